This design comes from an exercise in tuning for small area, a short achievable clock period and few clock cycles per item on the open sky130 flow, not from production work. At most, simulation tests tie the RTL to the original design; equivalence was not proved. Order is by start time. A run may have started before the one above it ended, and the first run may already hold edits. Not every run is shown, and edits may drop behaviour that the tests do not exercise. The RTL of run 3 was laid out without a check of its function.

==> design/flow/design.v <==
module lys_comp (
    input  wire        clk,
    input  wire        rst,
    input  wire        start,
    input  wire        clear,
    input  wire        handover,
    input  wire        form,       
    input  wire        unwind,
    input  wire [31:0] r,
    input  wire [31:0] y,
    input  wire [31:0] u0,
    input  wire [31:0] b0,
    input  wire [31:0] b1,
    input  wire [31:0] b2,
    input  wire [31:0] a1,
    input  wire [31:0] a2,
    input  wire [31:0] ki,
    input  wire [31:0] umin,
    input  wire [31:0] umax,
    input  wire [31:0] imin,
    input  wire [31:0] imax,
    output reg         done,
    output reg  [31:0] u,
    output reg         sat
);
    localparam [2:0] S_IDLE = 3'd0,
                     S_MAC0 = 3'd1,
                     S_MAC1 = 3'd2,
                     S_MAC2 = 3'd3,
                     S_MAC3 = 3'd4,
                     S_MAC4 = 3'd5,
                     S_MACI = 3'd6,
                     S_FIN  = 3'd7;
    reg [2:0] state;
    reg signed [31:0] e1, e2;    
    reg signed [31:0] h1, h2;    
    reg signed [31:0] ireg;      
    reg signed [31:0] e;
    reg signed [63:0] acc;
    reg signed [31:0] it;
    function signed [31:0] sat32_33;
        input signed [32:0] v;
        begin
            if (v > 33'sh0_7FFF_FFFF)
                sat32_33 = 32'sh7FFF_FFFF;
            else if (v < -33'sh0_8000_0000)
                sat32_33 = 32'sh8000_0000;
            else
                sat32_33 = v[31:0];
        end
    endfunction
    function signed [63:0] sat64_65;
        input signed [64:0] v;
        begin
            if (v[64] != v[63])
                sat64_65 = v[64] ? 64'sh8000_0000_0000_0000 : 64'sh7FFF_FFFF_FFFF_FFFF;
            else
                sat64_65 = v[63:0];
        end
    endfunction
    function signed [31:0] move27;
        input signed [63:0] a;
        reg signed [37:0] q;
        reg        [26:0] rem;
        reg               up;
        begin
            q   = {{1{a[63]}}, a[63:27]};
            rem = a[26:0];
            up  = (rem > 27'h400_0000) || ((rem == 27'h400_0000) && q[0]);
            q   = q + {37'd0, up};
            if (q > 38'sh0_7FFF_FFFF)
                move27 = 32'sh7FFF_FFFF;
            else if (q < -38'sh0_8000_0000)
                move27 = 32'sh8000_0000;
            else
                move27 = q[31:0];
        end
    endfunction
    function move_sat;
        input signed [63:0] a;
        reg signed [37:0] qq;
        reg        [26:0] rem;
        reg               up;
        begin
            qq  = {{1{a[63]}}, a[63:27]};
            rem = a[26:0];
            up  = (rem > 27'h400_0000) || ((rem == 27'h400_0000) && qq[0]);
            qq  = qq + {37'd0, up};
            move_sat = (qq > 38'sh0_7FFF_FFFF) || (qq < -38'sh0_8000_0000);
        end
    endfunction
    function signed [31:0] clamp32;
        input signed [31:0] v;
        input signed [31:0] lo;
        input signed [31:0] hi;
        begin
            if (lo > hi)
                clamp32 = lo;
            else if (v < lo)
                clamp32 = lo;
            else if (v > hi)
                clamp32 = hi;
            else
                clamp32 = v;
        end
    endfunction
    reg signed [31:0] mul_a, mul_b;
    always @(*) begin
        case (state)
            S_MAC1:  begin mul_a = e1; mul_b = b1; end
            S_MAC2:  begin mul_a = e2; mul_b = b2; end
            S_MAC3:  begin mul_a = h1; mul_b = a1; end
            S_MAC4:  begin mul_a = h2; mul_b = a2; end
            S_MACI:  begin mul_a = e;  mul_b = ki; end
            default: begin mul_a = e;  mul_b = b0; end
        endcase
    end
    wire signed [63:0] prod = mul_a * mul_b;
    wire signed [64:0] acc_add = {acc[63], acc} + {prod[63], prod};
    wire signed [64:0] acc_sub = {acc[63], acc} - {prod[63], prod};
    wire signed [63:0] ai = {{5{ireg[31]}}, ireg, 27'd0} + prod;
    wire signed [31:0] e_new    = sat32_33({r[31], r} - {y[31], y});
    wire signed [31:0] u0_uclmp = clamp32(u0, umin, umax);
    wire signed [31:0] u0_iclmp = clamp32(u0, imin, imax);
    wire signed [31:0] q     = move27(acc);
    wire signed [31:0] uraw  = sat32_33({it[31], it} + {q[31], q});
    wire signed [31:0] smin  = umin;
    wire signed [31:0] smax  = umax;
    wire               lim_bad = smin > smax;
    wire signed [31:0] u_2p2z   = clamp32(q, umin, umax);
    wire               sat_2p2z = lim_bad || (q < smin) || (q > smax) || move_sat(acc);
    wire signed [31:0] u_3p3z   = clamp32(uraw, umin, umax);
    wire               sat_3p3z = lim_bad || (uraw < smin) || (uraw > smax);
    wire               hi_side  = uraw > smax;
    reg signed [31:0] i_next;
    always @(*) begin
        if (!sat_3p3z)
            i_next = it;
        else if (unwind && hi_side)
            i_next = (it < ireg) ? it : ireg;
        else if (unwind)
            i_next = (it > ireg) ? it : ireg;
        else
            i_next = ireg;
    end
    always @(posedge clk) begin
        if (rst) begin
            state <= S_IDLE;
            done  <= 1'b0;
            u     <= 32'd0;
            sat   <= 1'b0;
            e1    <= 32'd0;
            e2    <= 32'd0;
            h1    <= 32'd0;
            h2    <= 32'd0;
            ireg  <= 32'd0;
            e     <= 32'd0;
            acc   <= 64'd0;
            it    <= 32'd0;
        end else begin
            done <= 1'b0;
            case (state)
                S_IDLE: begin
                    if (clear) begin
                        e1   <= 32'd0;
                        e2   <= 32'd0;
                        h1   <= 32'd0;
                        h2   <= 32'd0;
                        ireg <= 32'd0;
                    end else if (start) begin
                        e <= e_new;
                        if (handover) begin
                            e1   <= 32'd0;
                            e2   <= 32'd0;
                            h1   <= form ? 32'd0 : u0_uclmp;
                            h2   <= form ? 32'd0 : u0_uclmp;
                            ireg <= u0_iclmp;
                        end
                        state <= S_MAC0;
                    end
                end
                S_MAC0: begin
                    acc   <= prod;
                    state <= S_MAC1;
                end
                S_MAC1: begin
                    acc   <= sat64_65(acc_add);
                    state <= S_MAC2;
                end
                S_MAC2: begin
                    acc   <= sat64_65(acc_add);
                    state <= S_MAC3;
                end
                S_MAC3: begin
                    acc   <= sat64_65(acc_sub);
                    state <= S_MAC4;
                end
                S_MAC4: begin
                    acc   <= sat64_65(acc_sub);
                    state <= form ? S_MACI : S_FIN;
                end
                S_MACI: begin
                    it    <= clamp32(move27(ai), imin, imax);
                    state <= S_FIN;
                end
                S_FIN: begin
                    e2 <= e1;
                    e1 <= e;
                    h2 <= h1;
                    if (form) begin
                        h1   <= q;
                        ireg <= i_next;
                        u    <= u_3p3z;
                        sat  <= sat_3p3z;
                    end else begin
                        h1   <= u_2p2z;
                        u    <= u_2p2z;
                        sat  <= sat_2p2z;
                    end
                    done  <= 1'b1;
                    state <= S_IDLE;
                end
                default: state <= S_IDLE;
            endcase
        end
    end
endmodule
==> design/flow/run.sh <==
#!/bin/bash
# synth_recipe.tcl (not shown) runs the flow's synth.tcl, then flattens the netlist and writes it again
# the make line also repeats each setting of config.mk as NAME=value (left out here)
make -C /OpenROAD-flow-scripts/flow DESIGN_CONFIG=/design/flow/config.mk WORK_HOME=/design/flow/orfs CLKGATE_MAP_FILE= SYNTH_SCRIPT=/design/flow/synth_recipe.tcl finish
==> design/flow/config.mk <==
export PLATFORM = sky130hd
export DESIGN_NAME = lys_comp
export DESIGN_NICKNAME = lys_comp
export VERILOG_FILES = /design/flow/design.v
export SDC_FILE = /design/flow/constraint.sdc
export NUM_CORES = 4
export LEC_CHECK = 0
export CAP_MARGIN = 20
export CORE_MARGIN = 2
export CORE_UTILIZATION = 40
export SLEW_MARGIN = 20
==> design/flow/constraint.sdc <==
create_clock -name core_clock -period 21.0 [get_ports {clk}]
set_input_delay 4.2000 -clock core_clock [delete_from_list [all_inputs] [get_ports {clk}]]
set_output_delay 4.2000 -clock core_clock [all_outputs]
set_load 0.01 [all_outputs]
==> Flow_metrics.wiki, run 1 <==
{| class="wikitable"
! Metric !! Value
|-
| Antenna-violating nets left || 0
|-
| Total buffers and inverters traversed by the critical path || 6
|-
| Final-layout setup total negative slack || 0 ps
|-
| Critical path depth in cells || 53
|-
| Post-synth design cell area || roughly 0.077 mm²
|-
| Crit start category || input port
|-
| DR iter-0 viols || 7,211
|-
| Worst setup path endpoint || it[20]$_SDFFE_PP0N_
|-
| Synthesized area per cell || slightly above 8 µm²
|-
| Launch point of the worst path || a1[8]
|-
| Final critical delay including setup and external delays || 20,140 ps
|-
| FF-to-FF path depth || 60
|-
| Gpl congestion || around 1
|-
| Delay of the slowest cell on the worst path || between 600 and 700 ps
|-
| Port buffer count || 456
|-
| Global-route wire length before repair || 466,000 µm
|-
| Overall Global Routing Usage || 31.1%
|-
| Initial antenna violation count || 12
|-
| Worst-path fanout max || 13
|-
| Maximum Capacitance Violations || 0
|-
| Count of final max-slew check failures || 0
|-
| Final hold viol count || 0
|-
| Via-per-instance ratio || roughly 6
|-
| Worst min-delay path class || reg -> reg
|-
| Initial core utilization || 40.3%
|-
| Number of global-route vias before repair || ~72,000
|-
| Hold Buf Count CTS || 0
|-
| Crit Path Class || in -> reg
|-
| Post-synthesis net count || 11,900
|-
| Number of gates resized after cts || 0
|-
| Required time at the endpoint of the critical path || 21,530 ps
|-
| Syn-to-layout area delta || 12.4%
|-
| R2R Setup Slk || 2020 ps
|-
| Total clock buffers created by CTS || 40
|-
| DIE WIDTH || 444 µm
|-
| End of the worst register-to-register path || it[20]$_SDFFE_PP0N_
|-
| Setup repair after global routing missed its margin || false
|-
| Pin count of the biggest net entering global routing || 99
|-
| Worst relative slew slack || 18.9%
|-
| Share of layout cells above drive strength 1 || 4.86%
|-
| Signal arrival time at the worst endpoint || 20,670 ps
|-
| Vias || 72,900
|-
| Final setup violation count || 0
|-
| Unique masters post-synth || 108
|-
| Critical path's most frequent cell || fa_1
|-
| Remaining Overflow, GRT || 0
|-
| Die outline height || 444 µm
|-
| Total Nets Final || 12,200
|-
| Number of register bits inferred by synthesis || 325
|-
| Cell count after synthesis || approximately 9,600
|-
| Most used DFF post-synth || dfxtp_1
|-
| Status || timing/DRC/antenna clean
|-
| IO Count || 457
|-
| Clock skew after layout || 33.2 ps
|-
| Total Die Area || 0.197 mm²
|-
| TritonCTS clock tree || built
|-
| Post-detailed-routing wire length || 313,000 µm
|-
| Worst slew pin tran || around 1200 ps
|-
| Number of synthesized flops with an enable pin || 0
|-
| Origin of the critical flop-to-flop path || state[0]$_SDFFE_PP0P_
|-
| Post-route DRC || 0
|-
| Post-synthesis async set-or-reset flop share || 0%
|-
| Latest clock arrival within the worst-skew pair || 630 ps
|-
| TritonCTS sink count || 325
|-
| Sequential fraction of the synthesis area || about 8.4%
|-
| CP top delay family || adder cells
|-
| CTS Root Buffer Type || clkbuf_16
|-
| Detailed-route wire length per cell || 25.3 µm
|-
| Number of core rows || 161
|-
| Slowest cell on crit path || o31ai_1
|-
| Highest attainable clock frequency || 49.6 MHz
|-
| Total iterations of the first detailed-routing run || 8
|-
| Nature of the critical path endpoint || register
|-
| Final cycle utilization of the critical path || 95.9%
|-
| Level count of the clock H-tree || 2
|-
| Total number of yosys warnings || 1
|-
| Maximum buffer depth of the clock tree || 3
|-
| Post-detail-place hpwl || 257,000 µm
|-
| Clock transition time at the flip-flop clock pins of the worst setup and hold paths || roughly 60 ps
|-
| Core footprint || 0.192 mm²
|}
-- cells by family after synthesis --
logic type | share of synthesized area (%)
and+or+nand+nor | 15.6
AOI/OAI and AO/OA | 19.6
adders and majority gates | 41.6
buffers and inverters | 8.95
xor gates and xnor gates | 3.79
DFF | 8.40
muxes | 2.01
-- cell type report --
cell class | instances | area [µm²]
tap | 2526 | 3160
clock buffer | 53 | 1110
antenna | 7 | 17.5
multi-input combinational | 7437 | 64500
fill | 19000 | 105000
inverter | 1309 | 4910
clock inverter | 21 | 360
timing repair buffer | 698 | 6460
sequential | 325 | 6510
-- worst min-delay path, delay by kind of cell, from the launching register on --
family          cells  cell delay [ps]
simple gates        1               50
flops               1              310
compound gates      1               50
-- flip-flops by register name, indices dropped and copies added, names as in the netlist --
name	flops
it	32
ireg	32
done	1
acc	64
e2	32
e1	32
h1	32
u	32
state	3
h2	32
e	32
sat	1
-- cells in the mapped netlist, drive strengths merged, types with 66 or more instances --
library cell	n	area, µm²
a21o	233	1750
xor2	105	927
nand2b	103	644
xnor2	228	2000
nand3	90	450
clkbuf	448	1690
a221o	66	661
o21bai	90	676
nor2	1099	4130
o21ai	464	2400
fa	1087	21800
ha	830	10400
nand4	123	776
mux2i	133	1330
buf	66	324
inv	1307	4910
o21a	88	661
dfxtp	325	6510
nand2	905	3400
nor3	107	536
a211oi	151	1190
a21oi	581	2930
nor2b	97	607
a22oi	162	1220
-- metal layers --
metal,up-vias,global-route usage [%],share of wire [%]
met5,-,0,0.036
met4,16,12.5,4.8
met3,595,5.80,8.7
met2,3216,48.0,44
met1,36400,42.9,42
li1,32600,-,-
-- timing repair --
item,4_1_cts,5_1_grt
setup buffers,0,2
endpoints found under the setup margin,0,7
hold endpoints to repair,0,0
-- layout by cell type (no fill, tap or decap), types with 142 or more instances in the layout --
master              n
inv_1            1305
nor2_1           1089
fa_1             1087
nand2_1           905
ha_1              830
a21oi_1           562
clkdlybuf4s50_1   454
o21ai_0           392
dfxtp_1           325
buf_4             236
a21o_1            232
xnor2_1           227
a22oi_1           162
a211oi_1          142
-- per-stage QoR --
stage	worst slack (ps)	area [µm²]	hold slack (ps)	cells	utilization (%)
2_1_floorplan	2220	77400	454	9585	-
3_3_place_gp	616	85500	441	12300	44.4
3_5_place_dp	460	85500	446	12300	44.4
4_1_cts	1040	86900	453	12400	45.2
5_1_grt	28.8	87000	471	12400	45.2
6_report	856	87000	454	12400	45.2
-- worst min path at each step --
stage	start	end	slack (ps)	cells after the start
2_1_floorplan	h1[13]$_SDFFE_PP0P_	h2[13]$_SDFFE_PP0P_	450	2
3_3_place_gp	u[5]$_SDFFE_PP0P_	u[5]$_SDFFE_PP0P_	440	2
3_5_place_dp	u[23]$_SDFFE_PP0P_	u[23]$_SDFFE_PP0P_	450	2
4_1_cts	u[23]$_SDFFE_PP0P_	u[23]$_SDFFE_PP0P_	450	2
5_1_grt	u[23]$_SDFFE_PP0P_	u[23]$_SDFFE_PP0P_	470	2
6_report	u[23]$_SDFFE_PP0P_	u[23]$_SDFFE_PP0P_	450	2
Testbench counts, summed over its fixed seeds: cycles 16,385, steps 1,920.
Power of run 1 is not shown: default switching activity piles up to over one toggle a cycle in this logic, so the estimate is an artifact.
==> run 2: too many edits to list; what changed since run 1 <==
design/flow/design.v: 227 -> 2808 lines; modules unchanged: 0
  lys_comp: edited, 227 -> 176 lines
  lys_mul: new, 2632 lines, shown in part
==> module lys_comp as of run 2 <==
module lys_comp (
    input  wire        clk,
    input  wire        rst,
    input  wire        start,
    input  wire        clear,
    input  wire        handover,
    input  wire        form,       
    input  wire        unwind,
    input  wire [31:0] r,
    input  wire [31:0] y,
    input  wire [31:0] u0,
    input  wire [31:0] b0,
    input  wire [31:0] b1,
    input  wire [31:0] b2,
    input  wire [31:0] a1,
    input  wire [31:0] a2,
    input  wire [31:0] ki,
    input  wire [31:0] umin,
    input  wire [31:0] umax,
    input  wire [31:0] imin,
    input  wire [31:0] imax,
    output reg         done,
    output reg  [31:0] u,
    output reg         sat
);
    reg  [3:0] ph;
    reg        fq, hq, uq;
    reg signed [31:0] e1, e2, h1, h2, ireg;
    reg signed [32:0] ed;        
    reg        [31:0] xc;        
    reg        [63:0] ps, pc;    
    reg signed [63:0] acc;
    reg signed [31:0] q;         
    reg               msq;       
    reg signed [31:0] it;
    reg               itlt;      
    reg f_ulo, f_uhi, f_ubad, f_ilo, f_ihi, f_ibad;
    wire signed [31:0] s_u0   = u0;
    wire signed [31:0] s_umin = umin;
    wire signed [31:0] s_umax = umax;
    wire signed [31:0] s_imin = imin;
    wire signed [31:0] s_imax = imax;
    wire signed [31:0] e = ed[31:0];
    wire fin = fq ? (ph == 4'd8) : (ph == 4'd7);
    reg [31:0] ma;
    reg        msub;
    always @(*) begin
        msub = 1'b0;
        case (ph)
            4'd1:    ma = e1;
            4'd2:    ma = e;
            4'd3:    ma = fq ? e : e2;
            4'd4:    begin ma = fq ? e2 : h1; msub = ~fq; end
            4'd5:    begin ma = fq ? h1 : h2; msub = 1'b1; end
            default: begin ma = h2; msub = 1'b1; end
        endcase
    end
    reg [31:0] xn;
    always @(*) begin
        case (ph)
            4'd0:    xn = b1;
            4'd1:    xn = fq ? ki : b0;
            4'd2:    xn = fq ? b0 : b2;
            4'd3:    xn = fq ? b2 : a1;
            4'd4:    xn = fq ? a1 : a2;
            default: xn = a2;
        endcase
    end
    wire [63:0] ms, mc;
    lys_mul mul (.a(ma), .x(xc), .sub(msub), .s(ms), .c(mc));
    wire a_first = (ph == 4'd2);
    wire a_int   = fq && (ph == 4'd3);
    wire [63:0] opa = a_first ? 64'd0 :
                      a_int   ? {{5{ireg[31]}}, ireg, 27'd0} : acc;
    wire [63:0] tsum = opa + ps + pc;
    wire [63:0] psum = ps + pc;
    wire        ovf  = (opa[63] == psum[63]) && (tsum[63] != opa[63]);
    wire [63:0] asat = ovf ? (opa[63] ? 64'h8000_0000_0000_0000
                                      : 64'h7FFF_FFFF_FFFF_FFFF) : tsum;
    wire        mv_up  = tsum[26] & ((|tsum[25:0]) | tsum[27]);
    wire        mv_ok  = ((tsum[63:58] == 6'd0) && !((&tsum[57:27]) && mv_up)) ||
                         (tsum[63:58] == 6'h3F);
    wire [31:0] mv_q   = tsum[58:27] + {31'd0, mv_up};
    wire        a_msat = ovf || !mv_ok;
    wire [31:0] a_q    = a_msat ? ((ovf ? opa[63] : tsum[63]) ? 32'h8000_0000 : 32'h7FFF_FFFF)
                                : mv_q;
    wire [31:0] cu = (f_ubad || f_ulo) ? umin : f_uhi ? umax : u0;
    wire [31:0] ci = (f_ibad || f_ilo) ? imin : f_ihi ? imax : u0;
    wire [31:0] itc = (f_ibad || (q < s_imin)) ? imin : (q > s_imax) ? imax : q;
    wire signed [32:0] usum = {it[31], it} + {q[31], q};
    wire signed [31:0] uraw = (usum[32] != usum[31]) ? (usum[32] ? 32'sh8000_0000 : 32'sh7FFF_FFFF)
                                                     : usum[31:0];
    wire signed [31:0] v    = fq ? uraw : q;
    wire        v_lo = f_ubad || (v < s_umin);
    wire        v_hi = v > s_umax;
    wire [31:0] u_n  = v_lo ? umin : v_hi ? umax : v;
    wire        sat_n = v_lo || v_hi || (!fq && msq);
    wire [31:0] i_n  = !sat_n ? it :
                       !uq    ? ireg :
                       v_hi   ? (itlt ? it : ireg) :
                                (itlt ? ireg : it);
    wire signed [32:0] e_sub = {r[31], r} - {y[31], y};
    always @(posedge clk) begin
        fq     <= form;
        hq     <= handover;
        uq     <= unwind;
        f_ulo  <= s_u0 < s_umin;
        f_uhi  <= s_u0 > s_umax;
        f_ubad <= s_umin > s_umax;
        f_ilo  <= s_u0 < s_imin;
        f_ihi  <= s_u0 > s_imax;
        f_ibad <= s_imin > s_imax;
        xc     <= xn;
        ps     <= ms;
        pc     <= mc;
        q      <= a_q;
        msq    <= a_msat;
        if (ph == 4'd0)
            ed <= e_sub;
        else if (ph == 4'd1)
            ed <= (ed[32] != ed[31]) ? (ed[32] ? 33'h1_8000_0000 : 33'h0_7FFF_FFFF) : ed;
        if (a_first || (ph > 4'd2 && !a_int))
            acc <= asat;
        if (ph == 4'd4)
            it <= itc;
        if (ph == 4'd5)
            itlt <= it < ireg;
        if (fin) begin
            u   <= u_n;
            sat <= sat_n;
        end
    end
    always @(posedge clk) begin
        if (rst) begin
            ph   <= 4'd0;
            done <= 1'b0;
            e1   <= 32'd0;
            e2   <= 32'd0;
            h1   <= 32'd0;
            h2   <= 32'd0;
            ireg <= 32'd0;
        end else begin
            done <= fin;
            if (ph == 4'd0) begin
                if (clear) begin
                    e1   <= 32'd0;
                    e2   <= 32'd0;
                    h1   <= 32'd0;
                    h2   <= 32'd0;
                    ireg <= 32'd0;
                end else if (start) begin
                    ph <= 4'd1;
                    if (handover) begin
                        e1 <= 32'd0;
                        e2 <= 32'd0;
                    end
                end
            end else if (fin) begin
                ph <= 4'd0;
                e2 <= e1;
                e1 <= e;
                h2 <= h1;
                h1 <= fq ? q : u_n;
                if (fq)
                    ireg <= i_n;
            end else begin
                ph <= ph + 4'd1;
                if (ph == 4'd1 && hq) begin
                    h1   <= fq ? 32'd0 : cu;
                    h2   <= fq ? 32'd0 : cu;
                    ireg <= ci;
                end
            end
        end
    end
endmodule
==> module lys_mul as of run 2, first 132 of 2632 lines <==
module lys_mul (
    input  wire [31:0] a,
    input  wire [31:0] x,
    input  wire        sub,
    output wire [63:0] s,
    output wire [63:0] c
);
  wire hs1;
  wire hc2;
  wire hs3;
  wire hc4;
  wire fs5;
  wire fc6;
  wire hs7;
  wire hc8;
  wire fs9;
  wire fc10;
  wire hs11;
  wire hc12;
  wire fs13;
  wire fc14;
  wire fs15;
  wire fc16;
  wire hs17;
  wire hc18;
  wire fs19;
  wire fc20;
  wire fs21;
  wire fc22;
  wire hs23;
  wire hc24;
  wire fs25;
  wire fc26;
  wire fs27;
  wire fc28;
  wire fs29;
  wire fc30;
  wire hs31;
  wire hc32;
  wire fs33;
  wire fc34;
  wire fs35;
  wire fc36;
  wire fs37;
  wire fc38;
  wire hs39;
  wire hc40;
  wire fs41;
  wire fc42;
  wire fs43;
  wire fc44;
  wire fs45;
  wire fc46;
  wire fs47;
  wire fc48;
  wire fs49;
  wire fc50;
  wire fs51;
  wire fc52;
  wire fs53;
  wire fc54;
  wire hs55;
  wire hc56;
  wire fs57;
  wire fc58;
  wire fs59;
  wire fc60;
  wire fs61;
  wire fc62;
  wire fs63;
  wire fc64;
  wire fs65;
  wire fc66;
  wire hs67;
  wire hc68;
  wire fs69;
  wire fc70;
  wire fs71;
  wire fc72;
  wire fs73;
  wire fc74;
  wire hs75;
  wire hc76;
  wire fs77;
  wire fc78;
  wire hs79;
  wire hc80;
  wire hs81;
  wire hc82;
  wire hs83;
  wire hc84;
  wire fs85;
  wire fc86;
  wire hs87;
  wire hc88;
  wire fs89;
  wire fc90;
  wire hs91;
  wire hc92;
  wire fs93;
  wire fc94;
  wire fs95;
  wire fc96;
  wire hs97;
  wire hc98;
  wire fs99;
  wire fc100;
  wire fs101;
  wire fc102;
  wire hs103;
  wire hc104;
  wire fs105;
  wire fc106;
  wire fs107;
  wire fc108;
  wire fs109;
  wire fc110;
  wire hs111;
  wire hc112;
  wire fs113;
  wire fc114;
  wire fs115;
  wire fc116;
  wire fs117;
  wire fc118;
  wire hs119;
  wire hc120;
  wire fs121;
  wire fc122;
  wire fs123;
  wire fc124;
  wire fs125;
==> run 2 against run 1 <==
Via count decreased by 19%. Routed wire length shrank 13%. Clock-buffer cell count is 35 higher. First-iteration DRC count decreased by 8.9%. Flip-flop and latch count is 202 higher. Critical path depth is 24 lower. Worst hold slack got worse by 3.6 ps. Sequential share of layout area grew 9.4 points. Cell area is 17% lower. Global-route usage is 1.7 points higher. Highest routed layer unchanged. Synthesized cell count down 23%.
==> Flow_metrics.wiki, run 2 <==
{| class="wikitable"
! Metric !! Value
|-
| Minimum setup slack in the final design || 10,080 ps (was 856 ps)
|-
| Signal arrival time at the worst endpoint || 11,530 ps (was 20,670 ps)
|-
| Top layer reached by signal wires || met5 (unchanged)
|-
| Post-synthesis async set-or-reset flop share || 0% (unchanged)
|-
| Required time at the endpoint of the critical path || 21,610 ps (was 21,530 ps)
|-
| Total Nets Final || 9,046 (was 12,200)
|-
| Core footprint || 0.156 mm² (was 0.192 mm²)
|-
| Count of buffers added by post-CTS timing repair for setup || 0 (unchanged)
|-
| Pre-CTS setup slack || 10,740 ps (was 460 ps)
|-
| Number of synthesized flops with an enable pin || 163 (was 0)
|-
| Number of global-route vias before repair || 58,700 (was 72,300)
|-
| R2R Setup Slk || 10,080 ps (was 2020 ps)
|-
| Routed length on met2 || 123,000 µm (was 138,000 µm)
|-
| Worst setup path endpoint || h1[21]$_SDFFE_PP0P_ (was it[20]$_SDFFE_PP0N_)
|-
| Overall Global Routing Usage || 32.8% (was 31.1%)
|-
| Metal3 WL || 27,500 µm (was 27,300 µm)
|-
| Final-layout setup total negative slack || 0 ps (unchanged)
|-
| Slowest cell on crit path || nor4_1 (was o31ai_1)
|-
| CTS Root Buffer Type || clkbuf_16 (unchanged)
|-
| TritonCTS clock tree || built (unchanged)
|-
| Total Die Area || 0.161 mm² (was 0.197 mm²)
|-
| Final hold viol count || 0 (unchanged)
|-
| Most used cells in the layout excluding fill and tap cells || nand2_1 (681), inv_1 (651), ha_1 (600) (was inv_1 (1,305), nor2_1 (1,089), fa_1 (1,087))
|-
| Synth cell count leaders || nand2_1 (682), inv_1 (654), ha_1 (613) (was inv_1 (1,306), nor2_1 (1,098), fa_1 (1,087))
|-
| Pin count of the biggest net entering global routing || 97 (was 99)
|-
| Critical path's most frequent cell || a21o_1 (was fa_1)
|-
| Maximum Capacitance Violations || 0 (unchanged)
|-
| FF-to-FF path depth || 29 (was 60)
|-
| Launch point of the worst path || q[1]$_DFF_P_ (was a1[8])
|-
| Crit start category || register (was input port)
|-
| Post-synth design cell area || 0.0631 mm² (was 0.0774 mm²)
|-
| Total clock buffers created by CTS || 68 (was 40)
|-
| Post-route met1 wirelength || 110,000 µm (was 133,000 µm)
|-
| Setup repair after global routing missed its margin || false (unchanged)
|-
| Post-route DRC || 0 (unchanged)
|-
| Number of core rows || 145 (was 161)
|-
| Area contributors post-synth || fa_1 (15%), ha_1 (12%), dfxtp_1 (12%) (was fa_1 (28%), ha_1 (13%), dfxtp_1 (8.4%))
|-
| Origin of the critical flop-to-flop path || q[1]$_DFF_P_ (was state[0]$_SDFFE_PP0P_)
|-
| Final cycle utilization of the critical path || 52.0% (was 95.9%)
|-
| Share of layout cells above drive strength 1 || 5.44% (was 4.86%)
|-
| Total iterations of the first detailed-routing run || 9 (was 8)
|-
| Vias || 59,200 (was 72,900)
|-
| Number of register bits inferred by synthesis || 527 (was 325)
|-
| Min Hold Slack || 450 ps (was 454 ps)
|-
| Gpl congestion || 1.02 (was 1.01)
|-
| Worst relative slew slack || 13.0% (was 18.9%)
|-
| Number of gates resized after cts || 0 (unchanged)
|-
| Remaining Overflow, GRT || 0 (unchanged)
|-
| Post-place instance area || 0.0698 mm² (was 0.0855 mm²)
|-
| Nature of the critical path endpoint || register (unchanged)
|-
| Worst slew pin tran || 1290 ps (was 1210 ps)
|-
| Cell with the most instances after synthesis || nand2_1 (was inv_1)
|-
| Status || timing/DRC/antenna clean (unchanged)
|-
| Via-per-instance ratio || 6.14 (was 5.89)
|-
| Antenna-violating nets left || 0 (unchanged)
|-
| Hold Buf Count CTS || 0 (unchanged)
|-
| DIE WIDTH || 401 µm (was 444 µm)
|-
| Delay of the slowest cell on the worst path || 1090 ps (was 620 ps)
|-
| Count of final max-slew check failures || 0 (unchanged)
|-
| Most frequent standard cell in the layout excluding fill and tap cells || nand2_1 (was inv_1)
|-
| Initial antenna violation count || 30 (was 12)
|-
| Syn-to-layout area delta || 14.3% (was 12.4%)
|-
| Largest register by flop count || acc (unchanged)
|-
| Crit Path Class || reg -> reg (was in -> reg)
|-
| Most used DFF post-synth || dfxtp_1 (unchanged)
|-
| Total number of yosys warnings || 1 (unchanged)
|-
| Detailed-route wire length per cell || 28.3 µm (was 25.3 µm)
|-
| Post-synthesis net count || 8,885 (was 11,900)
|-
| Portion of synthesized cell area occupied by the leading cell type || 15.2% (was 28.1%)
|-
| Post-detailed-routing wire length || 273,000 µm (was 313,000 µm)
|-
| Maximum buffer depth of the clock tree || 3 (unchanged)
|-
| Final critical delay including setup and external delays || 10,920 ps (was 20,140 ps)
|-
| Cell count after synthesis || 7,370 (was 9,585)
|-
| Unique masters post-synth || 109 (was 108)
|-
| Global-route wire length before repair || 394,000 µm (was 466,000 µm)
|-
| Sequential fraction of the synthesis area || 19.3% (was 8.40%)
|-
| Latest clock arrival within the worst-skew pair || 670 ps (was 630 ps)
|-
| Die outline height || 401 µm (was 444 µm)
|-
| Total non-filler cell area in the finished layout || 0.0721 mm² (was 0.0870 mm²)
|-
| Leading registers by flop count || acc: 64 flops, ps: 63 flops, pc: 62 flops
|-
| Level count of the clock H-tree || 3 (was 2)
|-
| Number of flip-flops in the largest register || 64 (unchanged)
|-
| Synthesized area per cell || 8.56 µm² (was 8.08 µm²)
|-
| IO Count || 457 (unchanged)
|-
| Highest attainable clock frequency || 91.6 MHz (was 49.6 MHz)
|-
| Final setup violation count || 0 (unchanged)
|-
| TritonCTS sink count || 527 (was 325)
|-
| DR iter-0 viols || 6,569 (was 7,211)
|-
| Clock skew after layout || 37.8 ps (was 33.2 ps)
|-
| Initial core utilization || 40.3% (about the same)
|-
| Port buffer count || 456 (unchanged)
|-
| Post-detail-place hpwl || 202,000 µm (was 257,000 µm)
|-
| Synth area leader || fa_1 (unchanged)
|-
| Worst-path fanout max || 27 (was 13)
|-
| Worst min-delay path class || reg -> reg (unchanged)
|-
| End of the worst register-to-register path || h1[21]$_SDFFE_PP0P_ (was it[20]$_SDFFE_PP0N_)
|-
| Clock transition time at the flip-flop clock pins of the worst setup and hold paths || 60 ps (about the same)
|}
==> run 2: routing by layer <==
metal | up-vias | track usage [%]
li1 | 26300 | -
met1 | 28900 | 42.4
met2 | 3380 | 52.0
met3 | 654 | 8.21
met4 | 16 | 13.9
met5 | - | 0
==> run 2: worst min path at each step <==
stage / startpoint / endpoint / slack (ps) / cells after the start
floorplan: h2[23]$_SDFFE_PP0P_ / h2[23]$_SDFFE_PP0P_ / 430 / 2
finish: e2[27]$_SDFFE_PP0P_ / e2[27]$_SDFFE_PP0P_ / 450 / 2
CTS: e2[11]$_SDFFE_PP0P_ / e2[11]$_SDFFE_PP0P_ / 450 / 2
global route: e2[5]$_SDFFE_PP0P_ / e2[5]$_SDFFE_PP0P_ / 460 / 2
detailed placement: e2[7]$_SDFFE_PP0P_ / e2[7]$_SDFFE_PP0P_ / 440 / 2
global placement: e2[3]$_SDFFE_PP0P_ / e2[3]$_SDFFE_PP0P_ / 440 / 2
==> run 2: critical path: cells and delay by family (launching register included) <==
family	cells	cell delay (ps)
DFF	1	510
xor gates and xnor gates	1	150
buffers and inverters	2	1430
and+or+nand+nor	7	2550
AOI/OAI and AO/OA	16	4920
adders and majority gates	3	1250
==> run 2: metrics by stage <==
stage | util [%] | std cells
after floorplan | - | 7370
after global placement | 44.6 | 9519
after detailed placement | 44.6 | 9519
after CTS | 46.1 | 9643
after global routing | 46.1 | 9644
final | 46.1 | 9653
==> run 2: kinds of logic after synthesis <==
family | synth area share, %
AND/OR/NAND/NOR | 12.7
flip-flops | 19.3
XOR/XNOR | 9.74
buffers and inverters | 7.09
adder cells (fa/ha/maj) | 27.4
AO/OA/AOI/OAI | 21.4
multiplexers | 2.34
==> run 2: area by class of cell <==
cell class / count / area, µm²
diodes: 10 / 25.0
well taps: 2058 / 2570
clock buffers: 88 / 1910
multi-input cells: 5670 / 46900
repair buffers: 605 / 5690
flip-flops and latches: 527 / 12200
fillers: 15200 / 84300
inverters: 659 / 2480
clock inverters: 36 / 390
Testbench counts for the RTL of run 2, summed over its fixed seeds: cycles 18,305, steps 1,920.
Power of run 2 is left out for the same reason.
==> run 3: changes to the inputs <==
--- a/design/flow/design.v
+++ b/design/flow/design.v
@@ -21,59 +21,41 @@
     input  wire [31:0] imax,
     output reg         done,
-    output reg  [31:0] u,
+    output wire [31:0] u,
     output reg         sat
 );
-    reg  [3:0] ph;
+    reg  [9:1] p;                
+    wire       p0 = ~|p;
     reg        fq, hq, uq;
     reg signed [31:0] e1, e2, h1, h2, ireg;
-    reg signed [32:0] ed;        
+    reg signed [31:0] lo_u, hi_u, lo_i, hi_i;   
+    reg signed [31:0] ed;        
     reg        [31:0] xc;        
     reg        [63:0] ps, pc;    
-    reg signed [63:0] acc;
+    reg               pneg;      
+    reg signed [63:0] acc;       
     reg signed [31:0] q;         
     reg               msq;       
-    reg signed [31:0] it;
+    reg signed [31:0] it;        
     reg               itlt;      
-    reg f_ulo, f_uhi, f_ubad, f_ilo, f_ihi, f_ibad;
-    wire signed [31:0] s_u0   = u0;
-    wire signed [31:0] s_umin = umin;
-    wire signed [31:0] s_umax = umax;
-    wire signed [31:0] s_imin = imin;
-    wire signed [31:0] s_imax = imax;
-    wire signed [31:0] e = ed[31:0];
-    wire fin = fq ? (ph == 4'd8) : (ph == 4'd7);
-    reg [31:0] ma;
-    reg        msub;
-    always @(*) begin
-        msub = 1'b0;
-        case (ph)
-            4'd1:    ma = e1;
-            4'd2:    ma = e;
-            4'd3:    ma = fq ? e : e2;
-            4'd4:    begin ma = fq ? e2 : h1; msub = ~fq; end
-            4'd5:    begin ma = fq ? h1 : h2; msub = 1'b1; end
-            default: begin ma = h2; msub = 1'b1; end
-        endcase
-    end
-    reg [31:0] xn;
-    always @(*) begin
-        case (ph)
-            4'd0:    xn = b1;
-            4'd1:    xn = fq ? ki : b0;
-            4'd2:    xn = fq ? b0 : b2;
-            4'd3:    xn = fq ? b2 : a1;
-            4'd4:    xn = fq ? a1 : a2;
-            default: xn = a2;
-        endcase
-    end
+    reg               f_ubad, f_ibad;
+    reg               sm_e1, sm_e, sm_e2, sm_h1, sm_h2, msub;
+    reg               af, ai, aa;   
+    assign u = it;
+    wire fin = (p[7] & ~fq) | p[9];
+    wire [31:0] ma = ({32{sm_e1}} & e1) | ({32{sm_e}} & ed) | ({32{sm_e2}} & e2) |
+                     ({32{sm_h1}} & h1) | ({32{sm_h2}} & h2);
     wire [63:0] ms, mc;
     lys_mul mul (.a(ma), .x(xc), .sub(msub), .s(ms), .c(mc));
-    wire a_first = (ph == 4'd2);
-    wire a_int   = fq && (ph == 4'd3);
-    wire [63:0] opa = a_first ? 64'd0 :
-                      a_int   ? {{5{ireg[31]}}, ireg, 27'd0} : acc;
+    wire m_neg = (|ma) & (|xc) & (ma[31] ^ xc[31] ^ msub);
+    wire [31:0] xn = ({32{p0}}          & b1) |
+                     ({32{p[1] &  fq}}  & ki) |
+                     ({32{(p[1] & ~fq) | (p[2] & fq)}} & b0) |
+                     ({32{(p[2] & ~fq) | (p[3] & fq)}} & b2) |
+                     ({32{(p[3] & ~fq) | (p[4] & fq)}} & a1) |
+                     ({32{(p[4] & ~fq) | p[5]}}        & a2);
+    wire [63:0] opa  = ({64{~af & ~ai}} & acc) |
+                       ({64{ai}} & {{5{ireg[31]}}, ireg, 27'd0});
     wire [63:0] tsum = opa + ps + pc;
-    wire [63:0] psum = ps + pc;
-    wire        ovf  = (opa[63] == psum[63]) && (tsum[63] != opa[63]);
+    wire        ovf  = (opa[63] == pneg) && (tsum[63] != opa[63]);
     wire [63:0] asat = ovf ? (opa[63] ? 64'h8000_0000_0000_0000
                                       : 64'h7FFF_FFFF_FFFF_FFFF) : tsum;
@@ -85,14 +67,16 @@
     wire [31:0] a_q    = a_msat ? ((ovf ? opa[63] : tsum[63]) ? 32'h8000_0000 : 32'h7FFF_FFFF)
                                 : mv_q;
-    wire [31:0] cu = (f_ubad || f_ulo) ? umin : f_uhi ? umax : u0;
-    wire [31:0] ci = (f_ibad || f_ilo) ? imin : f_ihi ? imax : u0;
-    wire [31:0] itc = (f_ibad || (q < s_imin)) ? imin : (q > s_imax) ? imax : q;
+    wire signed [31:0] w = p[1] ? hi_i : p[2] ? it : q;
+    wire        w_lo = w < lo_i;
+    wire        w_hi = w > hi_i;
+    wire [31:0] itc  = (f_ibad || w_lo) ? lo_i : w_hi ? hi_i : w;
     wire signed [32:0] usum = {it[31], it} + {q[31], q};
     wire signed [31:0] uraw = (usum[32] != usum[31]) ? (usum[32] ? 32'sh8000_0000 : 32'sh7FFF_FFFF)
                                                      : usum[31:0];
-    wire signed [31:0] v    = fq ? uraw : q;
-    wire        v_lo = f_ubad || (v < s_umin);
-    wire        v_hi = v > s_umax;
-    wire [31:0] u_n  = v_lo ? umin : v_hi ? umax : v;
+    wire signed [31:0] v = p[1] ? hi_u : p[2] ? it : fq ? acc[31:0] : q;
+    wire        v_lt = v < lo_u;
+    wire        v_lo = f_ubad || v_lt;
+    wire        v_hi = v > hi_u;
+    wire [31:0] u_n  = v_lo ? lo_u : v_hi ? hi_u : v;
     wire        sat_n = v_lo || v_hi || (!fq && msq);
     wire [31:0] i_n  = !sat_n ? it :
@@ -100,38 +84,55 @@
                        v_hi   ? (itlt ? it : ireg) :
                                 (itlt ? ireg : it);
-    wire signed [32:0] e_sub = {r[31], r} - {y[31], y};
+    wire signed [32:0] e_sub = {acc[31], acc[31:0]} - {acc[63], acc[63:32]};
     always @(posedge clk) begin
-        fq     <= form;
-        hq     <= handover;
-        uq     <= unwind;
-        f_ulo  <= s_u0 < s_umin;
-        f_uhi  <= s_u0 > s_umax;
-        f_ubad <= s_umin > s_umax;
-        f_ilo  <= s_u0 < s_imin;
-        f_ihi  <= s_u0 > s_imax;
-        f_ibad <= s_imin > s_imax;
-        xc     <= xn;
-        ps     <= ms;
-        pc     <= mc;
-        q      <= a_q;
-        msq    <= a_msat;
-        if (ph == 4'd0)
-            ed <= e_sub;
-        else if (ph == 4'd1)
-            ed <= (ed[32] != ed[31]) ? (ed[32] ? 33'h1_8000_0000 : 33'h0_7FFF_FFFF) : ed;
-        if (a_first || (ph > 4'd2 && !a_int))
+        fq    <= form;
+        hq    <= handover;
+        uq    <= unwind;
+        lo_u  <= umin;
+        hi_u  <= umax;
+        lo_i  <= imin;
+        hi_i  <= imax;
+        xc    <= xn;
+        ps    <= ms;
+        pc    <= mc;
+        pneg  <= m_neg;
+        q     <= a_q;
+        msq   <= a_msat;
+        sm_e1 <= p0;
+        sm_e  <= p[1] | (p[2] & fq);
+        sm_e2 <= (p[2] & ~fq) | (p[3] & fq);
+        sm_h1 <= (p[3] & ~fq) | (p[4] & fq);
+        sm_h2 <= (p[4] & ~fq) | p[5];
+        msub  <= (p[3] & ~fq) | p[4] | p[5];
+        af    <= p[1];
+        ai    <= p[2] & fq;
+        aa    <= p[1] | (p[2] & ~fq) | p[3] | p[4] | p[5] | (p[6] & fq);
+        if (p0)
+            acc <= {y, r};
+        else if (p[8])
+            acc <= {q, uraw};
+        else if (aa)
             acc <= asat;
-        if (ph == 4'd4)
+        if (p[1])
+            ed <= (e_sub[32] != e_sub[31]) ? (e_sub[32] ? 32'h8000_0000 : 32'h7FFF_FFFF)
+                                           : e_sub[31:0];
+        if (p[1]) begin
+            f_ubad <= v_lt;
+            f_ibad <= w_lo;
+        end
+        if (p0)
+            it <= u0;
+        else if (p[4])
             it <= itc;
-        if (ph == 4'd5)
+        else if (fin)
+            it <= u_n;
+        if (p[5])
             itlt <= it < ireg;
-        if (fin) begin
-            u   <= u_n;
+        if (fin)
             sat <= sat_n;
-        end
     end
     always @(posedge clk) begin
         if (rst) begin
-            ph   <= 4'd0;
+            p    <= 9'd0;
             done <= 1'b0;
             e1   <= 32'd0;
@@ -142,5 +143,6 @@
         end else begin
             done <= fin;
-            if (ph == 4'd0) begin
+            p    <= {p[8], p[7] & fq, p[6:1] & {6{~fin}}, p0 & start};
+            if (p0) begin
                 if (clear) begin
                     e1   <= 32'd0;
@@ -149,26 +151,19 @@
                     h2   <= 32'd0;
                     ireg <= 32'd0;
-                end else if (start) begin
-                    ph <= 4'd1;
-                    if (handover) begin
-                        e1 <= 32'd0;
-                        e2 <= 32'd0;
-                    end
+                end else if (start && handover) begin
+                    e1 <= 32'd0;
+                    e2 <= 32'd0;
                 end
             end else if (fin) begin
-                ph <= 4'd0;
                 e2 <= e1;
-                e1 <= e;
+                e1 <= ed;
                 h2 <= h1;
-                h1 <= fq ? q : u_n;
+                h1 <= fq ? acc[63:32] : u_n;
                 if (fq)
                     ireg <= i_n;
-            end else begin
-                ph <= ph + 4'd1;
-                if (ph == 4'd1 && hq) begin
-                    h1   <= fq ? 32'd0 : cu;
-                    h2   <= fq ? 32'd0 : cu;
-                    ireg <= ci;
-                end
+            end else if (p[2] && hq) begin
+                h1   <= fq ? 32'd0 : u_n;
+                h2   <= fq ? 32'd0 : u_n;
+                ireg <= itc;
             end
         end
==> design/flow/flow/run.sh (new file) <==
#!/bin/bash
# Own layout flow: the standard synthesis and ORFS layout unchanged, except
# that timing repair (floorplan, CTS, global route) is asked for a setup slack
# of SETUP_SLACK_MARGIN ns, so that the design is sized for a shorter period
# than the clock's. Each step's full output goes to a log file here.
set -uo pipefail
export SETUP_SLACK_MARGIN=15
bash standard.sh synth > log_synth.txt 2>&1 || exit 1
bash standard.sh finish > log_finish.txt 2>&1 || exit 1
==> design/flow/standard.sh (new file) <==
#!/bin/bash
# synth_recipe.tcl (not shown) runs the flow's synth.tcl, then flattens the netlist and writes it again
# the make line also repeats each setting of config.mk as NAME=value (left out here)
make -C /OpenROAD-flow-scripts/flow DESIGN_CONFIG=/design/flow/config.mk WORK_HOME=/design/flow/orfs CLKGATE_MAP_FILE= SYNTH_SCRIPT=/design/flow/synth_recipe.tcl "${@:-finish}"
removed: design/flow/run.sh
==> run 3 against run 2 <==
Still clean on timing, DRC and antenna. Critical path depth is 28 lower. Global-route usage is 3.3 points higher. Register-to-register slack improved by 5000 ps. First-iteration DRC count is 22% higher. Non-clock buffer count rose by 31. Area after synthesis decreased by 5.7%. Routed wire length up 3.9%. Maximum frequency is 82% higher. Flip-flop and latch count rose by 106. Critical path type is now reg -> out.
==> Flow_metrics.wiki, run 3 <==
{| class="wikitable"
! Metric !! Value
|-
| Vias || 56,500 (was 59,200)
|-
| Detailed-route wire length per cell || 31.9 µm (was 28.3 µm)
|-
| CP top delay family || buffers and inverters (was compound AO/OA/AOI/OAI gates)
|-
| Post-route insts no fill || 8,875 (was 9,653)
|-
| CTS Root Buffer Type || clkbuf_16 (unchanged)
|-
| Cell count after synthesis || 6,676 (was 7,370)
|-
| Worst min-delay path class || reg -> reg (unchanged)
|-
| Final setup violation count || 0 (unchanged)
|-
| DR iter-0 viols || 8,018 (was 6,569)
|-
| Synth area leader || dfxtp_1 (was fa_1)
|-
| Post-detailed-routing wire length || 283,000 µm (was 273,000 µm)
|-
| Total iterations of the first detailed-routing run || 10 (was 9)
|-
| Post-detail-place hpwl || 208,000 µm (was 202,000 µm)
|-
| Initial core utilization || 40.3% (about the same)
|-
| Synth cell count leaders || a22oi_1 (662), inv_1 (610), xnor2_1 (530) (was nand2_1 (682), inv_1 (654), ha_1 (613))
|-
| Cell with the most instances after synthesis || a22oi_1 (was nand2_1)
|-
| Die outline height || 390 µm (was 401 µm)
|-
| Cells after DPL || 8,665 (was 9,519)
|-
| Via-per-instance ratio || 6.36 (was 6.14)
|-
| End-of-flow core utilization || 46.8% (was 46.1%)
|-
| Post-synthesis net count || 7,935 (was 8,885)
|-
| Number of global-route vias before repair || 55,100 (was 58,700)
|-
| DIE WIDTH || 390 µm (was 401 µm)
|-
| Total number of yosys warnings || 1 (unchanged)
|-
| Global-route wire length before repair || 397,000 µm (was 394,000 µm)
|-
| Largest register by flop count || acc (unchanged)
|-
| Status || timing/DRC/antenna clean (unchanged)
|-
| IO Count || 457 (unchanged)
|-
| Syn-to-layout area delta || 16.2% (was 14.3%)
|-
| Crit start category || register (unchanged)
|-
| Share of layout cells above drive strength 1 || 7.19% (was 5.44%)
|-
| Latest clock arrival within the worst-skew pair || 710 ps (was 670 ps)
|-
| Slowest cell on crit path || clkdlybuf4s50_1 (was nor4_1)
|-
| Worst relative slew slack || 21.2% (was 13.0%)
|-
| Worst slew pin tran || 1180 ps (was 1290 ps)
|-
| TritonCTS sink count || 633 (was 527)
|-
| Number of core rows || 141 (was 145)
|-
| Synthesized area per cell || 8.92 µm² (was 8.56 µm²)
|-
| Overall Global Routing Usage || 36.1% (was 32.8%)
|-
| Port buffer count || 456 (unchanged)
|-
| TritonCTS clock tree || built (unchanged)
|-
| Clock skew after layout || 33.9 ps (was 37.8 ps)
|-
| Final critical delay including setup and external delays || 5990 ps (was 10,920 ps)
|-
| Final cycle utilization of the critical path || 28.5% (was 52.0%)
|-
| Number of register bits inferred by synthesis || 633 (was 527)
|-
| Total Die Area || 0.152 mm² (was 0.161 mm²)
|-
| Pin count of the biggest net entering global routing || 80 (was 97)
|-
| Most frequent standard cell in the layout excluding fill and tap cells || a22oi_1 (was nand2_1)
|-
| Initial antenna violation count || 42 (was 30)
|-
| Total buffers and inverters traversed by the critical path || 1 (was 2)
|-
| Remaining Overflow, GRT || 0 (unchanged)
|-
| Final-layout setup total negative slack || 0 ps (unchanged)
|-
| Core footprint || 0.148 mm² (was 0.156 mm²)
|-
| Final hold viol count || 0 (unchanged)
|-
| Highest attainable clock frequency || 167 MHz (was 91.6 MHz)
|-
| Clock transition time at the flip-flop clock pins of the worst setup and hold paths || 60 ps (about the same)
|-
| Post-route DRC || 0 (unchanged)
|-
| Nature of the critical path endpoint || output port (was register)
|-
| Antenna-violating nets left || 0 (unchanged)
|-
| Pre-CTS setup slack || 13,740 ps (was 10,740 ps)
|-
| Most used cells in the layout excluding fill and tap cells || a22oi_1 (661), inv_1 (607), xnor2_1 (513) (was nand2_1 (681), inv_1 (651), ha_1 (600))
|-
| Number of flip-flops in the largest register || 64 (unchanged)
|-
| Post-synthesis async set-or-reset flop share || 0% (unchanged)
|-
| Signal arrival time at the worst endpoint || 1790 ps (was 11,530 ps)
|-
| Cells along the critical path || clkdlybuf4s50_1
|-
| Minimum setup slack in the final design || 15,010 ps (was 10,080 ps)
|-
| Sequential fraction of the synthesis area || 23.5% (was 19.3%)
|-
| Unique masters post-synth || 98 (was 109)
|-
| Portion of synthesized cell area occupied by the leading cell type || 16.8% (was 15.2%)
|-
| Level count of the clock H-tree || 3 (unchanged)
|-
| Total clock buffers created by CTS || 77 (was 68)
|-
| Gpl congestion || 1.05 (was 1.02)
|-
| Maximum Capacitance Violations || 0 (unchanged)
|-
| Leading registers by flop count || acc: 64 flops, ps: 63 flops, pc: 62 flops (unchanged)
|-
| Required time at the endpoint of the critical path || 16,800 ps (was 21,610 ps)
|-
| Setup repair after global routing missed its margin || true (was false)
|-
| Post-synth design cell area || 0.0595 mm² (was 0.0631 mm²)
|-
| Number of synthesized flops with an enable pin || 132 (was 163)
|-
| Crit Path Class || reg -> out (was reg -> reg)
|-
| Hold Buf Count CTS || 0 (unchanged)
|-
| Delay of the slowest cell on the worst path || 660 ps (was 1090 ps)
|-
| Area contributors post-synth || dfxtp_1 (17%), fa_1 (16%), a22oi_1 (8.3%) (was fa_1 (15%), ha_1 (12%), dfxtp_1 (12%))
|-
| Most used DFF post-synth || dfxtp_1 (unchanged)
|-
| Worst-path fanout max || 2 (was 27)
|-
| Total Nets Final || 8,125 (was 9,046)
|-
| Maximum buffer depth of the clock tree || 3 (unchanged)
|-
| Count of final max-slew check failures || 0 (unchanged)
|}
-- run 3: path summary, 6_finish.rpt --
kind,from,end,slack [ps],cells past startpoint
setup reg to reg,fq$_DFF_P_,it[28]$_DFFE_PP_,15040,18
setup / recovery,it[1]$_DFFE_PP_,u[1],15010,1
hold / removal,p[7]$_SDFF_PP0_,p[8]$_SDFF_PP0_,470,2
hold reg to reg,p[7]$_SDFF_PP0_,p[8]$_SDFF_PP0_,470,2
-- run 3: final cells by class --
| cell class | count | area [µm²] |
|---|---|---|
| clock buffers | 103 | 2190 |
| multi-input cells | 4902 | 41800 |
| clock inverters | 35 | 387 |
| inverters | 616 | 2330 |
| fillers | 14200 | 78700 |
| flip-flops and latches | 633 | 14000 |
| repair buffers | 636 | 5980 |
| well taps | 1930 | 2410 |
| diodes | 20 | 50.0 |
-- run 3: stage by stage --
stage / instance area (µm²) / hold WS, ps
after floorplan: 59500 / 430
after global placement: 65800 / 451
after detailed placement: 65800 / 456
after CTS: 68700 / 471
after global routing: 69100 / 499
final: 69200 / 471
-- run 3: logic make-up (layout without fill, tap and decap cells) --
kind of cell	count (synthesis)	after routing	synth area share [%]
flip-flops	633	633	23.5
other	0	20	0
adder cells (fa/ha/maj)	838	838	23.6
buffers and inverters	1145	1390	7.38
AO/OA/AOI/OAI	1976	1976	22.8
XOR/XNOR	681	681	10.0
AND/OR/NAND/NOR	1234	1238	9.80
multiplexers	169	169	2.85
-- run 3: layer usage --
layer  GRT usage [%]  wire [µm]  vias up
li1                -          -    24000
met2            55.3     123000     3924
met3            9.40      32100      922
met1            45.6     108000    27600
met5          0.0319        135        -
met4            22.0      20900       22
-- run 3: tightest hold or removal path: cells and delay by family, from the launching register on --
family,cells,cell delay (ps)
and+or+nand+nor,2,110
DFF,1,320
-- run 3: timing repair --
action	CTS	global route
endpoints found under the setup margin	195	228
pin swaps	1	5
setup buffers	34	14
gates cloned	2	2
resized for setup	30	72
Power of run 3 is left out for the same reason.
==> run 4: changes to the inputs <==
--- a/design/flow/design.v
+++ b/design/flow/design.v
@@ -40,4 +40,5 @@
     reg               f_ubad, f_ibad;
     reg               sm_e1, sm_e, sm_e2, sm_h1, sm_h2, msub;
+    reg               clr_q;
     reg               af, ai, aa;   
     assign u = it;
@@ -99,5 +100,6 @@
         q     <= a_q;
         msq   <= a_msat;
-        sm_e1 <= p0;
+        sm_e1 <= p0 & ~handover;    
+        clr_q <= clear | rst;
         sm_e  <= p[1] | (p[2] & fq);
         sm_e2 <= (p[2] & ~fq) | (p[3] & fq);
@@ -136,4 +138,9 @@
             p    <= 9'd0;
             done <= 1'b0;
+        end else begin
+            done <= fin;
+            p    <= {p[8], p[7] & fq, p[6:1] & {6{~fin}}, p0 & start};
+        end
+        if (clr_q) begin
             e1   <= 32'd0;
             e2   <= 32'd0;
@@ -141,30 +148,18 @@
             h2   <= 32'd0;
             ireg <= 32'd0;
-        end else begin
-            done <= fin;
-            p    <= {p[8], p[7] & fq, p[6:1] & {6{~fin}}, p0 & start};
-            if (p0) begin
-                if (clear) begin
-                    e1   <= 32'd0;
-                    e2   <= 32'd0;
-                    h1   <= 32'd0;
-                    h2   <= 32'd0;
-                    ireg <= 32'd0;
-                end else if (start && handover) begin
-                    e1 <= 32'd0;
-                    e2 <= 32'd0;
-                end
-            end else if (fin) begin
-                e2 <= e1;
-                e1 <= ed;
-                h2 <= h1;
-                h1 <= fq ? acc[63:32] : u_n;
-                if (fq)
-                    ireg <= i_n;
-            end else if (p[2] && hq) begin
-                h1   <= fq ? 32'd0 : u_n;
-                h2   <= fq ? 32'd0 : u_n;
-                ireg <= itc;
-            end
+        end else if (fin) begin
+            e2 <= e1;
+            e1 <= ed;
+            h2 <= h1;
+            h1 <= fq ? acc[63:32] : u_n;
+            if (fq)
+                ireg <= i_n;
+        end else if (p[1] && hq) begin
+            e1 <= 32'd0;
+            e2 <= 32'd0;
+        end else if (p[2] && hq) begin
+            h1   <= fq ? 32'd0 : u_n;
+            h2   <= fq ? 32'd0 : u_n;
+            ireg <= itc;
         end
     end
==> run 4 against run 3 <==
Flip-flop and latch count increased by 1. Utilization grew 0.48 points. Synthesized cell count grew 1.0%. Register-to-register slack got worse by 60 ps. Die area grew 0.71%. Area after synthesis is 0.71% higher. Highest routed layer unchanged. Worst hold slack worse by 15 ps. Critical path depth is 14 higher. Non-clock buffer count grew 26. First-iteration DRC count rose by 8.5%.
==> Flow_metrics.wiki, run 4 <==
{| class="wikitable"
! Metric !! Value
|-
| Number of synthesized flops with an enable pin || 132 (unchanged)
|-
| IO Count || 457 (unchanged)
|-
| Status || timing/DRC/antenna clean (unchanged)
|-
| Delay of the slowest cell on the worst path || 710 ps (was 660 ps)
|-
| Pin count of the biggest net entering global routing || 98 (was 80)
|-
| Global-route wire length before repair || 406,000 µm (was 397,000 µm)
|-
| Cell count after synthesis || 6,743 (was 6,676)
|-
| Sequential fraction of the synthesis area || 23.4% (was 23.5%)
|-
| Number of global-route vias before repair || 54,700 (was 55,100)
|-
| Clock skew after layout || 59.4 ps (was 33.9 ps)
|-
| Total Nets Final || 8,204 (was 8,125)
|-
| Final hold viol count || 0 (unchanged)
|-
| Most used cells in the layout excluding fill and tap cells || a22oi_1 (658), inv_1 (600), xnor2_1 (510) (was a22oi_1 (661), inv_1 (607), xnor2_1 (513))
|-
| Final-layout setup total negative slack || 0 ps (unchanged)
|-
| Post-synth design cell area || 0.0600 mm² (was 0.0595 mm²)
|-
| CP top delay family || compound AO/OA/AOI/OAI gates (was buffers and inverters)
|-
| Number of register bits inferred by synthesis || 634 (was 633)
|-
| Critical path's most frequent cell || or4_1
|-
| TritonCTS sink count || 634 (was 633)
|-
| Total buffers and inverters traversed by the critical path || 2 (was 1)
|-
| Crit Path Class || reg -> reg (was reg -> out)
|-
| Latest clock arrival within the worst-skew pair || 730 ps (was 710 ps)
|-
| Count of final max-slew check failures || 0 (unchanged)
|-
| Remaining Overflow, GRT || 0 (unchanged)
|-
| Worst min-delay path class || reg -> reg (unchanged)
|-
| Die outline height || 391 µm (was 390 µm)
|-
| CTS Root Buffer Type || clkbuf_16 (unchanged)
|-
| Overall Global Routing Usage || 36.9% (was 36.1%)
|-
| Syn-to-layout area delta || 17.7% (was 16.2%)
|-
| Final setup violation count || 0 (unchanged)
|-
| Portion of synthesized cell area occupied by the leading cell type || 16.8% (about the same)
|-
| Slowest cell on crit path || a21oi_1 (was clkdlybuf4s50_1)
|-
| Post-detailed-routing wire length || 291,000 µm (was 283,000 µm)
|-
| Vias || 57,400 (was 56,500)
|-
| Total iterations of the first detailed-routing run || 7 (was 10)
|-
| Final cycle utilization of the critical path || 28.7% (was 28.5%)
|-
| Detailed-route wire length per cell || 32.5 µm (was 31.9 µm)
|-
| Number of flip-flops in the largest register || 64 (unchanged)
|-
| Worst relative slew slack || 11.5% (was 21.2%)
|-
| Largest register by flop count || acc (unchanged)
|-
| Antenna-violating nets left || 0 (unchanged)
|-
| Highest attainable clock frequency || 166 MHz (was 167 MHz)
|-
| Worst slew pin tran || 1320 ps (was 1180 ps)
|-
| Synth area leader || dfxtp_1 (unchanged)
|-
| Most used DFF post-synth || dfxtp_1 (unchanged)
|-
| Number of core rows || 142 (was 141)
|-
| Maximum Capacitance Violations || 0 (unchanged)
|-
| Leading registers by flop count || acc: 64 flops, ps: 63 flops, pc: 62 flops (unchanged)
|-
| Total Die Area || 0.153 mm² (was 0.152 mm²)
|-
| Signal arrival time at the worst endpoint || 6430 ps (was 1790 ps)
|-
| TritonCTS clock tree || built (unchanged)
|-
| Worst-path fanout max || 67 (was 2)
|-
| Synthesized area per cell || 8.89 µm² (was 8.92 µm²)
|-
| Final critical delay including setup and external delays || 6020 ps (was 5990 ps)
|-
| Initial antenna violation count || 32 (was 42)
|-
| Most frequent standard cell in the layout excluding fill and tap cells || a22oi_1 (unchanged)
|-
| Area contributors post-synth || dfxtp_1 (17%), fa_1 (16%), a22oi_1 (8.3%) (unchanged)
|-
| Unique masters post-synth || 100 (was 98)
|-
| Initial core utilization || 40.2% (was 40.3%)
|-
| Maximum buffer depth of the clock tree || 3 (unchanged)
|-
| Total number of yosys warnings || 1 (unchanged)
|-
| Nature of the critical path endpoint || register (was output port)
|-
| Post-detail-place hpwl || 215,000 µm (was 208,000 µm)
|-
| DR iter-0 viols || 8,696 (was 8,018)
|-
| Cells along the critical path || buf_12 > nor2_1 > a21oi_1 > o21ai_0 > ha_1 > nand2_1 > or4_1 > or4_1 > o21a_1 > and4b_1 > nor3_2 > buf_6 > nor4_1 > a31oi_1 > o221ai_1 (was clkdlybuf4s50_1)
|-
| Via-per-instance ratio || 6.40 (was 6.36)
|-
| Post-synthesis net count || 8,002 (was 7,935)
|-
| Core footprint || 0.149 mm² (was 0.148 mm²)
|-
| Gpl congestion || 1.03 (was 1.05)
|-
| Total clock buffers created by CTS || 75 (was 77)
|-
| Post-synthesis async set-or-reset flop share || 0% (unchanged)
|-
| Post-route DRC || 0 (unchanged)
|-
| Required time at the endpoint of the critical path || 21,410 ps (was 16,800 ps)
|-
| Port buffer count || 456 (unchanged)
|-
| Crit start category || register (unchanged)
|-
| Level count of the clock H-tree || 3 (unchanged)
|-
| Cell with the most instances after synthesis || a22oi_1 (unchanged)
|-
| Share of layout cells above drive strength 1 || 8.76% (was 7.19%)
|-
| Clock transition time at the flip-flop clock pins of the worst setup and hold paths || 60 ps (about the same)
|-
| DIE WIDTH || 391 µm (was 390 µm)
|-
| Synth cell count leaders || a22oi_1 (661), inv_1 (604), xnor2_1 (533) (was a22oi_1 (662), inv_1 (610), xnor2_1 (530))
|-
| Setup repair after global routing missed its margin || true (unchanged)
|}
-- run 4: per-stage QoR --
stage / instances / hold slack (ps) / cell area, µm² / setup slack (ps) / util (%)
detailed placement: 8736 / 439 / 66300 / 14020 / 44.4
finish: 8968 / 456 / 70600 / 14980 / 47.3
floorplan: 6743 / 423 / 60000 / 15420 / -
global placement: 8736 / 436 / 66200 / 14010 / 44.4
CTS: 8911 / 448 / 69500 / 14970 / 46.6
global route: 8950 / 477 / 70500 / 14870 / 47.3
-- run 4: tightest hold or removal path, delay by kind of cell, from the launching register on --
family	cells	cell delay, ps
flip-flops	1	330
AND/OR/NAND/NOR	2	90
-- run 4: what timing repair did --
action / CTS / global route
setup endpoints to repair: 227 / 208
pin swaps: 4 / 22
resized for setup: 70 / 133
hold buffers: 0 / 0
cloned: 1 / 2
setup buffers: 36 / 37
-- run 4: area by class of cell --
type	instances	area, µm²
repair buffers	662	6270
flip-flops and latches	634	14100
multi-input cells	4963	42700
fillers	14300	78700
clock buffers	100	2210
clock inverters	38	527
diodes	18	45.0
inverters	609	2300
well taps	1944	2430
-- run 4: logic make-up after synthesis --
family                   count (synthesis)  synth area share [%]
adder cells (fa/ha/maj)                867                  24.0
AO/OA/AOI/OAI                         1918                  21.7
buffers and inverters                 1147                  7.25
AND/OR/NAND/NOR                       1293                  10.2
XOR/XNOR                               683                  10.0
flip-flops                             634                  23.4
multiplexers                           201                  3.44
-- run 4: final timing paths --
check,start,slack (ps),cells past startpoint,to
max reg2reg,p[2]$_SDFF_PP0_,14980,15,it[17]$_DFFE_PP_
min reg2reg,p[7]$_SDFF_PP0_,460,2,p[8]$_SDFF_PP0_
min,p[7]$_SDFF_PP0_,460,2,p[8]$_SDFF_PP0_
max,p[2]$_SDFF_PP0_,14980,15,it[17]$_DFFE_PP_
-- run 4: layer usage --
metal  global-route usage [%]  routed length [µm]
met1                     49.4              114000
met2                     53.9              120000
met3                     12.7               41700
met4                     15.5               15600
met5                        0                 148
Testbench counts for the RTL of run 4, summed over its fixed seeds: cycles 19,330, steps 1,920.
Power of run 4 is left out for the same reason.
==> run 5: changes to the inputs <==
==> design/flow/flow/run.sh (replaced) <==
#!/bin/bash
# Own layout flow: the standard synthesis and ORFS layout unchanged, except
# that
#  - timing repair (floorplan, CTS, global route) is asked for a setup slack
#    of SETUP_SLACK_MARGIN ns, so the design is sized for a shorter period
#    than the clock's;
#  - every port still gets its buffer, but a plain buf_2 instead of the
#    delay-buffer cell buffer_ports picks by default.
# Each step's full output goes to a log file here.
set -uo pipefail
export SETUP_SLACK_MARGIN=15.5
export BUFFER_PORTS_ARGS="-buffer_cell sky130_fd_sc_hd__buf_2"
bash standard.sh synth > log_synth.txt 2>&1 || exit 1
bash standard.sh finish > log_finish.txt 2>&1 || exit 1
--- a/design/flow/config.mk
+++ b/design/flow/config.mk
@@ -8,4 +8,4 @@
 export CAP_MARGIN = 20
 export CORE_MARGIN = 2
-export CORE_UTILIZATION = 40
+export CORE_UTILIZATION = 50
 export SLEW_MARGIN = 20
==> run 5 against run 4 <==
Synthesized cell count did not move. Flip-flop and latch count did not move. Critical path depth fell by 14. Final cell count fell by 2.4%. Clock skew fell by 19 ps. Critical endpoint is now u[1]. Highest routed layer unchanged.
==> Flow_metrics.wiki, run 5 <==
{| class="wikitable"
! Metric !! Value
|-
| Post-synth design cell area || 0.0600 mm² (unchanged)
|-
| Synth area leader || dfxtp_1 (unchanged)
|-
| End of the worst register-to-register path || ps[33]$_DFF_P_ (was it[17]$_DFFE_PP_)
|-
| Area contributors post-synth || dfxtp_1 (17%), fa_1 (16%), a22oi_1 (8.3%) (unchanged)
|-
| DIE WIDTH || 350 µm (was 391 µm)
|-
| Final-layout setup total negative slack || 0 ps (unchanged)
|-
| Main combinational cell family by area after synthesis || adder cells (unchanged)
|-
| Slowest cell on crit path || edfxtp_1 (was a21oi_1)
|-
| Cells along the critical path || buf_2 (was buf_12 > nor2_1 > a21oi_1 > o21ai_0 > ha_1 > nand2_1 > or4_1 > or4_1 > o21a_1 > and4b_1 > nor3_2 > buf_6 > nor4_1 > a31oi_1 > o221ai_1)
|-
| DR iter-0 viols || 9,525 (was 8,696)
|-
| Number of synthesized flops with an enable pin || 132 (unchanged)
|-
| Clock transition time at the flip-flop clock pins of the worst setup and hold paths || 60 ps (about the same)
|-
| Nature of the critical path endpoint || output port (was register)
|-
| Pin count of the biggest net entering global routing || 86 (was 98)
|-
| Worst setup path endpoint || u[1] (was it[17]$_DFFE_PP_)
|-
| Most used DFF post-synth || dfxtp_1 (unchanged)
|-
| Worst slew pin tran || 1290 ps (was 1320 ps)
|-
| Leading registers by flop count || acc: 64 flops, ps: 63 flops, pc: 62 flops (unchanged)
|-
| Maximum Capacitance Violations || 0 (unchanged)
|-
| Die outline height || 350 µm (was 391 µm)
|-
| Worst min-delay path class || reg -> reg (unchanged)
|-
| TritonCTS sink count || 634 (unchanged)
|-
| Count of final max-slew check failures || 0 (unchanged)
|-
| Total number of yosys warnings || 1 (unchanged)
|-
| CP top delay family || flip-flops (was compound AO/OA/AOI/OAI gates)
|-
| Synth cell count leaders || a22oi_1 (661), inv_1 (604), xnor2_1 (533) (unchanged)
|-
| Crit start category || register (unchanged)
|-
| Number of global-route vias before repair || 54,800 (was 54,700)
|-
| Number of flip-flops in the largest register || 64 (unchanged)
|-
| Final critical delay including setup and external delays || 5700 ps (was 6020 ps)
|-
| Post-synthesis net count || 8,002 (unchanged)
|-
| Clock skew after layout || 40.7 ps (was 59.4 ps)
|-
| Delay of the slowest cell on the worst path || 590 ps (was 710 ps)
|-
| TritonCTS clock tree || built (unchanged)
|-
| Detailed-route wire length per cell || 33.1 µm (was 32.5 µm)
|-
| Final hold viol count || 0 (unchanged)
|-
| Latest clock arrival within the worst-skew pair || 700 ps (was 730 ps)
|-
| Synthesized-area fraction occupied by adder cells || 24.0% (unchanged)
|-
| Maximum buffer depth of the clock tree || 3 (unchanged)
|-
| End-of-flow core utilization || 58.5% (was 47.3%)
|-
| Final setup violation count || 0 (unchanged)
|-
| Launch point of the worst path || it[1]$_DFFE_PP_ (was p[2]$_SDFF_PP0_)
|-
| Simple-gate area share of the yosys netlist || 10.2% (unchanged)
|-
| Worst-path fanout max || 2 (was 67)
|-
| Post-detail-place hpwl || 204,000 µm (was 215,000 µm)
|-
| Worst relative slew slack || 11.8% (was 11.5%)
|-
| Core footprint || 0.119 mm² (was 0.149 mm²)
|-
| Post-route DRC || 0 (unchanged)
|-
| Number of core rows || 127 (was 142)
|-
| Critical path depth in cells || 1 (was 15)
|-
| Final cycle utilization of the critical path || 27.1% (was 28.7%)
|-
| Global-route wire length before repair || 398,000 µm (was 406,000 µm)
|-
| Portion of synthesized cell area occupied by the leading cell type || 16.8% (unchanged)
|-
| Level count of the clock H-tree || 3 (unchanged)
|-
| Antenna-violating nets left || 0 (unchanged)
|-
| Initial core utilization || 50.2% (was 40.2%)
|-
| Cell count after synthesis || 6,743 (unchanged)
|-
| IO Count || 457 (unchanged)
|-
| Signal arrival time at the worst endpoint || 1500 ps (was 6430 ps)
|-
| R2R Setup Slk || 15,420 ps (was 14,980 ps)
|-
| Pre-CTS setup slack || 14,200 ps (was 14,020 ps)
|-
| Most used cells in the layout excluding fill and tap cells || a22oi_1 (644), inv_1 (600), xnor2_1 (508) (was a22oi_1 (658), inv_1 (600), xnor2_1 (510))
|-
| Via-per-instance ratio || 6.69 (was 6.40)
|-
| Highest attainable clock frequency || 175 MHz (was 166 MHz)
|-
| Port buffer count || 456 (unchanged)
|-
| Initial antenna violation count || 43 (was 32)
|-
| Total buffers and inverters traversed by the critical path || 1 (was 2)
|-
| Total Nets Final || 8,322 (was 8,204)
|-
| Post-synthesis xor/xnor area fraction || 10.0% (unchanged)
|-
| Total iterations of the first detailed-routing run || 11 (was 7)
|-
| Post-synthesis async set-or-reset flop share || 0% (unchanged)
|-
| Unique masters post-synth || 100 (unchanged)
|-
| Status || timing/DRC/antenna clean (unchanged)
|-
| FF-to-FF path depth || 15 (unchanged)
|-
| Sequential fraction of the synthesis area || 23.4% (unchanged)
|-
| Share of layout cells above drive strength 1 || 17.6% (was 8.76%)
|-
| Hold Buf Count CTS || 0 (unchanged)
|-
| Total clock buffers created by CTS || 74 (was 75)
|-
| Number of register bits inferred by synthesis || 634 (unchanged)
|-
| Vias || 58,600 (was 57,400)
|-
| Gpl congestion || 1.04 (was 1.03)
|-
| Total Die Area || 0.123 mm² (was 0.153 mm²)
|-
| Synthesized area per cell || 8.89 µm² (unchanged)
|-
| Compound-Gate Fraction of Synth Area || 21.7% (unchanged)
|-
| Most frequent standard cell in the layout excluding fill and tap cells || a22oi_1 (unchanged)
|-
| Overall Global Routing Usage || 45.1% (was 36.9%)
|-
| Required time at the endpoint of the critical path || 16,800 ps (was 21,410 ps)
|-
| Minimum setup slack in the final design || 15,300 ps (was 14,980 ps)
|-
| Origin of the critical flop-to-flop path || sm_e1$_DFF_P_ (was p[2]$_SDFF_PP0_)
|-
| Syn-to-layout area delta || 16.6% (was 17.7%)
|-
| Proportion of synthesized area in mux cells || 3.44% (unchanged)
|-
| Post-detailed-routing wire length || 290,000 µm (was 291,000 µm)
|-
| Remaining Overflow, GRT || 0 (unchanged)
|-
| Cell with the most instances after synthesis || a22oi_1 (unchanged)
|-
| Crit Path Class || reg -> out (was reg -> reg)
|-
| Setup repair after global routing missed its margin || true (unchanged)
|-
| Largest register by flop count || acc (unchanged)
|-
| CTS Root Buffer Type || clkbuf_16 (unchanged)
|}
run 5: cell counts after synthesis:
No cell type changed its count.
run 5: worst min path at each step:
stage                     from         endpoint  slack [ps]  depth (start not counted)
2_1_floorplan  p[7]$_SDFF_PP0_  p[8]$_SDFF_PP0_         420                          2
3_3_place_gp   p[7]$_SDFF_PP0_  p[8]$_SDFF_PP0_         430                          2
3_5_place_dp   p[7]$_SDFF_PP0_  p[8]$_SDFF_PP0_         430                          2
4_1_cts        p[7]$_SDFF_PP0_  p[8]$_SDFF_PP0_         440                          2
5_1_grt        p[7]$_SDFF_PP0_  p[8]$_SDFF_PP0_         490                          2
6_report       p[7]$_SDFF_PP0_  p[8]$_SDFF_PP0_         450                          2
run 5: worst register-to-register path: cells and delay by family (launching register included):
kind | cells | cell delay (ps)
adder cells (fa/ha/maj) | 6 | 3340
XOR/XNOR | 1 | 160
flip-flops | 1 | 320
AND/OR/NAND/NOR | 1 | 140
AO/OA/AOI/OAI | 2 | 850
buffers and inverters | 5 | 610
run 5: cell type report:
cell class / count / area [µm²]
Tap cell: 1612 / 2020
Inverter: 609 / 2300
Multi-Input combinational cell: 4963 / 43300
Timing Repair Buffer: 781 / 5650
Clock buffer: 109 / 2240
Fill cell: 10800 / 49600
Antenna cell: 18 / 45.0
Clock inverter: 26 / 233
Sequential cell: 634 / 14100
run 5: kinds of logic (layout without fill, tap and decap cells):
family / after synthesis / in the layout
compound gates: 1918 / 1918
simple gates: 1293 / 1294
buf+inv: 1147 / 1525
fa+ha+maj: 867 / 867
xor+xnor: 683 / 683
flops: 634 / 634
mux: 201 / 201
other cells: 0 / 18
run 5: routing by layer:
layer	track usage (%)	wire length (µm)	up-vias	share of wire, %
met2	64.4	117000	4661	41
met4	20.5	17500	38	6.0
met1	59.2	108000	28400	37
met3	18.8	46500	972	16
li1	-	-	24500	-
met5	0	360	-	0.12
run 5: repair_timing:
action,in CTS,in global routing
setup buffers,101,78
endpoints found under the setup margin,302,253
pin swaps,19,80
gates resized for setup,198,234
cloned,3,11
run 5: per-stage QoR:
step | std cells | hold WS [ps] | cell area (µm²)
finish | 8752 | 447 | 69900
global route | 8741 | 487 | 69900
detailed placement | 8405 | 435 | 63600
floorplan | 6743 | 423 | 60000
CTS | 8644 | 443 | 68000
global placement | 8405 | 434 | 63500
Power of run 5 is left out for the same reason.
==> run 6: changes to the inputs <==
--- a/design/flow/design.v
+++ b/design/flow/design.v
@@ -21,5 +21,5 @@
     input  wire [31:0] imax,
     output reg         done,
-    output wire [31:0] u,
+    output reg  [31:0] u,
     output reg         sat
 );
@@ -42,5 +42,4 @@
     reg               clr_q;
     reg               af, ai, aa;   
-    assign u = it;
     wire fin = (p[7] & ~fq) | p[9];
     wire [31:0] ma = ({32{sm_e1}} & e1) | ({32{sm_e}} & ed) | ({32{sm_e2}} & e2) |
@@ -127,10 +126,8 @@
         else if (p[4])
             it <= itc;
-        else if (fin)
-            it <= u_n;
         if (p[5])
             itlt <= it < ireg;
-        if (fin)
-            sat <= sat_n;
+        u     <= u_n;
+        sat   <= sat_n;
     end
     always @(posedge clk) begin
==> design/flow/flow/run.sh (replaced) <==
#!/bin/bash
# Own layout flow: the standard synthesis and ORFS layout unchanged, except
# that
#  - timing repair (floorplan, CTS, global route) is asked for a setup slack
#    of SETUP_SLACK_MARGIN ns, so the design is sized for a shorter period
#    than the clock's;
#  - every port still gets its buffer, but a plain buf_1 (upsized by repair where needed) instead of the
#    delay-buffer cell buffer_ports picks by default.
# Each step's full output goes to a log file here.
set -uo pipefail
export SETUP_SLACK_MARGIN=15.5
export BUFFER_PORTS_ARGS="-buffer_cell sky130_fd_sc_hd__buf_1"
bash standard.sh synth > log_synth.txt 2>&1 || exit 1
bash standard.sh finish > log_finish.txt 2>&1 || exit 1
--- a/design/flow/config.mk
+++ b/design/flow/config.mk
@@ -6,4 +6,5 @@
 export NUM_CORES = 4
 export LEC_CHECK = 0
+export ABC_AREA = 1
 export CAP_MARGIN = 20
 export CORE_MARGIN = 2
==> run 6 against run 5 <==
Via count increased by 3.4%. Global-route usage decreased by 0.62 points. Flip-flop and latch count increased by 32. Synthesized cell count increased by 17%. Clock-buffer cell count increased by 2. First-iteration DRC count decreased by 22%. Critical endpoint is now u[9].
==> Flow_metrics.wiki, run 6 <==
{| class="wikitable"
! Metric !! Value
|-
| Post-place instance area || 0.0647 mm² (was 0.0636 mm²)
|-
| Synthesized-area fraction occupied by adder cells || 23.0% (was 24.0%)
|-
| Delay of the slowest cell on the worst path || 360 ps (was 590 ps)
|-
| Number of register bits inferred by synthesis || 666 (was 634)
|-
| Unique masters post-synth || 63 (was 100)
|-
| Post-synthesis async set-or-reset flop share || 0% (unchanged)
|-
| Initial antenna violation count || 20 (was 43)
|-
| Total Die Area || 0.125 mm² (was 0.123 mm²)
|-
| Cell with the most instances after synthesis || nand2_1 (was a22oi_1)
|-
| Signal arrival time at the worst endpoint || 1260 ps (was 1500 ps)
|-
| Most used DFF post-synth || dfxtp_1 (unchanged)
|-
| Cells along the critical path || buf_1 (was buf_2)
|-
| Total Nets Final || 9,352 (was 8,322)
|-
| Nature of the critical path endpoint || output port (unchanged)
|-
| Required time at the endpoint of the critical path || 16,800 ps (about the same)
|-
| Level count of the clock H-tree || 3 (unchanged)
|-
| Total clock buffers created by CTS || 82 (was 74)
|-
| Initial core utilization || 50.3% (was 50.2%)
|-
| Worst min-delay path class || reg -> reg (unchanged)
|-
| TritonCTS clock tree || built (unchanged)
|-
| Post-detail-place hpwl || 214,000 µm (was 204,000 µm)
|-
| Number of synthesized flops with an enable pin || 131 (was 132)
|-
| Maximum buffer depth of the clock tree || 3 (unchanged)
|-
| Share of layout cells above drive strength 1 || 6.12% (was 17.6%)
|-
| Crit start category || register (unchanged)
|-
| Total non-filler cell area in the finished layout || 0.0680 mm² (was 0.0699 mm²)
|-
| Maximum Capacitance Violations || 0 (unchanged)
|-
| Total buffers and inverters traversed by the critical path || 1 (unchanged)
|-
| Via-per-instance ratio || 6.18 (was 6.69)
|-
| Clock transition time at the flip-flop clock pins of the worst setup and hold paths || 70 ps (was 60 ps)
|-
| CTS Root Buffer Type || clkbuf_16 (unchanged)
|-
| Status || timing/DRC/antenna clean (unchanged)
|-
| Latest clock arrival within the worst-skew pair || 720 ps (was 700 ps)
|-
| Core footprint || 0.121 mm² (was 0.119 mm²)
|-
| Final cycle utilization of the critical path || 26.0% (was 27.1%)
|-
| Pin count of the biggest net entering global routing || 100 (was 86)
|-
| Die outline height || 353 µm (was 350 µm)
|-
| IO Count || 457 (unchanged)
|-
| Global-route wire length before repair || 406,000 µm (was 398,000 µm)
|-
| TritonCTS sink count || 666 (was 634)
|-
| Worst relative slew slack || 7.06% (was 11.8%)
|-
| Simple-gate area share of the yosys netlist || 16.7% (was 10.2%)
|-
| Synth cell count leaders || nand2_1 (1,442), inv_1 (1,006), xor2_1 (616) (was a22oi_1 (661), inv_1 (604), xnor2_1 (533))
|-
| Setup repair after global routing missed its margin || true (unchanged)
|-
| Worst slew pin tran || 1380 ps (was 1290 ps)
|-
| Number of global-route vias before repair || 59,600 (was 54,800)
|-
| Overall Global Routing Usage || 44.5% (was 45.1%)
|-
| Count of final max-slew check failures || 0 (unchanged)
|-
| Clock skew after layout || 42.0 ps (was 40.7 ps)
|-
| DIE WIDTH || 353 µm (was 350 µm)
|-
| Slowest cell on crit path || dfxtp_1 (was edfxtp_1)
|-
| Post-synthesis xor/xnor area fraction || 9.67% (was 10.0%)
|-
| Compound-Gate Fraction of Synth Area || 17.1% (was 21.7%)
|-
| Area contributors post-synth || dfxtp_1 (18%), fa_1 (16%), nand2_1 (8.9%) (was dfxtp_1 (17%), fa_1 (16%), a22oi_1 (8.3%))
|-
| Total number of yosys warnings || 1 (unchanged)
|-
| Final hold viol count || 0 (unchanged)
|-
| DR iter-0 viols || 7,443 (was 9,525)
|-
| Synthesized area per cell || 7.73 µm² (was 8.89 µm²)
|-
| Gpl congestion || 1.09 (was 1.04)
|-
| Number of flip-flops in the largest register || 64 (unchanged)
|-
| Cell count after synthesis || 7,893 (was 6,743)
|-
| Post-detailed-routing wire length || 285,000 µm (was 290,000 µm)
|-
| Detailed-route wire length per cell || 29.1 µm (was 33.1 µm)
|-
| Most frequent standard cell in the layout excluding fill and tap cells || nand2_1 (was a22oi_1)
|-
| Antenna-violating nets left || 0 (unchanged)
|-
| Port buffer count || 456 (unchanged)
|-
| Largest register by flop count || acc (unchanged)
|-
| Total iterations of the first detailed-routing run || 7 (was 11)
|-
| Proportion of synthesized area in mux cells || 0.0492% (was 3.44%)
|-
| Final-layout setup total negative slack || 0 ps (unchanged)
|-
| Worst-path fanout max || 1 (was 2)
|-
| Leading registers by flop count || acc: 64 flops, ps: 63 flops, pc: 62 flops (unchanged)
|-
| Remaining Overflow, GRT || 0 (unchanged)
|-
| Post-route DRC || 0 (unchanged)
|-
| CP top delay family || flip-flops (unchanged)
|-
| Most used cells in the layout excluding fill and tap cells || nand2_1 (1,435), inv_1 (980), xor2_1 (599) (was a22oi_1 (644), inv_1 (600), xnor2_1 (508))
|-
| Final critical delay including setup and external delays || 5460 ps (was 5700 ps)
|-
| Vias || 60,600 (was 58,600)
|-
| Sequential fraction of the synthesis area || 24.0% (was 23.4%)
|-
| Post-synthesis net count || 9,152 (was 8,002)
|-
| Number of core rows || 128 (was 127)
|-
| Syn-to-layout area delta || 11.4% (was 16.6%)
|-
| Crit Path Class || reg -> out (unchanged)
|-
| Final setup violation count || 0 (unchanged)
|-
| Main combinational cell family by area after synthesis || adder cells (unchanged)
|-
| Highest attainable clock frequency || 183 MHz (was 175 MHz)
|-
| Post-synth design cell area || 0.0610 mm² (was 0.0600 mm²)
|-
| Synth area leader || dfxtp_1 (unchanged)
|-
| Portion of synthesized cell area occupied by the leading cell type || 17.6% (was 16.8%)
|}
run 6: routing by layer:
layer  global-route usage [%]  up-vias  routed length, µm
met5                        0        -                 97
met4                     34.0       12              26200
met3                     11.4     1270              32900
met2                     68.8     4187             124000
met1                     53.1    28600             102000
li1                         -    26500                  -
run 6: repair_timing:
action	4_1_cts	5_1_grt
endpoints found under the setup margin	185	202
pin swaps	1	0
hold buffers	0	0
gates resized for setup	35	119
cloned	0	1
setup buffers	8	1
run 6: kinds of logic (layout without fill, tap and decap cells):
family,count (synthesis),in the layout
other,0,9
adders and majority gates,836,836
muxes,3,3
AOI/OAI and AO/OA,1786,1786
xor gates and xnor gates,665,665
and+or+nand+nor,2436,2436
DFF,666,666
buffers and inverters,1501,1768
run 6: layout make-up:
type                    count  area, µm²
fillers                 11700      53400
multi-input cells        5726      41700
flip-flops and latches    666      14700
inverters                1035       3930
repair buffers            581       2940
clock buffers             111       2290
well taps                1625       2030
clock inverters            40        390
diodes                      9       22.5
repair inverters            1       7.51
run 6: stage by stage:
| stage | hold WS [ps] | instances | setup WS, ps | utilization [%] |
|---|---|---|---|---|
| after floorplan | 429 | 7893 | 15700 | - |
| after global placement | 453 | 9623 | 14690 | 53.3 |
| after detailed placement | 456 | 9623 | 14670 | 53.3 |
| after CTS | 464 | 9782 | 15430 | 55.6 |
| after global routing | 488 | 9786 | 15490 | 56.0 |
| final | 466 | 9794 | 15540 | 56.0 |
run 6: worst paths after layout:
kind                          from               end  slack (ps)  cells past startpoint
setup reg to reg  acc[1]$_DFFE_PP_  acc[7]$_DFFE_PP_       15590                     23
setup / recovery      u[9]$_DFF_P_              u[9]       15540                      1
hold / removal     p[6]$_SDFF_PP0_   p[7]$_SDFF_PP0_         470                      2
hold reg to reg    p[6]$_SDFF_PP0_   p[7]$_SDFF_PP0_         470                      2
Testbench counts for the RTL of run 6, summed over its fixed seeds: cycles 19,330, steps 1,920.
Power of run 6 is left out for the same reason.
==> run 7: changes to the inputs <==
--- a/design/flow/design.v
+++ b/design/flow/design.v
@@ -30,5 +30,7 @@
     reg signed [31:0] lo_u, hi_u, lo_i, hi_i;   
     reg signed [31:0] ed;        
-    reg        [31:0] xc;        
+    reg        [31:0] ma;        
+    reg        [15:0] xd1, xd2, xdn;   
+    reg               xnz, xsg;    
     reg        [63:0] ps, pc;    
     reg               pneg;      
@@ -39,13 +41,18 @@
     reg               itlt;      
     reg               f_ubad, f_ibad;
-    reg               sm_e1, sm_e, sm_e2, sm_h1, sm_h2, msub;
     reg               clr_q;
     reg               af, ai, aa;   
     wire fin = (p[7] & ~fq) | p[9];
-    wire [31:0] ma = ({32{sm_e1}} & e1) | ({32{sm_e}} & ed) | ({32{sm_e2}} & e2) |
-                     ({32{sm_h1}} & h1) | ({32{sm_h2}} & h2);
     wire [63:0] ms, mc;
-    lys_mul mul (.a(ma), .x(xc), .sub(msub), .s(ms), .c(mc));
-    wire m_neg = (|ma) & (|xc) & (ma[31] ^ xc[31] ^ msub);
+    lys_mul mul (.a(ma), .dgone(xd1), .dgtwo(xd2), .dgneg(xdn), .s(ms), .c(mc));
+    wire m_neg = (|ma) & xnz & (ma[31] ^ xsg);
+    wire [31:0] e_n;
+    wire [31:0] man = ({32{p0 & ~handover & ~clr_q}} & e1) |
+                      ({32{p[1]}} & e_n) |
+                      ({32{p[2] & fq}} & ed) |
+                      ({32{(p[2] & ~fq) | (p[3] & fq)}} & e2) |
+                      ({32{(p[3] & ~fq) | (p[4] & fq)}} & h1) |
+                      ({32{(p[4] & ~fq) | p[5]}} & h2);
+    wire        subn = ((p[3] | p[4]) & ~fq) | ((p[4] | p[5]) & fq);   
     wire [31:0] xn = ({32{p0}}          & b1) |
                      ({32{p[1] &  fq}}  & ki) |
@@ -54,4 +61,14 @@
                      ({32{(p[3] & ~fq) | (p[4] & fq)}} & a1) |
                      ({32{(p[4] & ~fq) | p[5]}}        & a2);
+    wire [32:0] xp = {xn, 1'b0};
+    reg  [15:0] xd1n, xd2n, xdnn;
+    integer k;
+    always @(*) begin
+        for (k = 0; k < 16; k = k + 1) begin
+            xd1n[k] = xp[2*k+1] ^ xp[2*k];
+            xd2n[k] = (xp[2*k+2] & ~xp[2*k+1] & ~xp[2*k]) | (~xp[2*k+2] & xp[2*k+1] & xp[2*k]);
+            xdnn[k] = (xp[2*k+2] & ~(xp[2*k+1] & xp[2*k])) ^ subn;
+        end
+    end
     wire [63:0] opa  = ({64{~af & ~ai}} & acc) |
                        ({64{ai}} & {{5{ireg[31]}}, ireg, 27'd0});
@@ -85,4 +102,6 @@
                                 (itlt ? ireg : it);
     wire signed [32:0] e_sub = {acc[31], acc[31:0]} - {acc[63], acc[63:32]};
+    assign e_n = (e_sub[32] != e_sub[31]) ? (e_sub[32] ? 32'h8000_0000 : 32'h7FFF_FFFF)
+                                          : e_sub[31:0];
     always @(posedge clk) begin
         fq    <= form;
@@ -93,5 +112,10 @@
         lo_i  <= imin;
         hi_i  <= imax;
-        xc    <= xn;
+        ma    <= man;
+        xd1   <= xd1n;
+        xd2   <= xd2n;
+        xdn   <= xdnn;
+        xnz   <= |xn;
+        xsg   <= xn[31] ^ subn;
         ps    <= ms;
         pc    <= mc;
@@ -99,11 +123,5 @@
         q     <= a_q;
         msq   <= a_msat;
-        sm_e1 <= p0 & ~handover;    
         clr_q <= clear | rst;
-        sm_e  <= p[1] | (p[2] & fq);
-        sm_e2 <= (p[2] & ~fq) | (p[3] & fq);
-        sm_h1 <= (p[3] & ~fq) | (p[4] & fq);
-        sm_h2 <= (p[4] & ~fq) | p[5];
-        msub  <= (p[3] & ~fq) | p[4] | p[5];
         af    <= p[1];
         ai    <= p[2] & fq;
@@ -116,6 +134,5 @@
             acc <= asat;
         if (p[1])
-            ed <= (e_sub[32] != e_sub[31]) ? (e_sub[32] ? 32'h8000_0000 : 32'h7FFF_FFFF)
-                                           : e_sub[31:0];
+            ed <= e_n;
         if (p[1]) begin
             f_ubad <= v_lt;
@@ -164,6 +181,7 @@
 module lys_mul (
     input  wire [31:0] a,
-    input  wire [31:0] x,
-    input  wire        sub,
+    input  wire [15:0] dgone,   
+    input  wire [15:0] dgtwo,    
+    input  wire [15:0] dgneg,    
     output wire [63:0] s,
     output wire [63:0] c
@@ -1129,7 +1147,7 @@
   wire hs959;
   wire hc960;
-  wire neg0 = (x[1] & ~(x[0] & 1'b0)) ^ sub;
-  wire one0 = x[0] ^ 1'b0;
-  wire two0 = (x[1] & ~x[0] & ~1'b0) | (~x[1] & x[0] & 1'b0);
+  wire neg0 = dgneg[0];
+  wire one0 = dgone[0];
+  wire two0 = dgtwo[0];
   wire pp0_0 = ((one0 & a[0]) | (two0 & 1'b0)) ^ neg0;
   wire pp0_1 = ((one0 & a[1]) | (two0 & a[0])) ^ neg0;
@@ -1165,7 +1183,7 @@
   wire pp0_31 = ((one0 & a[31]) | (two0 & a[30])) ^ neg0;
   wire pp0_32 = ((one0 & a[31]) | (two0 & a[31])) ^ neg0;
-  wire neg1 = (x[3] & ~(x[2] & x[1])) ^ sub;
-  wire one1 = x[2] ^ x[1];
-  wire two1 = (x[3] & ~x[2] & ~x[1]) | (~x[3] & x[2] & x[1]);
+  wire neg1 = dgneg[1];
+  wire one1 = dgone[1];
+  wire two1 = dgtwo[1];
   wire pp1_0 = ((one1 & a[0]) | (two1 & 1'b0)) ^ neg1;
   wire pp1_1 = ((one1 & a[1]) | (two1 & a[0])) ^ neg1;
@@ -1201,7 +1219,7 @@
   wire pp1_31 = ((one1 & a[31]) | (two1 & a[30])) ^ neg1;
   wire pp1_32 = ((one1 & a[31]) | (two1 & a[31])) ^ neg1;
-  wire neg2 = (x[5] & ~(x[4] & x[3])) ^ sub;
-  wire one2 = x[4] ^ x[3];
-  wire two2 = (x[5] & ~x[4] & ~x[3]) | (~x[5] & x[4] & x[3]);
+  wire neg2 = dgneg[2];
+  wire one2 = dgone[2];
+  wire two2 = dgtwo[2];
   wire pp2_0 = ((one2 & a[0]) | (two2 & 1'b0)) ^ neg2;
   wire pp2_1 = ((one2 & a[1]) | (two2 & a[0])) ^ neg2;
@@ -1237,7 +1255,7 @@
   wire pp2_31 = ((one2 & a[31]) | (two2 & a[30])) ^ neg2;
   wire pp2_32 = ((one2 & a[31]) | (two2 & a[31])) ^ neg2;
-  wire neg3 = (x[7] & ~(x[6] & x[5])) ^ sub;
-  wire one3 = x[6] ^ x[5];
-  wire two3 = (x[7] & ~x[6] & ~x[5]) | (~x[7] & x[6] & x[5]);
+  wire neg3 = dgneg[3];
+  wire one3 = dgone[3];
+  wire two3 = dgtwo[3];
   wire pp3_0 = ((one3 & a[0]) | (two3 & 1'b0)) ^ neg3;
   wire pp3_1 = ((one3 & a[1]) | (two3 & a[0])) ^ neg3;
@@ -1273,7 +1291,7 @@
   wire pp3_31 = ((one3 & a[31]) | (two3 & a[30])) ^ neg3;
   wire pp3_32 = ((one3 & a[31]) | (two3 & a[31])) ^ neg3;
-  wire neg4 = (x[9] & ~(x[8] & x[7])) ^ sub;
-  wire one4 = x[8] ^ x[7];
-  wire two4 = (x[9] & ~x[8] & ~x[7]) | (~x[9] & x[8] & x[7]);
+  wire neg4 = dgneg[4];
+  wire one4 = dgone[4];
+  wire two4 = dgtwo[4];
   wire pp4_0 = ((one4 & a[0]) | (two4 & 1'b0)) ^ neg4;
   wire pp4_1 = ((one4 & a[1]) | (two4 & a[0])) ^ neg4;
@@ -1309,7 +1327,7 @@
   wire pp4_31 = ((one4 & a[31]) | (two4 & a[30])) ^ neg4;
   wire pp4_32 = ((one4 & a[31]) | (two4 & a[31])) ^ neg4;
-  wire neg5 = (x[11] & ~(x[10] & x[9])) ^ sub;
-  wire one5 = x[10] ^ x[9];
-  wire two5 = (x[11] & ~x[10] & ~x[9]) | (~x[11] & x[10] & x[9]);
+  wire neg5 = dgneg[5];
+  wire one5 = dgone[5];
+  wire two5 = dgtwo[5];
   wire pp5_0 = ((one5 & a[0]) | (two5 & 1'b0)) ^ neg5;
   wire pp5_1 = ((one5 & a[1]) | (two5 & a[0])) ^ neg5;
@@ -1345,7 +1363,7 @@
   wire pp5_31 = ((one5 & a[31]) | (two5 & a[30])) ^ neg5;
   wire pp5_32 = ((one5 & a[31]) | (two5 & a[31])) ^ neg5;
-  wire neg6 = (x[13] & ~(x[12] & x[11])) ^ sub;
-  wire one6 = x[12] ^ x[11];
-  wire two6 = (x[13] & ~x[12] & ~x[11]) | (~x[13] & x[12] & x[11]);
+  wire neg6 = dgneg[6];
+  wire one6 = dgone[6];
+  wire two6 = dgtwo[6];
   wire pp6_0 = ((one6 & a[0]) | (two6 & 1'b0)) ^ neg6;
   wire pp6_1 = ((one6 & a[1]) | (two6 & a[0])) ^ neg6;
@@ -1381,7 +1399,7 @@
   wire pp6_31 = ((one6 & a[31]) | (two6 & a[30])) ^ neg6;
   wire pp6_32 = ((one6 & a[31]) | (two6 & a[31])) ^ neg6;
-  wire neg7 = (x[15] & ~(x[14] & x[13])) ^ sub;
-  wire one7 = x[14] ^ x[13];
-  wire two7 = (x[15] & ~x[14] & ~x[13]) | (~x[15] & x[14] & x[13]);
+  wire neg7 = dgneg[7];
+  wire one7 = dgone[7];
+  wire two7 = dgtwo[7];
   wire pp7_0 = ((one7 & a[0]) | (two7 & 1'b0)) ^ neg7;
   wire pp7_1 = ((one7 & a[1]) | (two7 & a[0])) ^ neg7;
@@ -1417,7 +1435,7 @@
   wire pp7_31 = ((one7 & a[31]) | (two7 & a[30])) ^ neg7;
   wire pp7_32 = ((one7 & a[31]) | (two7 & a[31])) ^ neg7;
-  wire neg8 = (x[17] & ~(x[16] & x[15])) ^ sub;
-  wire one8 = x[16] ^ x[15];
-  wire two8 = (x[17] & ~x[16] & ~x[15]) | (~x[17] & x[16] & x[15]);
+  wire neg8 = dgneg[8];
+  wire one8 = dgone[8];
+  wire two8 = dgtwo[8];
   wire pp8_0 = ((one8 & a[0]) | (two8 & 1'b0)) ^ neg8;
   wire pp8_1 = ((one8 & a[1]) | (two8 & a[0])) ^ neg8;
@@ -1453,7 +1471,7 @@
   wire pp8_31 = ((one8 & a[31]) | (two8 & a[30])) ^ neg8;
   wire pp8_32 = ((one8 & a[31]) | (two8 & a[31])) ^ neg8;
-  wire neg9 = (x[19] & ~(x[18] & x[17])) ^ sub;
-  wire one9 = x[18] ^ x[17];
-  wire two9 = (x[19] & ~x[18] & ~x[17]) | (~x[19] & x[18] & x[17]);
+  wire neg9 = dgneg[9];
+  wire one9 = dgone[9];
+  wire two9 = dgtwo[9];
   wire pp9_0 = ((one9 & a[0]) | (two9 & 1'b0)) ^ neg9;
   wire pp9_1 = ((one9 & a[1]) | (two9 & a[0])) ^ neg9;
@@ -1489,7 +1507,7 @@
   wire pp9_31 = ((one9 & a[31]) | (two9 & a[30])) ^ neg9;
   wire pp9_32 = ((one9 & a[31]) | (two9 & a[31])) ^ neg9;
-  wire neg10 = (x[21] & ~(x[20] & x[19])) ^ sub;
-  wire one10 = x[20] ^ x[19];
-  wire two10 = (x[21] & ~x[20] & ~x[19]) | (~x[21] & x[20] & x[19]);
+  wire neg10 = dgneg[10];
+  wire one10 = dgone[10];
+  wire two10 = dgtwo[10];
   wire pp10_0 = ((one10 & a[0]) | (two10 & 1'b0)) ^ neg10;
   wire pp10_1 = ((one10 & a[1]) | (two10 & a[0])) ^ neg10;
@@ -1525,7 +1543,7 @@
   wire pp10_31 = ((one10 & a[31]) | (two10 & a[30])) ^ neg10;
   wire pp10_32 = ((one10 & a[31]) | (two10 & a[31])) ^ neg10;
-  wire neg11 = (x[23] & ~(x[22] & x[21])) ^ sub;
-  wire one11 = x[22] ^ x[21];
-  wire two11 = (x[23] & ~x[22] & ~x[21]) | (~x[23] & x[22] & x[21]);
+  wire neg11 = dgneg[11];
+  wire one11 = dgone[11];
+  wire two11 = dgtwo[11];
   wire pp11_0 = ((one11 & a[0]) | (two11 & 1'b0)) ^ neg11;
   wire pp11_1 = ((one11 & a[1]) | (two11 & a[0])) ^ neg11;
@@ -1561,7 +1579,7 @@
   wire pp11_31 = ((one11 & a[31]) | (two11 & a[30])) ^ neg11;
   wire pp11_32 = ((one11 & a[31]) | (two11 & a[31])) ^ neg11;
-  wire neg12 = (x[25] & ~(x[24] & x[23])) ^ sub;
-  wire one12 = x[24] ^ x[23];
-  wire two12 = (x[25] & ~x[24] & ~x[23]) | (~x[25] & x[24] & x[23]);
+  wire neg12 = dgneg[12];
+  wire one12 = dgone[12];
+  wire two12 = dgtwo[12];
   wire pp12_0 = ((one12 & a[0]) | (two12 & 1'b0)) ^ neg12;
   wire pp12_1 = ((one12 & a[1]) | (two12 & a[0])) ^ neg12;
@@ -1597,7 +1615,7 @@
   wire pp12_31 = ((one12 & a[31]) | (two12 & a[30])) ^ neg12;
   wire pp12_32 = ((one12 & a[31]) | (two12 & a[31])) ^ neg12;
-  wire neg13 = (x[27] & ~(x[26] & x[25])) ^ sub;
-  wire one13 = x[26] ^ x[25];
-  wire two13 = (x[27] & ~x[26] & ~x[25]) | (~x[27] & x[26] & x[25]);
+  wire neg13 = dgneg[13];
+  wire one13 = dgone[13];
+  wire two13 = dgtwo[13];
   wire pp13_0 = ((one13 & a[0]) | (two13 & 1'b0)) ^ neg13;
   wire pp13_1 = ((one13 & a[1]) | (two13 & a[0])) ^ neg13;
@@ -1633,7 +1651,7 @@
   wire pp13_31 = ((one13 & a[31]) | (two13 & a[30])) ^ neg13;
   wire pp13_32 = ((one13 & a[31]) | (two13 & a[31])) ^ neg13;
-  wire neg14 = (x[29] & ~(x[28] & x[27])) ^ sub;
-  wire one14 = x[28] ^ x[27];
-  wire two14 = (x[29] & ~x[28] & ~x[27]) | (~x[29] & x[28] & x[27]);
+  wire neg14 = dgneg[14];
+  wire one14 = dgone[14];
+  wire two14 = dgtwo[14];
   wire pp14_0 = ((one14 & a[0]) | (two14 & 1'b0)) ^ neg14;
   wire pp14_1 = ((one14 & a[1]) | (two14 & a[0])) ^ neg14;
@@ -1669,7 +1687,7 @@
   wire pp14_31 = ((one14 & a[31]) | (two14 & a[30])) ^ neg14;
   wire pp14_32 = ((one14 & a[31]) | (two14 & a[31])) ^ neg14;
-  wire neg15 = (x[31] & ~(x[30] & x[29])) ^ sub;
-  wire one15 = x[30] ^ x[29];
-  wire two15 = (x[31] & ~x[30] & ~x[29]) | (~x[31] & x[30] & x[29]);
+  wire neg15 = dgneg[15];
+  wire one15 = dgone[15];
+  wire two15 = dgtwo[15];
   wire pp15_0 = ((one15 & a[0]) | (two15 & 1'b0)) ^ neg15;
   wire pp15_1 = ((one15 & a[1]) | (two15 & a[0])) ^ neg15;
==> run 7 against run 6 <==
Final cell count is 5.7% higher. Flip-flop and latch count is 44 higher. Register-to-register slack got worse by 90 ps. Clock skew increased by 29 ps. Non-clock buffer count increased by 2. Die area increased by 4.0%. Sequential share of layout area up 0.70 points. Maximum frequency down 0.85%.
==> Flow_metrics.wiki, run 7 <==
{| class="wikitable"
! Metric !! Value
|-
| Crit start category || input port (was register)
|-
| Post-detailed-routing wire length || 308,000 µm (was 285,000 µm)
|-
| Worst relative slew slack || 12.3% (was 7.06%)
|-
| Via-per-instance ratio || 6.26 (was 6.18)
|-
| Total iterations of the first detailed-routing run || 10 (was 7)
|-
| TritonCTS sink count || 710 (was 666)
|-
| Cell count after synthesis || 8,427 (was 7,893)
|-
| Level count of the clock H-tree || 3 (unchanged)
|-
| Most frequent standard cell in the layout excluding fill and tap cells || nand2_1 (unchanged)
|-
| IO Count || 457 (unchanged)
|-
| Delay of the slowest cell on the worst path || 590 ps (was 360 ps)
|-
| Synth cell count leaders || nand2_1 (1,584), inv_1 (1,298), o22ai_1 (590) (was nand2_1 (1,442), inv_1 (1,006), xor2_1 (616))
|-
| Clock transition time at the flip-flop clock pins of the worst setup and hold paths || 60 ps (was 70 ps)
|-
| Worst min-delay path class || reg -> reg (unchanged)
|-
| Maximum Capacitance Violations || 0 (unchanged)
|-
| Hold Buf Count CTS || 0 (unchanged)
|-
| End-of-flow core utilization || 55.4% (was 56.0%)
|-
| Worst slew pin tran || 1300 ps (was 1380 ps)
|-
| Portion of synthesized cell area occupied by the leading cell type || 18.2% (was 17.6%)
|-
| Initial core utilization || 50.5% (was 50.3%)
|-
| Crit Path Class || in -> reg (was reg -> out)
|-
| CTS Root Buffer Type || clkbuf_16 (unchanged)
|-
| Post-detail-place hpwl || 234,000 µm (was 214,000 µm)
|-
| Largest register by flop count || acc (unchanged)
|-
| Remaining Overflow, GRT || 0 (unchanged)
|-
| Worst-path fanout max || 4 (was 1)
|-
| Fill count || 12,200 (was 11,700)
|-
| Area contributors post-synth || dfxtp_1 (18%), fa_1 (15%), nand2_1 (9.4%) (was dfxtp_1 (18%), fa_1 (16%), nand2_1 (8.9%))
|-
| Clock skew after layout || 70.8 ps (was 42.0 ps)
|-
| Port buffer count || 456 (unchanged)
|-
| Number of flip-flops in the largest register || 64 (unchanged)
|-
| Required time at the endpoint of the critical path || 21,570 ps (was 16,800 ps)
|-
| CP top delay family || simple AND/OR/NAND/NOR gates (was flip-flops)
|-
| Unique masters post-synth || 63 (unchanged)
|-
| Total number of yosys warnings || 1 (unchanged)
|-
| Global-route wire length before repair || 435,000 µm (was 406,000 µm)
|-
| Post-synthesis net count || 9,686 (was 9,152)
|-
| Status || timing/DRC/antenna clean (unchanged)
|-
| Final hold viol count || 0 (unchanged)
|-
| Synth area leader || dfxtp_1 (unchanged)
|-
| Antenna-violating nets left || 0 (unchanged)
|-
| Syn-to-layout area delta || 9.81% (was 11.4%)
|-
| Die outline height || 360 µm (was 353 µm)
|-
| Most used DFF post-synth || dfxtp_1 (unchanged)
|-
| Slowest cell on crit path || nor4_1 (was dfxtp_1)
|-
| DIE WIDTH || 360 µm (was 353 µm)
|-
| Most used cells in the layout excluding fill and tap cells || nand2_1 (1,569), inv_1 (1,268), o22ai_1 (590) (was nand2_1 (1,435), inv_1 (980), xor2_1 (599))
|-
| Overall Global Routing Usage || 46.1% (was 44.5%)
|-
| Min Hold Slack || 473 ps (was 466 ps)
|-
| Maximum buffer depth of the clock tree || 3 (unchanged)
|-
| Sequential fraction of the synthesis area || 24.4% (was 24.0%)
|-
| Total Die Area || 0.130 mm² (was 0.125 mm²)
|-
| Core footprint || 0.126 mm² (was 0.121 mm²)
|-
| Highest attainable clock frequency || 182 MHz (was 183 MHz)
|-
| FF-to-FF path depth || 23 (unchanged)
|-
| Detailed-route wire length per cell || 29.8 µm (was 29.1 µm)
|-
| Setup repair after global routing missed its margin || false (was true)
|-
| Vias || 64,800 (was 60,600)
|-
| Leading registers by flop count || acc: 64 flops, ps: 63 flops, pc: 62 flops (unchanged)
|-
| Nature of the critical path endpoint || register (was output port)
|-
| Worst hold stages || 2 (unchanged)
|-
| Number of global-route vias before repair || 62,100 (was 59,600)
|-
| Signal arrival time at the worst endpoint || 6070 ps (was 1260 ps)
|-
| Post-synthesis async set-or-reset flop share || 0% (unchanged)
|-
| Number of synthesized flops with an enable pin || 131 (unchanged)
|-
| Total buffers and inverters traversed by the critical path || 2 (was 1)
|-
| Number of register bits inferred by synthesis || 710 (was 666)
|-
| TritonCTS clock tree || built (unchanged)
|-
| Synthesized area per cell || 7.54 µm² (was 7.73 µm²)
|-
| Number of core rows || 130 (was 128)
|-
| Total Nets Final || 9,871 (was 9,352)
|-
| R2R Setup Slk || 15,500 ps (was 15,590 ps)
|-
| Final critical delay including setup and external delays || 5510 ps (was 5460 ps)
|-
| Final setup violation count || 0 (unchanged)
|-
| Post-route insts no fill || 10,400 (was 9,794)
|-
| Share of layout cells above drive strength 1 || 5.32% (was 6.12%)
|-
| Total clock buffers created by CTS || 84 (was 82)
|-
| Cell with the most instances after synthesis || nand2_1 (unchanged)
|-
| Cells after DPL || 10,200 (was 9,623)
|-
| Critical path depth in cells || 8 (was 1)
|-
| Cells along the critical path || buf_1 > nand2_1 > nand3_1 > nor4_1 > inv_1 > ha_1 > a31oi_1 > xnor2_1 (was buf_1)
|-
| Final cycle utilization of the critical path || 26.2% (was 26.0%)
|-
| Count of final max-slew check failures || 0 (unchanged)
|-
| Final-layout setup total negative slack || 0 ps (unchanged)
|-
| DR iter-0 viols || 9,030 (was 7,443)
|-
| Post-synth design cell area || 0.0635 mm² (was 0.0610 mm²)
|-
| Initial antenna violation count || 34 (was 20)
|-
| Latest clock arrival within the worst-skew pair || 750 ps (was 720 ps)
|-
| Gpl congestion || 1.13 (was 1.09)
|-
| Pin count of the biggest net entering global routing || 97 (was 100)
|-
| Post-route DRC || 0 (unchanged)
|}
==> run 7: cell families (layout without fill, tap and decap cells) <==
logic type	after synthesis	count (layout)	share of synthesized area [%]
and+or+nand+nor	2649	2650	17.5
buffers and inverters	1810	2064	10.9
AOI/OAI and AO/OA	1800	1800	16.5
other	0	21	0
DFF	710	710	24.4
adders and majority gates	836	836	22.1
xor gates and xnor gates	622	622	8.60
==> run 7: timing repair <==
action,in CTS,in global routing
gates resized for setup,28,36
setup buffers,3,7
endpoints found under the setup margin,130,170
gates cloned,1,1
==> run 7: final cells by class <==
cell class              instances  area (µm²)  area share [%]
multi-input cells            5908       41300            59.2
flip-flops and latches        710       15500            22.3
inverters                    1324        5010            7.18
repair buffers                583        2720            3.91
clock buffers                 110        2400            3.45
well taps                    1650        2060            2.96
clock inverters                46         654           0.938
diodes                         21        52.6          0.0753
repair inverters                1        7.51          0.0108
==> run 7: per-stage QoR <==
step | instance area, µm² | worst slack (ps)
after global placement | 66300 | 14330
after floorplan | 63500 | 15620
final | 69700 | 15490
after detailed placement | 66300 | 14200
after CTS | 69500 | 15510
after global routing | 69700 | 15500
==> run 7: final timing paths <==
check                                  endpoint       startpoint
worst max-delay path             xdn[9]$_DFF_P_           b0[17]
worst max register to register     q[9]$_DFF_P_       ai$_DFF_P_
worst min register to register  p[7]$_SDFF_PP0_  p[6]$_SDFF_PP0_
worst min-delay path            p[7]$_SDFF_PP0_  p[6]$_SDFF_PP0_
==> run 7: worst register-to-register path, cell delays in order (launching register included) <==
cell and delay [ps]:
dfxtp_2 380, nor2_1 160, buf_4 290, nand2_1 70, o21ai_1 250, fa_1 500
ha_1 560, nand2_1 190, nor2_1 230, nand2_1 240, nor2_2 350, nand3_1 210
nand3_1 130, nand2_1 50, nand2_1 340, nand2_1 150, nor2_1 200, nand2_2 110
nor2_1 110, nand3_1 120, nand3_2 250, nand2_8 210, nand2_1 150, nand2_1 70
==> run 7: metal layers <==
layer,share of wire [%],global-route usage [%],wire [µm],up-vias
met4,9.4,34.7,29000,34
met2,42,69.4,131000,4966
met5,0.090,0,278,-
met1,35,55.3,109000,30500
met3,13,14.3,39100,1384
li1,-,-,-,27900
Testbench counts for the RTL of run 7, summed over its fixed seeds: cycles 19,330, steps 1,920.
Power of run 7 is left out for the same reason.
==> run 8: changes to the inputs <==
==> design/flow/design.v: back to that of run 6 <==
--- a/design/flow/config.mk
+++ b/design/flow/config.mk
@@ -10,3 +10,5 @@
 export CORE_MARGIN = 2
 export CORE_UTILIZATION = 50
+export CTS_CLUSTER_DIAMETER = 60
+export CTS_CLUSTER_SIZE = 30
 export SLEW_MARGIN = 20
==> run 8 against run 7 <==
Non-clock buffer count is 4 lower. Cell area down 2.0%. Die area is 3.9% lower. Utilization grew 0.91 points. Routed wire length down 7.6%. First-iteration DRC count shrank 17%. Maximum frequency is 0.81% higher. Final cell count fell by 5.4%. Clock skew shrank 3.1 ps. Highest routed layer unchanged.
==> Flow_metrics.wiki, run 8 <==
{| class="wikitable"
! Metric !! Value
|-
| Synth area leader || dfxtp_1 (unchanged)
|-
| Initial antenna violation count || 17 (was 34)
|-
| Number of global-route vias before repair || 59,500 (was 62,100)
|-
| Remaining Overflow, GRT || 0 (unchanged)
|-
| Core footprint || 0.121 mm² (was 0.126 mm²)
|-
| Detailed-route wire length per cell || 29.1 µm (was 29.8 µm)
|-
| Sequential fraction of the synthesis area || 24.0% (was 24.4%)
|-
| Total Die Area || 0.125 mm² (was 0.130 mm²)
|-
| Cell with the most instances after synthesis || nand2_1 (unchanged)
|-
| Die outline height || 353 µm (was 360 µm)
|-
| Maximum buffer depth of the clock tree || 3 (unchanged)
|-
| Syn-to-layout area delta || 12.0% (was 9.81%)
|-
| Number of flip-flops in the largest register || 64 (unchanged)
|-
| Crit Path Class || reg -> out (was in -> reg)
|-
| Final critical delay including setup and external delays || 5460 ps (was 5510 ps)
|-
| Worst-path fanout max || 1 (was 4)
|-
| Overall Global Routing Usage || 44.4% (was 46.1%)
|-
| Total iterations of the first detailed-routing run || 7 (was 10)
|-
| DR iter-0 viols || 7,470 (was 9,030)
|-
| Fill count || 11,600 (was 12,200)
|-
| Footprint of the flip-flops and latches || 0.0147 mm² (was 0.0155 mm²)
|-
| Share of layout cells above drive strength 1 || 6.42% (was 5.32%)
|-
| Post-route DRC || 0 (unchanged)
|-
| Count of final max-slew check failures || 0 (unchanged)
|-
| DIE WIDTH || 353 µm (was 360 µm)
|-
| Pin count of the biggest net entering global routing || 100 (was 97)
|-
| Total buffers and inverters traversed by the critical path || 1 (was 2)
|-
| Number of core rows || 128 (was 130)
|-
| FF-to-FF path depth || 20 (was 23)
|-
| Status || timing/DRC/antenna clean (unchanged)
|-
| Synthesized area per cell || 7.73 µm² (was 7.54 µm²)
|-
| Level count of the clock H-tree || 3 (unchanged)
|-
| Met1 Resource Use GR || 53.2% (was 55.3%)
|-
| Portion of synthesized cell area occupied by the leading cell type || 17.6% (was 18.2%)
|-
| Gpl congestion || 1.09 (was 1.13)
|-
| Total number of yosys warnings || 1 (unchanged)
|-
| Area contributors post-synth || dfxtp_1 (18%), fa_1 (16%), nand2_1 (8.9%) (was dfxtp_1 (18%), fa_1 (15%), nand2_1 (9.4%))
|-
| Hold Buf Count CTS || 0 (unchanged)
|-
| Worst hold stages || 2 (unchanged)
|-
| Leading registers by flop count || acc: 64 flops, ps: 63 flops, pc: 62 flops (unchanged)
|-
| Delay of the slowest cell on the worst path || 370 ps (was 590 ps)
|-
| Post-detail-place hpwl || 214,000 µm (was 234,000 µm)
|-
| Clock transition time at the flip-flop clock pins of the worst setup and hold paths || 80 ps (was 60 ps)
|-
| Vias || 60,800 (was 64,800)
|-
| R2R Setup Slk || 15,600 ps (was 15,500 ps)
|-
| Most used DFF post-synth || dfxtp_1 (unchanged)
|-
| Unique masters post-synth || 63 (unchanged)
|-
| Total clock buffers created by CTS || 80 (was 84)
|-
| Final hold viol count || 0 (unchanged)
|-
| Source of the worst hold timing path || e1[3]$_SDFFE_PP0P_ (was p[6]$_SDFF_PP0_)
|-
| Clock skew after layout || 67.7 ps (was 70.8 ps)
|-
| Cell count after synthesis || 7,893 (was 8,427)
|-
| TritonCTS sink count || 666 (was 710)
|-
| Met2 layer usage reported by global route || 68.7% (was 69.4%)
|-
| CTS Root Buffer Type || clkbuf_16 (unchanged)
|-
| Largest register by flop count || acc (unchanged)
|-
| Post-synthesis net count || 9,152 (was 9,686)
|-
| Post-detailed-routing wire length || 285,000 µm (was 308,000 µm)
|-
| Number of register bits inferred by synthesis || 666 (was 710)
|-
| Number of synthesized flops with an enable pin || 131 (unchanged)
|-
| Worst relative slew slack || 11.5% (was 12.3%)
|-
| Nature of the critical path endpoint || output port (was register)
|-
| Peak-usage layer in the global routing report || met2 (unchanged)
|-
| TritonCTS clock tree || built (unchanged)
|-
| Final-layout setup total negative slack || 0 ps (unchanged)
|-
| Antenna-violating nets left || 0 (unchanged)
|-
| Post-synthesis async set-or-reset flop share || 0% (unchanged)
|-
| Most frequent standard cell in the layout excluding fill and tap cells || nand2_1 (unchanged)
|-
| End of the worst register-to-register path || q[3]$_DFF_P_ (was q[9]$_DFF_P_)
|-
| Cells along the critical path || buf_2 (was buf_1 > nand2_1 > nand3_1 > nor4_1 > inv_1 > ha_1 > a31oi_1 > xnor2_1)
|-
| Footprint of the multi-input gates || 0.0417 mm² (was 0.0413 mm²)
|-
| Final cycle utilization of the critical path || 26.0% (was 26.2%)
|-
| Via-per-instance ratio || 6.21 (was 6.26)
|-
| CP top delay family || flip-flops (was simple AND/OR/NAND/NOR gates)
|-
| Worst min-delay path class || reg -> reg (unchanged)
|-
| Initial core utilization || 50.3% (was 50.5%)
|-
| Setup repair after global routing missed its margin || true (was false)
|-
| IO Count || 457 (unchanged)
|-
| Worst slew pin tran || 1310 ps (was 1300 ps)
|-
| Slowest cell on crit path || dfxtp_1 (was nor4_1)
|-
| Highest attainable clock frequency || 183 MHz (was 182 MHz)
|-
| Post-synth design cell area || 0.0610 mm² (was 0.0635 mm²)
|-
| Most used cells in the layout excluding fill and tap cells || nand2_1 (1,435), inv_1 (980), xor2_1 (596) (was nand2_1 (1,569), inv_1 (1,268), o22ai_1 (590))
|-
| Total Nets Final || 9,349 (was 9,871)
|-
| Met3 GRT Util || 11.0% (was 14.3%)
|-
| Origin of the critical flop-to-flop path || ai$_DFF_P_ (unchanged)
|-
| Global-route wire length before repair || 405,000 µm (was 435,000 µm)
|-
| Signal arrival time at the worst endpoint || 1260 ps (was 6070 ps)
|-
| Final setup violation count || 0 (unchanged)
|-
| Endpoint of the worst hold path || e2[3]$_SDFFE_PP0P_ (was p[7]$_SDFF_PP0_)
|-
| Maximum Capacitance Violations || 0 (unchanged)
|-
| Required time at the endpoint of the critical path || 16,800 ps (was 21,570 ps)
|-
| Crit start category || register (was input port)
|-
| Latest clock arrival within the worst-skew pair || 750 ps (about the same)
|-
| Port buffer count || 456 (unchanged)
|-
| Synth cell count leaders || nand2_1 (1,442), inv_1 (1,006), xor2_1 (616) (was nand2_1 (1,584), inv_1 (1,298), o22ai_1 (590))
|}
-- run 8: layout make-up --
class                   instances  area share, %
flip-flops and latches        666           21.5
clock buffers                  88           3.10
repair buffers                579           4.33
well taps                    1625           2.97
multi-input cells            5727           61.0
diodes                         13         0.0476
inverters                    1035           5.75
clock inverters                62           1.30
repair inverters                1         0.0110
-- run 8: cells by family (layout without fill, tap and decap cells) --
kind of cell / Yosys count / count (layout) / share of synthesized area [%]
and+or+nand+nor: 2436 / 2437 / 16.7
AOI/OAI and AO/OA: 1786 / 1786 / 17.1
buffers and inverters: 1501 / 1765 / 9.45
adders and majority gates: 836 / 836 / 23.0
DFF: 666 / 666 / 24.0
xor gates and xnor gates: 665 / 665 / 9.67
muxes: 3 / 3 / 0.0492
other: 0 / 13 / 0
-- run 8: how the worst max path moves through the flow --
stage | from | to | slack, ps | cells after the start
after floorplan | msub$_DFF_P_ | ps[32]$_DFF_P_ | 15700 | 14
after global placement | msub$_DFF_P_ | ps[38]$_DFF_P_ | 14690 | 15
after detailed placement | msub$_DFF_P_ | ps[38]$_DFF_P_ | 14670 | 15
after CTS | xc[9]$_DFF_P_ | ps[38]$_DFF_P_ | 15390 | 16
after global routing | ai$_DFF_P_ | acc[59]$_DFFE_PP_ | 15480 | 23
final | u[11]$_DFF_P_ | u[11] | 15540 | 1
-- run 8: timing repair --
item | 4_1_cts | 5_1_grt
setup endpoints to repair | 193 | 211
pin swaps | 1 | 2
cloned | 0 | 2
setup buffers | 7 | 1
resized for setup | 43 | 138
-- run 8: routing by layer --
| metal | wire, µm | vias up |
|---|---|---|
| met1 | 102000 | 28800 |
| met5 | 81 | - |
| met4 | 26200 | 8 |
| met2 | 124000 | 4289 |
| met3 | 32000 | 1215 |
| li1 | - | 26500 |
-- run 8: through the flow --
stage	setup WS, ps	instances	instance area [µm²]	util (%)	hold slack, ps
after floorplan	15700	7893	61000	-	429
after global placement	14690	9623	64700	53.3	453
after detailed placement	14670	9623	64700	53.3	456
after CTS	15390	9780	67900	55.9	450
after global routing	15480	9786	68300	56.3	463
final	15540	9796	68400	56.3	449
Testbench counts for the RTL of run 8, summed over its fixed seeds: cycles 19,330, steps 1,920.
Power of run 8 is left out for the same reason.
==> run 9: changes to the inputs <==
--- a/design/flow/config.mk
+++ b/design/flow/config.mk
@@ -10,5 +10,4 @@
 export CORE_MARGIN = 2
 export CORE_UTILIZATION = 50
-export CTS_CLUSTER_DIAMETER = 60
-export CTS_CLUSTER_SIZE = 30
+export PLACE_DENSITY = 0.7
 export SLEW_MARGIN = 20
==> run 9 against run 8 <==
Final cell count barely moved. Largest cell class unchanged. Utilization decreased by 0.24 points. Register-to-register slack worse by 90 ps. Still clean on timing, DRC and antenna.
==> Flow_metrics.wiki, run 9 <==
{| class="wikitable"
! Metric !! Value
|-
| Status || timing/DRC/antenna clean (unchanged)
|-
| Most used cells in the layout excluding fill and tap cells || nand2_1 (1,435), inv_1 (984), xor2_1 (599) (was nand2_1 (1,435), inv_1 (980), xor2_1 (596))
|-
| Final critical delay including setup and external delays || 5490 ps (was 5460 ps)
|-
| Share of layout cells above drive strength 1 || 6.24% (was 6.42%)
|-
| Nature of the critical path endpoint || register (was output port)
|-
| Gpl congestion || 1.13 (was 1.09)
|-
| Endpoint of the worst hold path || p[7]$_SDFF_PP0_ (was e2[3]$_SDFFE_PP0P_)
|-
| Vias || 62,100 (was 60,800)
|-
| Clock transition time at the flip-flop clock pins of the worst setup and hold paths || 60 ps (was 80 ps)
|-
| Total Nets Final || 9,359 (was 9,349)
|-
| Signal arrival time at the worst endpoint || 6100 ps (was 1260 ps)
|-
| Area contributors post-synth || dfxtp_1 (18%), fa_1 (16%), nand2_1 (8.9%) (unchanged)
|-
| Crit start category || register (unchanged)
|-
| Setup repair after global routing missed its margin || false (was true)
|-
| Final setup violation count || 0 (unchanged)
|-
| Number of global-route vias before repair || 60,100 (was 59,500)
|-
| Total iterations of the first detailed-routing run || 10 (was 7)
|-
| Number of core rows || 128 (unchanged)
|-
| Synthesized area per cell || 7.73 µm² (unchanged)
|-
| End of the worst register-to-register path || ps[32]$_DFF_P_ (was q[3]$_DFF_P_)
|-
| Worst relative slew slack || 15.8% (was 11.5%)
|-
| IO Count || 457 (unchanged)
|-
| Post-detailed-routing wire length || 297,000 µm (was 285,000 µm)
|-
| Level count of the clock H-tree || 3 (unchanged)
|-
| Global-route wire length before repair || 421,000 µm (was 405,000 µm)
|-
| FF-to-FF path depth || 14 (was 20)
|-
| Die outline height || 353 µm (unchanged)
|-
| Most used DFF post-synth || dfxtp_1 (unchanged)
|-
| Crit Path Class || reg -> reg (was reg -> out)
|-
| Worst hold stages || 2 (unchanged)
|-
| Maximum buffer depth of the clock tree || 3 (unchanged)
|-
| Sequential fraction of the synthesis area || 24.0% (unchanged)
|-
| Proportion of synthesized area in mux cells || 0.0492% (unchanged)
|-
| Clock skew after layout || 47.8 ps (was 67.7 ps)
|-
| Total clock buffers created by CTS || 78 (was 80)
|-
| Post-detail-place hpwl || 222,000 µm (was 214,000 µm)
|-
| Port buffer count || 456 (unchanged)
|-
| Detailed-route wire length per cell || 30.3 µm (was 29.1 µm)
|-
| Leading registers by flop count || acc: 64 flops, ps: 63 flops, pc: 62 flops (unchanged)
|-
| Number of register bits inferred by synthesis || 666 (unchanged)
|-
| Final cycle utilization of the critical path || 26.1% (was 26.0%)
|-
| Number of synthesized flops with an enable pin || 131 (unchanged)
|-
| Initial core utilization || 50.3% (unchanged)
|-
| Pin count of the biggest net entering global routing || 97 (was 100)
|-
| Required time at the endpoint of the critical path || 21,610 ps (was 16,800 ps)
|-
| DR iter-0 viols || 8,836 (was 7,470)
|-
| TritonCTS clock tree || built (unchanged)
|-
| Maximum Capacitance Violations || 0 (unchanged)
|-
| Post-synthesis xor/xnor area fraction || 9.67% (unchanged)
|-
| Synth area leader || dfxtp_1 (unchanged)
|-
| Post-synthesis net count || 9,152 (unchanged)
|-
| Post-synth design cell area || 0.0610 mm² (unchanged)
|-
| Initial antenna violation count || 20 (was 17)
|-
| Highest attainable clock frequency || 182 MHz (was 183 MHz)
|-
| Worst-path fanout max || 33 (was 1)
|-
| Portion of synthesized cell area occupied by the leading cell type || 17.6% (unchanged)
|-
| TritonCTS sink count || 666 (unchanged)
|-
| Compound-Gate Fraction of Synth Area || 17.1% (unchanged)
|-
| Core footprint || 0.121 mm² (unchanged)
|-
| Main combinational cell family by area after synthesis || adder cells (unchanged)
|-
| Cell with the most instances after synthesis || nand2_1 (unchanged)
|-
| Antenna-violating nets left || 0 (unchanged)
|-
| Simple-gate area share of the yosys netlist || 16.7% (unchanged)
|-
| R2R Setup Slk || 15,510 ps (was 15,600 ps)
|-
| Overall Global Routing Usage || 46.4% (was 44.4%)
|-
| Count of final max-slew check failures || 0 (unchanged)
|-
| Origin of the critical flop-to-flop path || sm_h2$_DFF_P_ (was ai$_DFF_P_)
|-
| Total number of yosys warnings || 1 (unchanged)
|-
| CTS Root Buffer Type || clkbuf_16 (unchanged)
|-
| Final hold viol count || 0 (unchanged)
|-
| Post-synthesis async set-or-reset flop share || 0% (unchanged)
|-
| Latest clock arrival within the worst-skew pair || 750 ps (about the same)
|-
| Worst slew pin tran || 1250 ps (was 1310 ps)
|-
| Total Die Area || 0.125 mm² (unchanged)
|-
| Most frequent standard cell in the layout excluding fill and tap cells || nand2_1 (unchanged)
|-
| Synth cell count leaders || nand2_1 (1,442), inv_1 (1,006), xor2_1 (616) (unchanged)
|-
| Worst min-delay path class || reg -> reg (unchanged)
|-
| Cell count after synthesis || 7,893 (unchanged)
|-
| Final-layout setup total negative slack || 0 ps (unchanged)
|-
| Unique masters post-synth || 63 (unchanged)
|-
| Remaining Overflow, GRT || 0 (unchanged)
|-
| Source of the worst hold timing path || p[6]$_SDFF_PP0_ (was e1[3]$_SDFFE_PP0P_)
|-
| Largest register by flop count || acc (unchanged)
|-
| Post-route DRC || 0 (unchanged)
|-
| Via-per-instance ratio || 6.34 (was 6.21)
|-
| DIE WIDTH || 353 µm (unchanged)
|-
| Syn-to-layout area delta || 11.5% (was 12.0%)
|-
| Synthesized-area fraction occupied by adder cells || 23.0% (unchanged)
|-
| Number of flip-flops in the largest register || 64 (unchanged)
|}
==> run 9: cell counts after synthesis <==
No cell type changed its count.
==> run 9: worst max path at each step <==
stage | start | end | slack [ps] | cells after the start
4_1_cts | fq$_DFF_P_ | h2[1]$_SDFFE_PP0P_ | 15480 | 18
3_5_place_dp | ai$_DFF_P_ | acc[19]$_DFFE_PP_ | 14780 | 24
5_1_grt | sm_e2$_DFF_P_ | ps[36]$_DFF_P_ | 15500 | 17
2_1_floorplan | msub$_DFF_P_ | ps[32]$_DFF_P_ | 15700 | 14
3_3_place_gp | msub$_DFF_P_ | ps[38]$_DFF_P_ | 14830 | 15
6_report | sm_h2$_DFF_P_ | ps[32]$_DFF_P_ | 15510 | 14
==> run 9: worst max-delay path, cell delays in order (launching register included) <==
cell	delay, ps
dfxtp_4	370
buf_8	250
a221oi_4	330
buf_4	600
o22ai_1	200
xor2_1	200
fa_1	500
fa_1	510
inv_1	70
fa_1	530
inv_1	60
fa_1	520
fa_1	540
fa_1	560
inv_1	40
==> run 9: layout make-up <==
type	count	area, µm²
diodes	6	15.0
clock buffers	112	2280
clock inverters	31	500
fillers	11400	53300
inverters	1035	3940
multi-input cells	5726	41700
flip-flops and latches	666	14700
well taps	1625	2030
repair buffers	591	2950
repair inverters	2	15.0
==> run 9: per-stage QoR <==
stage,area [µm²],std cells,utilization [%],hold WS (ps),worst slack (ps)
after global placement,64600,9622,53.2,457,14830
after floorplan,61000,7893,-,429,15700
final,68100,9794,56.1,468,15510
after detailed placement,64600,9622,53.2,459,14780
after CTS,67700,9776,55.8,467,15480
after global routing,68000,9788,56.1,486,15500
==> run 9: logic make-up after synthesis <==
| group | after synthesis |
|---|---|
| xor gates and xnor gates | 665 |
| buffers and inverters | 1501 |
| adders and majority gates | 836 |
| AOI/OAI and AO/OA | 1786 |
| DFF | 666 |
| muxes | 3 |
| and+or+nand+nor | 2436 |
==> run 9: layer usage <==
layer	wire [µm]	global-route usage, %	part of all wire [%]	vias up
met4	33300	40.6	11	16
li1	-	-	-	26500
met2	122000	67.8	41	4919
met3	40100	16.2	14	1427
met1	101000	54.1	34	29200
met5	120	0.226	0.040	-
==> run 9: timing repair <==
item                                    4_1_cts  5_1_grt
gates resized for setup                      64       78
pin swaps                                     0        1
cloned                                        2        1
setup buffers                                 9        9
hold buffers                                  0        0
endpoints found under the setup margin      213      221
Power of run 9 is left out for the same reason.

[port drivers added, routing unchanged]
The results above use ideal ports. As a check the final layouts listed here were re-extracted and re-timed, cells and wires unchanged.
Step 1, drivers: a clkbuf_16 drives clk and a buf_2 each remaining input, both assumed.
Step 2 adds t to the input delays and takes it off the output delays; t is the mean of the earliest and latest rising clock arrival at the registers after step 1. Input paths then give back, and output paths get back, about the clock's delay inside the block.
Slacks: no drivers / after step 1 / after step 2; pairs: no drivers / after step 1.
run | shift t [ns] | slack for setup (ns) | latest minus earliest clock arrival (ns) | worst register clock-pin slew, ns
run 1 | 0.679 | 0.856 / 0.856 / 0.176 | 0.035 / 0.035 | 0.07 / 0.07
run 2 | 0.743 | 10.080 / 10.080 / 10.080 | 0.038 / 0.038 | 0.07 / 0.07
run 3 | 0.764 | 15.006 / 14.931 / 14.314 | 0.034 / 0.034 | 0.07 / 0.07
run 4 | 0.782 | 14.980 / 14.925 / 14.641 | 0.060 / 0.060 | 0.07 / 0.07
run 5 | 0.749 | 15.300 / 15.227 / 15.422 | 0.041 / 0.040 | 0.07 / 0.07
run 6 | 0.788 | 15.540 / 15.455 / 15.587 | 0.042 / 0.042 | 0.07 / 0.07
run 7 | 0.809 | 15.493 / 15.447 / 14.754 | 0.072 / 0.071 | 0.08 / 0.08
run 8 | 0.803 | 15.537 / 15.451 / 15.600 | 0.067 / 0.068 | 0.09 / 0.09
run 9 | 0.818 | 15.510 / 15.436 / 15.131 | 0.050 / 0.050 | 0.07 / 0.07
After both steps every run listed still meets setup and hold. For run 7, which loses most, drivers alone change the setup slack by -0.046 ns; drivers and shift together by -0.739 ns.
